Background: an optimization exercise with open tools, aiming at small area, a short achievable clock period and few clock cycles per item. Do not read the settings as production practice.
RTL that was checked went through simulation tests only; none was proved equivalent to the original.
Runs are listed by start time; runs that overlapped did not see each other's results, and the first one shown may already differ from the original design.
The series may have gaps, and a smaller design here may also do less where the tests do not look.
The RTL of runs 4 to 8 and 12 was laid out without a check of its function.

$ cat flow/run.sh
#!/bin/bash
# synth_recipe.tcl (not shown) runs the flow's synth.tcl, then flattens the netlist and writes it again
# the make line also repeats each setting of config.mk as NAME=value (left out here)
make -C /OpenROAD-flow-scripts/flow DESIGN_CONFIG=/design/flow/config.mk WORK_HOME=/design/flow/orfs CLKGATE_MAP_FILE= SYNTH_SCRIPT=/design/flow/synth_recipe.tcl finish
$ cat flow/config.mk
export PLATFORM = sky130hd
export DESIGN_NAME = kdf_sha256
export DESIGN_NICKNAME = kdf_sha256
export VERILOG_FILES = /design/flow/design.v
export SDC_FILE = /design/flow/constraint.sdc
export NUM_CORES = 4
export LEC_CHECK = 0
export CAP_MARGIN = 20
export CORE_MARGIN = 2
export CORE_UTILIZATION = 40
export SETUP_SLACK_MARGIN = 0.2
export SLEW_MARGIN = 20
$ cat flow/constraint.sdc
create_clock -name core_clock -period 10.0 [get_ports {clk}]
set_input_delay 2.0000 -clock core_clock [delete_from_list [all_inputs] [get_ports {clk}]]
set_output_delay 2.0000 -clock core_clock [all_outputs]
set_load 0.01 [all_outputs]
$ cat flow/design.v
module kdf_sha256 (
    input  wire         clk,
    input  wire         rst,
    input  wire         in_valid,
    output wire         in_ready,
    input  wire         in_first,
    input  wire [511:0] in_block,
    output wire         out_valid,
    input  wire         out_ready,
    output wire [255:0] out_digest
);
    localparam [1:0] S_IDLE  = 2'd0,
                     S_ROUND = 2'd1,
                     S_ADD   = 2'd2,
                     S_DONE  = 2'd3;
    reg [31:0] k_t;
    reg [5:0]  t;
    always @(*) begin
        case (t)
            6'd0:  k_t = 32'h428a2f98;  6'd1:  k_t = 32'h71374491;
            6'd2:  k_t = 32'hb5c0fbcf;  6'd3:  k_t = 32'he9b5dba5;
            6'd4:  k_t = 32'h3956c25b;  6'd5:  k_t = 32'h59f111f1;
            6'd6:  k_t = 32'h923f82a4;  6'd7:  k_t = 32'hab1c5ed5;
            6'd8:  k_t = 32'hd807aa98;  6'd9:  k_t = 32'h12835b01;
            6'd10: k_t = 32'h243185be;  6'd11: k_t = 32'h550c7dc3;
            6'd12: k_t = 32'h72be5d74;  6'd13: k_t = 32'h80deb1fe;
            6'd14: k_t = 32'h9bdc06a7;  6'd15: k_t = 32'hc19bf174;
            6'd16: k_t = 32'he49b69c1;  6'd17: k_t = 32'hefbe4786;
            6'd18: k_t = 32'h0fc19dc6;  6'd19: k_t = 32'h240ca1cc;
            6'd20: k_t = 32'h2de92c6f;  6'd21: k_t = 32'h4a7484aa;
            6'd22: k_t = 32'h5cb0a9dc;  6'd23: k_t = 32'h76f988da;
            6'd24: k_t = 32'h983e5152;  6'd25: k_t = 32'ha831c66d;
            6'd26: k_t = 32'hb00327c8;  6'd27: k_t = 32'hbf597fc7;
            6'd28: k_t = 32'hc6e00bf3;  6'd29: k_t = 32'hd5a79147;
            6'd30: k_t = 32'h06ca6351;  6'd31: k_t = 32'h14292967;
            6'd32: k_t = 32'h27b70a85;  6'd33: k_t = 32'h2e1b2138;
            6'd34: k_t = 32'h4d2c6dfc;  6'd35: k_t = 32'h53380d13;
            6'd36: k_t = 32'h650a7354;  6'd37: k_t = 32'h766a0abb;
            6'd38: k_t = 32'h81c2c92e;  6'd39: k_t = 32'h92722c85;
            6'd40: k_t = 32'ha2bfe8a1;  6'd41: k_t = 32'ha81a664b;
            6'd42: k_t = 32'hc24b8b70;  6'd43: k_t = 32'hc76c51a3;
            6'd44: k_t = 32'hd192e819;  6'd45: k_t = 32'hd6990624;
            6'd46: k_t = 32'hf40e3585;  6'd47: k_t = 32'h106aa070;
            6'd48: k_t = 32'h19a4c116;  6'd49: k_t = 32'h1e376c08;
            6'd50: k_t = 32'h2748774c;  6'd51: k_t = 32'h34b0bcb5;
            6'd52: k_t = 32'h391c0cb3;  6'd53: k_t = 32'h4ed8aa4a;
            6'd54: k_t = 32'h5b9cca4f;  6'd55: k_t = 32'h682e6ff3;
            6'd56: k_t = 32'h748f82ee;  6'd57: k_t = 32'h78a5636f;
            6'd58: k_t = 32'h84c87814;  6'd59: k_t = 32'h8cc70208;
            6'd60: k_t = 32'h90befffa;  6'd61: k_t = 32'ha4506ceb;
            6'd62: k_t = 32'hbef9a3f7;  default: k_t = 32'hc67178f2;
        endcase
    end
    reg [1:0]  state;
    reg [31:0] h0, h1, h2, h3, h4, h5, h6, h7;    
    reg [31:0] a, b, c, d, e, f, g, h;            
    reg [31:0] w [0:15];                          
    wire [31:0] s1  = {e[5:0], e[31:6]} ^ {e[10:0], e[31:11]} ^ {e[24:0], e[31:25]};
    wire [31:0] ch  = (e & f) ^ (~e & g);
    wire [31:0] t1  = h + s1 + ch + k_t + w[0];
    wire [31:0] s0  = {a[1:0], a[31:2]} ^ {a[12:0], a[31:13]} ^ {a[21:0], a[31:22]};
    wire [31:0] maj = (a & b) ^ (a & c) ^ (b & c);
    wire [31:0] t2  = s0 + maj;
    wire [31:0] w1  = w[1];
    wire [31:0] w14 = w[14];
    wire [31:0] ls0 = {w1[6:0], w1[31:7]} ^ {w1[17:0], w1[31:18]} ^ (w1 >> 3);
    wire [31:0] ls1 = {w14[16:0], w14[31:17]} ^ {w14[18:0], w14[31:19]} ^ (w14 >> 10);
    wire [31:0] w_new = ls1 + w[9] + ls0 + w[0];
    assign in_ready   = (state == S_IDLE);
    assign out_valid  = (state == S_DONE);
    assign out_digest = {h0, h1, h2, h3, h4, h5, h6, h7};
    integer i;
    always @(posedge clk) begin
        if (rst) begin
            state <= S_IDLE;
            t     <= 6'd0;
        end else begin
            case (state)
                S_IDLE: begin
                    if (in_valid) begin
                        for (i = 0; i < 16; i = i + 1)
                            w[i] <= in_block[511-32*i -: 32];
                        if (in_first) begin
                            h0 <= 32'h6a09e667; h1 <= 32'hbb67ae85;
                            h2 <= 32'h3c6ef372; h3 <= 32'ha54ff53a;
                            h4 <= 32'h510e527f; h5 <= 32'h9b05688c;
                            h6 <= 32'h1f83d9ab; h7 <= 32'h5be0cd19;
                            a  <= 32'h6a09e667; b  <= 32'hbb67ae85;
                            c  <= 32'h3c6ef372; d  <= 32'ha54ff53a;
                            e  <= 32'h510e527f; f  <= 32'h9b05688c;
                            g  <= 32'h1f83d9ab; h  <= 32'h5be0cd19;
                        end else begin
                            a <= h0; b <= h1; c <= h2; d <= h3;
                            e <= h4; f <= h5; g <= h6; h <= h7;
                        end
                        t     <= 6'd0;
                        state <= S_ROUND;
                    end
                end
                S_ROUND: begin
                    h <= g;
                    g <= f;
                    f <= e;
                    e <= d + t1;
                    d <= c;
                    c <= b;
                    b <= a;
                    a <= t1 + t2;
                    for (i = 0; i < 15; i = i + 1)
                        w[i] <= w[i+1];
                    w[15] <= w_new;
                    t <= t + 6'd1;
                    if (t == 6'd63)
                        state <= S_ADD;
                end
                S_ADD: begin
                    h0 <= h0 + a; h1 <= h1 + b; h2 <= h2 + c; h3 <= h3 + d;
                    h4 <= h4 + e; h5 <= h5 + f; h6 <= h6 + g; h7 <= h7 + h;
                    state <= S_DONE;
                end
                S_DONE: begin
                    if (out_ready)
                        state <= S_IDLE;
                end
            endcase
        end
    end
endmodule
==> flow_summary.ini, run 1 <==
[worst_setup_path]
reg2reg_depth = 31
worstPathRequired_ps = 10560
cp_slowest_cell = edfxtp_1
crit_path_start_kind = register
r2r_end = a[31]
cp.arrival_ps = 9010
cp_max_fo = 7
cp-end-kind = register
worstSetupPathType = register to register
crit_buf_inv = 5
crit_top_cell = inv_1
rrSetupSlack_ps = 1560
r2r-start = e[8]
max_stage_delay_ps = 530
critPathTopFamily = compound AO/OA/AOI/OAI gates

[hold_path]
hold_start = w[6][31]
hold_class = register to register
hold_path_end = w[5][31]
whs_path_depth = 1

[sta]
timing.final.crit_share_pct = 84.44
fin_skew_ps = 46.23
finalMaxSlewViolations = 0
final_hold_viol_count = 0
finalSetupTns_ps = 0
fin_crit_ps = 8444
final-setup-viol-count = 0
max-slew-margin-rel_pct = 13.38
fmax_ghz = 0.1184
rsz0062_at_grt = no
worst_pin_slew_ps = 1292

[yosys]
ys.flop_type = edfxtp_1
synthArstFlopShare_pct = 0
ys_types = 89
yosysWarningCount = 2
syn_nets = 7963
avgSynthCellArea_um2 = 10.55
ys_seq_area_share_pct = 43.61
synth_seq_cells = 1064
synth-edff-count = 1024
synth_area_um2 = 72340
synthesis.instances = 6858

[clock_tree]
clock_sinks = 1064
worstSkewPairLatency_ps = 810
cts_tree = built
cts_resized = 0
postCtsHoldBufs = 0
post_cts_buffers = 0
clockBufferDepth = 3
cts_buffers = 132
clk_pin_slew_ps = 60
ctsRootBufferMaster = clkbuf_16
htree_levels = 4

[drt]
drtPass1Iterations = 6
wirelength_um = 278900
routedWlPerCell_um = 27.93
drt_iter0_drc = 6268
route.detailed.drc = 0
ant_nets = 0
vias_per_cell = 5.703
vias = 56940

[run]
maxCapViolations = 0

[die]
die_h_um = 429.3
core_area_um2 = 180200
ios = 775
rows = 156
start_util_pct = 40.15
dieArea_um2 = 184300
fp.dieW_um = 429.3

[final_layout]
seqCellArea_um2 = 31550
finalNetCount = 8592
multi_input_area_um2 = 37610
drive_gt1_share_pct = 10.70
area_growth_pct = 19.62
fillers = 16660

[global_routing]
grt_pass1_vias = 55570
grt_max_degree = 223
antenna_found_initial = 56
grt_pass1_wl_um = 395300
gr-total-overflow = 0
grt_usage_pct = 29.46

[placement]
dp_hpwl_um = 215400
place.gp.congestion = 1.000
port_buffers = 774

[outcome]
status = complete, no violations
registers in the layout (all words and copies together), names as in the netlist:
register  count
b            32
a            32
h0           32
h5           32
h7           32
h1           32
w           512
h            32
g            32
h2           32
h4           32
k_t          32
state         2
e            32
d            32
c            32
f            32
h6           32
t             6
h3           32
logic make-up after synthesis:
| kind of cell | share of synthesized area (%) |
|---|---|
| compound gates | 14.70 |
| simple gates | 9.549 |
| xor+xnor | 6.728 |
| flops | 43.61 |
| fa+ha+maj | 12.32 |
| buf+inv | 4.480 |
| mux | 8.610 |
cell usage after synthesis, drive strengths merged, types with 12 or more instances:
| library cell | count | area, um2 |
|---|---|---|
| buf | 40 | 151.4 |
| clkbuf | 290 | 1089 |
| nand3 | 87 | 435.4 |
| a31oi | 42 | 277.8 |
| or4 | 12 | 93.84 |
| a211o | 16 | 140.1 |
| nor2b | 40 | 257.7 |
| mux2i | 35 | 350.3 |
| a21o | 163 | 1224 |
| o21bai | 43 | 322.8 |
| xnor2 | 399 | 3495 |
| ha | 393 | 4917 |
| xor2 | 154 | 1349 |
| mux2 | 522 | 5878 |
| o22ai | 17 | 106.4 |
| and2 | 18 | 112.6 |
| edfxtp | 1024 | 30750 |
| nor2 | 252 | 945.9 |
| o211ai | 50 | 375.4 |
| or3 | 40 | 250.2 |
| nand4 | 28 | 175.2 |
| a21oi | 581 | 2915 |
| fa | 195 | 3904 |
| a31o | 13 | 122.6 |
| nand2b | 73 | 456.7 |
| o21a | 59 | 442.9 |
| a211oi | 58 | 435.4 |
| o21ai | 502 | 2512 |
| or2 | 19 | 118.9 |
| a311oi | 17 | 148.9 |
| o311ai | 24 | 210.2 |
| a21boi | 15 | 112.6 |
| nand3b | 12 | 90.09 |
| and3 | 26 | 162.7 |
| nand2 | 513 | 1926 |
| nor3 | 328 | 1642 |
| nor4 | 12 | 75.07 |
| inv | 529 | 1986 |
| o31ai | 34 | 260.3 |
| dfxtp | 40 | 800.8 |
layout by cell type (no fill, tap or decap), types with 195 or more instances in the layout:
cell type / count
mux2_2: 522
edfxtp_1: 1024
nor2_1: 251
o21ai_0: 499
ha_1: 391
fa_1: 195
a21oi_1: 578
xnor2_1: 399
clkdlybuf4s50_1: 773
nand2_1: 513
nor3_1: 328
inv_1: 527
layer usage:
| layer | vias to the layer above | wire length [um] | track usage, % |
|---|---|---|---|
| li1 | 26240 | - | - |
| met1 | 27730 | 109400 | 36.24 |
| met2 | 2372 | 134600 | 49.76 |
| met3 | 550 | 20990 | 6.423 |
| met4 | 46 | 13700 | 12.53 |
| met5 | - | 277 | 0 |
worst register-to-register path, delay by kind of cell, from the launching register on:
kind | cells | cell delay, ps
AOI/OAI and AO/OA | 16 | 3990
buffers and inverters | 5 | 320
xor gates and xnor gates | 4 | 750
DFF | 1 | 530
adders and majority gates | 6 | 2600
per-stage QoR:
step / cells / hold WS, ps / util [%] / worst slack (ps) / area [um2]
floorplan: 6858 / 499.1 / - / -3925 / 72370
global placement: 9723 / 526.3 / 45.73 / 1696 / 82380
detailed placement: 9723 / 531.2 / 45.73 / 1634 / 82380
CTS: 9961 / 536.3 / 48.00 / 1598 / 86480
global route: 9968 / 553.8 / 48.01 / 1098 / 86490
finish: 9984 / 540.1 / 48.03 / 1556 / 86530
how the worst max path moves through the flow:
stage / start / end / cells after the start
final: e[8] / a[31] / 31
after global routing: e[8] / a[31] / 32
after CTS: e[13] / a[31] / 31
after detailed placement: e[13] / a[31] / 31
after global placement: e[13] / a[31] / 31
after floorplan: in_valid / a[0] / 2
area by class of cell:
class	instances	area share, %
tap	2370	3.427
timing repair buffer	825	9.532
sequential	1064	36.46
antenna	23	0.06651
inverter	533	2.313
clock buffer	163	3.976
multi-input combinational	4931	43.47
clock inverter	75	0.7562
Testbench counts, summed over its fixed seeds: cycles 51,456, items 768.
Power of run 1 is left out: the tool's default activity adds up to more than one toggle a clock period on the data nets, which glitch-free logic cannot reach.
==> run 2, diff against run 1 <==
==> flow/design.v (replaced) <==
module kdf_sha256 (
    input  wire         clk,
    input  wire         rst,
    input  wire         in_valid,
    output wire         in_ready,
    input  wire         in_first,
    input  wire [511:0] in_block,
    output wire         out_valid,
    input  wire         out_ready,
    output wire [255:0] out_digest
);
    localparam [255:0] IV = {32'h6a09e667, 32'hbb67ae85, 32'h3c6ef372, 32'ha54ff53a,
                             32'h510e527f, 32'h9b05688c, 32'h1f83d9ab, 32'h5be0cd19};
    reg [6:0]  q;
    reg        pend;         
    reg        ovld;         
    reg        add_r, go_r, first_r, cur_first;
    reg [3:0]  rph;          
    reg        hen;          
    reg        sel_h;        
    reg        sel_iv;       
    reg        ld_iv;        
    reg [31:0] a, b, c, d, e, f, g, h;
    reg [31:0] H0, H1, H2, H3, H4, H5, H6, H7;
    reg [31:0] w [0:15];     
    reg [31:0] hkw;          
    wire rnd   = ~q[6];
    reg [31:0] k_t;
    always @(*) begin
        case (q[5:0])
            6'd0: k_t = 32'h71374491;
            6'd1: k_t = 32'hb5c0fbcf;
            6'd2: k_t = 32'he9b5dba5;
            6'd3: k_t = 32'h3956c25b;
            6'd4: k_t = 32'h59f111f1;
            6'd5: k_t = 32'h923f82a4;
            6'd6: k_t = 32'hab1c5ed5;
            6'd7: k_t = 32'hd807aa98;
            6'd8: k_t = 32'h12835b01;
            6'd9: k_t = 32'h243185be;
            6'd10: k_t = 32'h550c7dc3;
            6'd11: k_t = 32'h72be5d74;
            6'd12: k_t = 32'h80deb1fe;
            6'd13: k_t = 32'h9bdc06a7;
            6'd14: k_t = 32'hc19bf174;
            6'd15: k_t = 32'he49b69c1;
            6'd16: k_t = 32'hefbe4786;
            6'd17: k_t = 32'h0fc19dc6;
            6'd18: k_t = 32'h240ca1cc;
            6'd19: k_t = 32'h2de92c6f;
            6'd20: k_t = 32'h4a7484aa;
            6'd21: k_t = 32'h5cb0a9dc;
            6'd22: k_t = 32'h76f988da;
            6'd23: k_t = 32'h983e5152;
            6'd24: k_t = 32'ha831c66d;
            6'd25: k_t = 32'hb00327c8;
            6'd26: k_t = 32'hbf597fc7;
            6'd27: k_t = 32'hc6e00bf3;
            6'd28: k_t = 32'hd5a79147;
            6'd29: k_t = 32'h06ca6351;
            6'd30: k_t = 32'h14292967;
            6'd31: k_t = 32'h27b70a85;
            6'd32: k_t = 32'h2e1b2138;
            6'd33: k_t = 32'h4d2c6dfc;
            6'd34: k_t = 32'h53380d13;
            6'd35: k_t = 32'h650a7354;
            6'd36: k_t = 32'h766a0abb;
            6'd37: k_t = 32'h81c2c92e;
            6'd38: k_t = 32'h92722c85;
            6'd39: k_t = 32'ha2bfe8a1;
            6'd40: k_t = 32'ha81a664b;
            6'd41: k_t = 32'hc24b8b70;
            6'd42: k_t = 32'hc76c51a3;
            6'd43: k_t = 32'hd192e819;
            6'd44: k_t = 32'hd6990624;
            6'd45: k_t = 32'hf40e3585;
            6'd46: k_t = 32'h106aa070;
            6'd47: k_t = 32'h19a4c116;
            6'd48: k_t = 32'h1e376c08;
            6'd49: k_t = 32'h2748774c;
            6'd50: k_t = 32'h34b0bcb5;
            6'd51: k_t = 32'h391c0cb3;
            6'd52: k_t = 32'h4ed8aa4a;
            6'd53: k_t = 32'h5b9cca4f;
            6'd54: k_t = 32'h682e6ff3;
            6'd55: k_t = 32'h748f82ee;
            6'd56: k_t = 32'h78a5636f;
            6'd57: k_t = 32'h84c87814;
            6'd58: k_t = 32'h8cc70208;
            6'd59: k_t = 32'h90befffa;
            6'd60: k_t = 32'ha4506ceb;
            6'd61: k_t = 32'hbef9a3f7;
            6'd62: k_t = 32'hc67178f2;
            default: k_t = 32'h428a2f98;
        endcase
    end
    wire [31:0] s1  = {e[5:0], e[31:6]} ^ {e[10:0], e[31:11]} ^ {e[24:0], e[31:25]};
    wire [31:0] ch  = (e & f) ^ (~e & g);
    wire [31:0] s0  = {a[1:0], a[31:2]} ^ {a[12:0], a[31:13]} ^ {a[21:0], a[31:22]};
    wire [31:0] maj = (a & b) ^ (a & c) ^ (b & c);
    wire [31:0] x_s = s1 ^ ch ^ hkw;
    wire [31:0] x_c = {((s1[30:0] & ch[30:0]) | (s1[30:0] & hkw[30:0]) | (ch[30:0] & hkw[30:0])), 1'b0};
    wire [31:0] e_s = x_s ^ x_c ^ d;
    wire [31:0] e_c = {((x_s[30:0] & x_c[30:0]) | (x_s[30:0] & d[30:0]) | (x_c[30:0] & d[30:0])), 1'b0};
    wire [31:0] e_rnd = e_s + e_c;
    wire [31:0] y_s = x_s ^ x_c ^ s0;
    wire [31:0] y_c = {((x_s[30:0] & x_c[30:0]) | (x_s[30:0] & s0[30:0]) | (x_c[30:0] & s0[30:0])), 1'b0};
    wire [31:0] z_s = y_s ^ y_c ^ maj;
    wire [31:0] z_c = {((y_s[30:0] & y_c[30:0]) | (y_s[30:0] & maj[30:0]) | (y_c[30:0] & maj[30:0])), 1'b0};
    wire [31:0] a_rnd = z_s + z_c;
    wire [31:0] w15 = w[15];
    wire [31:0] k_s = g ^ k_t ^ w15;
    wire [31:0] k_c = {((g[30:0] & k_t[30:0]) | (g[30:0] & w15[30:0]) | (k_t[30:0] & w15[30:0])), 1'b0};
    wire [31:0] iv_a = ({32{rph[0]}} & IV[159:128]) | ({32{rph[1]}} & IV[191:160]) |
                       ({32{rph[2]}} & IV[223:192]) | ({32{rph[3]}} & IV[255:224]);
    wire [31:0] iv_e = ({32{rph[0]}} & IV[31:0])    | ({32{rph[1]}} & IV[63:32]) |
                       ({32{rph[2]}} & IV[95:64])   | ({32{rph[3]}} & IV[127:96]);
    wire [31:0] ha   = ({32{sel_h}} & H3) | ({32{sel_iv}} & iv_a);
    wire [31:0] he   = ({32{sel_h}} & H7) | ({32{sel_iv}} & iv_e);
    wire [31:0] sum_a = d + ha;
    wire [31:0] sum_e = h + he;
    wire [31:0] a_ring = ld_iv ? iv_a : sum_a;
    wire [31:0] e_ring = ld_iv ? iv_e : sum_e;
    wire [31:0] w1  = w[1];
    wire [31:0] w14 = w[14];
    wire [31:0] ls0 = {w1[6:0], w1[31:7]} ^ {w1[17:0], w1[31:18]} ^ (w1 >> 3);
    wire [31:0] ls1 = {w14[16:0], w14[31:17]} ^ {w14[18:0], w14[31:19]} ^ (w14 >> 10);
    wire [31:0] w_new = ls1 + w[9] + ls0 + w[0];
    reg  [31:0] w_in;      
    always @(*) begin
        case (q[3:0])
            4'd14:   w_in = in_block[511:480];
            4'd15:   w_in = in_block[479:448];
            default: w_in = in_block[447 - 32*q[3:0] -: 32];
        endcase
    end
    wire        feed  = q[6] | (q < 7'd14);
    assign in_ready   = (q == 7'd13);
    assign out_valid  = ovld;
    assign out_digest = {H0, H1, H2, H3, H4, H5, H6, H7};
    integer i;
    always @(posedge clk) begin
        a <= rnd ? a_rnd : a_ring;
        b <= a; c <= b; d <= c;
        e <= rnd ? e_rnd : e_ring;
        f <= e; g <= f; h <= g;
        for (i = 0; i < 15; i = i + 1)
            w[i] <= w[i+1];
        w[15] <= feed ? w_in : w_new;
        hkw <= k_s + k_c;
        if (hen) begin
            H0 <= sum_a; H1 <= H0; H2 <= H1; H3 <= H2;
            H4 <= sum_e; H5 <= H4; H6 <= H5; H7 <= H6;
        end
    end
    wire enter_ring = (q == 7'd63) | ((q == 7'd127) & ~go_r);
    wire end_add    = (q == 7'd127) & add_r;
    wire pend_nx    = (q == 7'd63) | (pend & ~end_add);
    wire ovld_nx    = end_add | (ovld & ~out_ready);
    wire add_nx     = pend_nx & ~ovld_nx;
    wire go_nx      = in_valid & ~(pend_nx & ovld_nx);
    always @(posedge clk) begin
        if (rst) begin
            q      <= 7'd124;
            pend   <= 1'b0;
            ovld   <= 1'b0;
            add_r  <= 1'b0;
            go_r   <= 1'b0;
            rph    <= 4'b0001;
            hen    <= 1'b0;
            ld_iv  <= 1'b0;
        end else begin
            pend <= pend_nx;
            ovld <= ovld_nx;
            if (q == 7'd63 || enter_ring)
                q <= 7'd124;
            else
                q <= q + 7'd1;
            if (enter_ring) begin
                add_r   <= add_nx;
                go_r    <= go_nx;
                first_r <= in_first;
                rph     <= 4'b0001;
                hen     <= add_nx;
                sel_h   <= add_nx & ~cur_first;
                sel_iv  <= add_nx & cur_first;
                ld_iv   <= go_nx & in_first;
            end else begin
                rph <= {rph[2:0], 1'b0};
                if (q == 7'd127)
                    hen <= 1'b0;
            end
            if (q == 7'd127 && go_r)
                cur_first <= first_r;
        end
    end
endmodule
==> flow_summary.ini, run 2 <==
[outcome]
status = complete, no violations

[die]
fp.dieW_um = 363
ios = 775
rows = 131
die_h_um = 363
start_util_pct = 40.38
core_area_um2 = 127700
dieArea_um2 = 131800

[yosys]
synth_seq_cells = 1109
synthMuxAreaShare_pct = 6.915
synth_fa_ha_area_share_pct = 13.41
synthXorXnorAreaFrac_pct = 7.813
syn_nets = 5466
synthesis.instances = 4547
ys_types = 88
synth-simple-area-share_pct = 7.315
synth-edff-count = 260
netlist.area_leader.share_pct = 32.97
synthArstFlopShare_pct = 0
avgSynthCellArea_um2 = 11.34
yosysTopAreaCell = dfxtp_1
ys_seq_area_share_pct = 48.11
yosysWarningCount = 2
synth_compound_gate_area_share_pct = 13.24
synth_comb_area_leader = adder cells
yosysMostFrequentCell = dfxtp_1
synth_area_um2 = 51550
synthTopCellsByCount = dfxtp_1, nand2_1, xnor2_1, a21oi_1, edfxtp_1
synth_area_leaders = dfxtp_1, edfxtp_1, fa_1, xnor2_1, mux4_2
ys.flop_type = dfxtp_1

[worst_setup_path]
r2r-start = w[14][20]
crit_end = w[15][31]
crit_path_start_kind = register
cp_max_fo = 4
startpoint = w[14][20]
worstPathRequired_ps = 10580
r2r_end = w[15][31]
rrSetupSlack_ps = 4030
reg2reg_depth = 17
cp.arrival_ps = 6540
worstSetupPathType = register to register
cp-end-kind = register

[final_layout]
mostFrequentLayoutCells = dfxtp_1, clkdlybuf4s50_1, nand2_1, xnor2_1, a21oi_1
largest_reg_flops = 512
area_growth_pct = 26.37
layout.cells.non_filler = 7051
drive_gt1_share_pct = 8.268
top_register = w
finalNetCount = 6206
finish.utilization_pct = 51.02
layout_commonest_cell = dfxtp_1

[hold_path]
hold_class = register to register
whs_path_depth = 0
hold_start = w[11][25]

[sta]
fin_skew_ps = 39.75
max-slew-margin-rel_pct = 23.41
final-setup-viol-count = 0
final_hold_viol_count = 0
timing.final.crit_share_pct = 59.66
finalMaxSlewViolations = 0
fin_crit_ps = 5966
finalSetupTns_ps = 0
worst_pin_slew_ps = 1137
fmax_ghz = 0.1676
rsz0062_at_grt = no

[global_routing]
grt_usage_pct = 30.76
grt_pass1_wl_um = 288400
grt_pass1_vias = 38240
gr-total-overflow = 0
antenna_found_initial = 25
grt_max_degree = 158

[clock_tree]
clock_sinks = 1109
cts_buffers = 113
cts_tree = built
cts_resized = 0
clk_pin_slew_ps = 70
post_cts_buffers = 0
ctsRootBufferMaster = clkbuf_16
postCtsHoldBufs = 0
worstSkewPairLatency_ps = 740
htree_levels = 3
clockBufferDepth = 3

[drt]
drt_iter0_drc = 4656
routedWlPerCell_um = 29.54
vias = 40090
ant_nets = 0
drtPass1Iterations = 9
vias_per_cell = 5.686
wirelength_um = 208300
route.detailed.drc = 0

[placement]
dp_hpwl_um = 166800
dp_cells = 6834
place.gp.congestion = 0.9802
port_buffers = 774

[run]
maxCapViolations = 0
## run 2: how the worst min path moves through the flow
stage / end / slack, ps
4_1_cts: w[3][3] / 310
3_5_place_dp: w[12][3] / 310
5_1_grt: w[10][25] / 320
3_3_place_gp: w[9][8] / 310
2_1_floorplan: w[10][0] / 310
6_report: w[10][25] / 310
## run 2: logic make-up after synthesis
logic type / Yosys count
simple gates: 853
flops: 1109
fa+ha+maj: 447
xor+xnor: 459
buf+inv: 429
compound gates: 1048
mux: 202
## run 2: area by class of cell
cell class / instances / area, um2
Antenna cell: 7 / 17.52
Clock buffer: 147 / 3211
Clock inverter: 63 / 764.5
Fill cell: 11360 / 62540
Inverter: 225 / 844.6
Multi-Input combinational cell: 3009 / 25240
Sequential cell: 1109 / 24810
Tap cell: 1662 / 2079
Timing Repair Buffer: 829 / 8173
## run 2: worst max-delay path, cell delays in order (launching register included)
cell	delay (ps)
dfxtp_1	500
xnor2_1	130
xnor2_1	200
fa_1	530
inv_1	80
fa_1	490
inv_1	40
ha_1	220
fa_1	490
a21o_1	250
a2111oi_4	390
a31oi_2	270
a222oi_1	590
o22ai_1	340
o41ai_2	500
o21ai_1	160
xnor2_1	470
mux2i_1	150
## run 2: layer usage
layer / vias up / track usage [%] / wire (um)
li1: 17720 / - / -
met1: 20050 / 45.52 / 93890
met2: 1957 / 43.60 / 86300
met3: 344 / 7.461 / 19880
met4: 20 / 10.41 / 8089
met5: - / 0 / 136
## run 2: per-stage QoR
step                      setup slack [ps]  hold slack [ps]  instance area (um2)
after floorplan                       3456            309.6                51550
after global routing                  3696            320.0                65140
after global placement                3549            309.7                61150
final                                 4034            308.0                65150
after CTS                             4132            311.3                65130
after detailed placement              3485            312.1                61150
Testbench counts for the RTL of run 2, summed over its fixed seeds: cycles 52,296, items 768.
Power of run 2 is left out for the same reason.
==> run 3, diff against run 2 <==
--- a/flow/config.mk
+++ b/flow/config.mk
@@ -10,3 +10,3 @@
 export CORE_UTILIZATION = 40
-export SETUP_SLACK_MARGIN = 0.2
+export SETUP_SLACK_MARGIN = 4
 export SLEW_MARGIN = 20
==> flow_summary.ini, run 3 <==
[worst_setup_path]
worstPathRequired_ps = 10550
cp.arrival_ps = 6220
crit_path_start_kind = input pin
worstSetupPathType = input pin to register
crit_top_cell = o21ai_0
reg2reg_depth = 15
r2r-start = w[1][18]
r2r_end = w[15][21]
path_cells = clkdlybuf4s50_1 > a41oi_2 > inv_2 > nor2_2 > inv_1 > ha_1 > buf_4 > nand2_1 > a31oi_1 > o21ai_0 > o311ai_0 > o21ai_0
rrSetupSlack_ps = 4420
cp_max_fo = 22
cp-end-kind = register
cp_slowest_cell = ha_1
max_stage_delay_ps = 960
crit_end = k_t[5]
startpoint = rst

[clock_tree]
worstSkewPairLatency_ps = 710
cts_buffers = 113
clk_pin_slew_ps = 60
clockBufferDepth = 3
postCtsHoldBufs = 0
ctsRootBufferMaster = clkbuf_16
cts_resized = 0
clock_sinks = 1109
cts_tree = built
post_cts_buffers = 0
htree_levels = 3

[drt]
routedWlPerCell_um = 29.61
vias_per_cell = 5.675
wl_met2_um = 86960
wl_met1_um = 93730
route.detailed.drc = 0
wl_met3_um = 20000
ant_nets = 0
drt_iter0_drc = 4357
wirelength_um = 209200
drtPass1Iterations = 8
routed.top_layer = met5
vias = 40090

[yosys]
yosysMostFrequentCell = dfxtp_1
synth_area_leaders = dfxtp_1, edfxtp_1, fa_1, xnor2_1, mux4_2
syn_nets = 5466
synthArstFlopShare_pct = 0
synthesis.instances = 4547
ys.flop_type = dfxtp_1
synthTopCellsByCount = dfxtp_1, nand2_1, xnor2_1, a21oi_1, edfxtp_1
yosysTopAreaCell = dfxtp_1
avgSynthCellArea_um2 = 11.34
synth-edff-count = 260
ys_types = 88
netlist.area_leader.share_pct = 32.97
synth_seq_cells = 1109
yosysWarningCount = 2
synth_area_um2 = 51550
ys_seq_area_share_pct = 48.11

[final_layout]
top_register = w
layout_commonest_cell = dfxtp_1
mostFrequentLayoutCells = dfxtp_1, clkdlybuf4s50_1, nand2_1, xnor2_1, a21oi_1
area_growth_pct = 26.13
largest_reg_flops = 512
finalNetCount = 6216
layout.cells.non_filler = 7064
drive_gt1_share_pct = 8.253

[sta]
timing.final.ws_setup_ps = 4327
hold_ws_ps = 320.4
fin_crit_ps = 5673
timing.final.crit_share_pct = 56.73
final-setup-viol-count = 0
fmax_ghz = 0.1763
finalSetupTns_ps = 0
fin_skew_ps = 23.76
finalMaxSlewViolations = 0
worst_pin_slew_ps = 1342
rsz0062_at_grt = no
max-slew-margin-rel_pct = 10.55
final_hold_viol_count = 0

[die]
start_util_pct = 40.38
rows = 131
ios = 775
dieArea_um2 = 131800
fp.dieW_um = 363
die_h_um = 363
core_area_um2 = 127700

[placement]
dp_hpwl_um = 167300
place.gp.congestion = 1.002
port_buffers = 774
dp_cells = 6844
place_ws_ps = 3731

[global_routing]
grt_max_degree = 75
grt_pass1_wl_um = 287400
gr-total-overflow = 0
grt_pass1_vias = 38210
antenna_found_initial = 35
grt_usage_pct = 30.80

[outcome]
status = complete, no violations

[run]
maxCapViolations = 0

[hold_path]
hold_class = register to register
run 3: cell counts after synthesis:
Identical to the previous run, type by type.
run 3: layer usage:
metal  GRT usage [%]  up-vias
met4           10.99       34
li1                -    17750
met5               0        -
met3           8.626      349
met1           44.52    20010
met2           43.78     1942
run 3: cells by family (layout without fill, tap and decap cells):
| logic type | after synthesis | in the layout | synth area share [%] |
|---|---|---|---|
| AO/OA/AOI/OAI | 1048 | 1048 | 13.24 |
| XOR/XNOR | 459 | 459 | 7.813 |
| adder cells (fa/ha/maj) | 447 | 447 | 13.41 |
| buffers and inverters | 429 | 1274 | 3.196 |
| flip-flops | 1109 | 1109 | 48.11 |
| multiplexers | 202 | 202 | 6.915 |
| other | 0 | 10 | 0 |
| AND/OR/NAND/NOR | 853 | 853 | 7.315 |
run 3: layout make-up:
class	count	area [um2]
sequential	1109	24810
clock buffer	148	3177
timing repair buffer	839	8235
multi-input combinational	3009	25250
inverter	225	844.6
tap	1662	2079
antenna	10	25.02
fill	11480	62660
clock inverter	62	595.6
run 3: metrics by stage:
step                utilization (%)  cell area [um2]
finish                        50.92            65020
global route                  50.91            65010
CTS                           50.91            65000
detailed placement            47.95            61230
global placement              47.95            61230
floorplan                         -            51550
run 3: worst min-delay path by stage:
stage                          from  depth (start not counted)  slack [ps]         to
after floorplan            w[11][0]                          0         310   w[10][0]
after global placement     w[5][13]                          0         310   w[4][13]
after detailed placement  w[11][30]                          0         310  w[10][30]
after CTS                  w[6][20]                          0         320   w[5][20]
after global routing       w[6][20]                          0         320   w[5][20]
final                       w[5][4]                          0         320    w[4][4]
run 3: worst max-delay path, delay by kind of cell:
kind,cells,cell delay (ps)
compound gates,5,1040
fa+ha+maj,1,960
buf+inv,4,1310
simple gates,2,870
Power of run 3 is left out for the same reason.
==> run 4, diff against run 3 <==
--- a/flow/design.v
+++ b/flow/design.v
@@ -26,72 +26,23 @@
     reg [31:0] hkw;          
+    reg [3:0]  wsel;         
+    reg        feed;         
     wire rnd   = ~q[6];
-    reg [31:0] k_t;
-    always @(*) begin
-        case (q[5:0])
-            6'd0: k_t = 32'h71374491;
-            6'd1: k_t = 32'hb5c0fbcf;
-            6'd2: k_t = 32'he9b5dba5;
-            6'd3: k_t = 32'h3956c25b;
-            6'd4: k_t = 32'h59f111f1;
-            6'd5: k_t = 32'h923f82a4;
-            6'd6: k_t = 32'hab1c5ed5;
-            6'd7: k_t = 32'hd807aa98;
-            6'd8: k_t = 32'h12835b01;
-            6'd9: k_t = 32'h243185be;
-            6'd10: k_t = 32'h550c7dc3;
-            6'd11: k_t = 32'h72be5d74;
-            6'd12: k_t = 32'h80deb1fe;
-            6'd13: k_t = 32'h9bdc06a7;
-            6'd14: k_t = 32'hc19bf174;
-            6'd15: k_t = 32'he49b69c1;
-            6'd16: k_t = 32'hefbe4786;
-            6'd17: k_t = 32'h0fc19dc6;
-            6'd18: k_t = 32'h240ca1cc;
-            6'd19: k_t = 32'h2de92c6f;
-            6'd20: k_t = 32'h4a7484aa;
-            6'd21: k_t = 32'h5cb0a9dc;
-            6'd22: k_t = 32'h76f988da;
-            6'd23: k_t = 32'h983e5152;
-            6'd24: k_t = 32'ha831c66d;
-            6'd25: k_t = 32'hb00327c8;
-            6'd26: k_t = 32'hbf597fc7;
-            6'd27: k_t = 32'hc6e00bf3;
-            6'd28: k_t = 32'hd5a79147;
-            6'd29: k_t = 32'h06ca6351;
-            6'd30: k_t = 32'h14292967;
-            6'd31: k_t = 32'h27b70a85;
-            6'd32: k_t = 32'h2e1b2138;
-            6'd33: k_t = 32'h4d2c6dfc;
-            6'd34: k_t = 32'h53380d13;
-            6'd35: k_t = 32'h650a7354;
-            6'd36: k_t = 32'h766a0abb;
-            6'd37: k_t = 32'h81c2c92e;
-            6'd38: k_t = 32'h92722c85;
-            6'd39: k_t = 32'ha2bfe8a1;
-            6'd40: k_t = 32'ha81a664b;
-            6'd41: k_t = 32'hc24b8b70;
-            6'd42: k_t = 32'hc76c51a3;
-            6'd43: k_t = 32'hd192e819;
-            6'd44: k_t = 32'hd6990624;
-            6'd45: k_t = 32'hf40e3585;
-            6'd46: k_t = 32'h106aa070;
-            6'd47: k_t = 32'h19a4c116;
-            6'd48: k_t = 32'h1e376c08;
-            6'd49: k_t = 32'h2748774c;
-            6'd50: k_t = 32'h34b0bcb5;
-            6'd51: k_t = 32'h391c0cb3;
-            6'd52: k_t = 32'h4ed8aa4a;
-            6'd53: k_t = 32'h5b9cca4f;
-            6'd54: k_t = 32'h682e6ff3;
-            6'd55: k_t = 32'h748f82ee;
-            6'd56: k_t = 32'h78a5636f;
-            6'd57: k_t = 32'h84c87814;
-            6'd58: k_t = 32'h8cc70208;
-            6'd59: k_t = 32'h90befffa;
-            6'd60: k_t = 32'ha4506ceb;
-            6'd61: k_t = 32'hbef9a3f7;
-            6'd62: k_t = 32'hc67178f2;
-            default: k_t = 32'h428a2f98;
-        endcase
-    end
+    localparam [2047:0] KTAB = {
+        32'h428a2f98, 32'hc67178f2, 32'hbef9a3f7, 32'ha4506ceb,
+        32'h90befffa, 32'h8cc70208, 32'h84c87814, 32'h78a5636f,
+        32'h748f82ee, 32'h682e6ff3, 32'h5b9cca4f, 32'h4ed8aa4a,
+        32'h391c0cb3, 32'h34b0bcb5, 32'h2748774c, 32'h1e376c08,
+        32'h19a4c116, 32'h106aa070, 32'hf40e3585, 32'hd6990624,
+        32'hd192e819, 32'hc76c51a3, 32'hc24b8b70, 32'ha81a664b,
+        32'ha2bfe8a1, 32'h92722c85, 32'h81c2c92e, 32'h766a0abb,
+        32'h650a7354, 32'h53380d13, 32'h4d2c6dfc, 32'h2e1b2138,
+        32'h27b70a85, 32'h14292967, 32'h06ca6351, 32'hd5a79147,
+        32'hc6e00bf3, 32'hbf597fc7, 32'hb00327c8, 32'ha831c66d,
+        32'h983e5152, 32'h76f988da, 32'h5cb0a9dc, 32'h4a7484aa,
+        32'h2de92c6f, 32'h240ca1cc, 32'h0fc19dc6, 32'hefbe4786,
+        32'he49b69c1, 32'hc19bf174, 32'h9bdc06a7, 32'h80deb1fe,
+        32'h72be5d74, 32'h550c7dc3, 32'h243185be, 32'h12835b01,
+        32'hd807aa98, 32'hab1c5ed5, 32'h923f82a4, 32'h59f111f1,
+        32'h3956c25b, 32'he9b5dba5, 32'hb5c0fbcf, 32'h71374491};
+    reg  [31:0] k_t;         
     wire [31:0] s1  = {e[5:0], e[31:6]} ^ {e[10:0], e[31:11]} ^ {e[24:0], e[31:25]};
@@ -128,11 +79,3 @@
     wire [31:0] w_new = ls1 + w[9] + ls0 + w[0];
-    reg  [31:0] w_in;      
-    always @(*) begin
-        case (q[3:0])
-            4'd14:   w_in = in_block[511:480];
-            4'd15:   w_in = in_block[479:448];
-            default: w_in = in_block[447 - 32*q[3:0] -: 32];
-        endcase
-    end
-    wire        feed  = q[6] | (q < 7'd14);
+    wire [31:0] w_in  = in_block[511 - 32*wsel -: 32];
     assign in_ready   = (q == 7'd13);
@@ -161,2 +104,8 @@
     wire go_nx      = in_valid & ~(pend_nx & ovld_nx);
+    wire [6:0] q_nx = ((q == 7'd63) | enter_ring) ? 7'd124 : q + 7'd1;
+    always @(posedge clk) begin
+        wsel <= rst ? 4'd14 : q_nx[3:0] + 4'd2;
+        feed <= rst | q_nx[6] | (q_nx < 7'd14);
+        k_t  <= KTAB[32*q_nx[5:0] +: 32];
+    end
     always @(posedge clk) begin
@@ -174,6 +123,3 @@
             ovld <= ovld_nx;
-            if (q == 7'd63 || enter_ring)
-                q <= 7'd124;
-            else
-                q <= q + 7'd1;
+            q <= q_nx;
             if (enter_ring) begin
--- a/flow/config.mk
+++ b/flow/config.mk
@@ -9,4 +9,4 @@
 export CORE_MARGIN = 2
-export CORE_UTILIZATION = 40
-export SETUP_SLACK_MARGIN = 4
-export SLEW_MARGIN = 20
+export CORE_UTILIZATION = 55
+export SETUP_SLACK_MARGIN = 5
+export SLEW_MARGIN = 30
==> flow_summary.ini, run 4 <==
[outcome]
status = complete, no violations

[global_routing]
gr-total-overflow = 0
grt_max_degree = 174
antenna_found_initial = 56
grt_pass1_vias = 39200
grt_usage_pct = 42.23
grt_pass1_wl_um = 283800

[drt]
routedWlPerCell_um = 31.32
ant_nets = 0
route.detailed.drc = 0
drt_iter0_drc = 6071
vias_per_cell = 6.230
vias = 40800
wirelength_um = 205100
drtPass1Iterations = 9

[die]
start_util_pct = 55.49
core_area_um2 = 91660
die_h_um = 308.1
rows = 111
dieArea_um2 = 94920
fp.dieW_um = 308.1
ios = 775

[final_layout]
fillers = 6527
layout_commonest_cell = dfxtp_1
finalNetCount = 6149
area_growth_pct = 27.30
top_register = w
layout.cells.non_filler = 6548
drive_gt1_share_pct = 10.17
largest_reg_flops = 512
mostFrequentLayoutCells = dfxtp_1, clkdlybuf4s50_1, nand2_1, xnor2_1, edfxtp_1

[yosys]
syn_nets = 5380
yosysMostFrequentCell = dfxtp_1
avgSynthCellArea_um2 = 11.38
ys_seq_area_share_pct = 48.93
ys_types = 90
synthArstFlopShare_pct = 0
synth-edff-count = 260
yosysTopAreaCell = dfxtp_1
synthTopCellsByCount = dfxtp_1, nand2_1, xnor2_1, edfxtp_1, a21oi_1
netlist.area_leader.share_pct = 33.58
ys.flop_type = dfxtp_1
synth_seq_cells = 1113
synth_area_leaders = dfxtp_1, edfxtp_1, fa_1, xnor2_1, ha_1
yosysWarningCount = 2
synthesis.instances = 4470
synth_area_um2 = 50860

[sta]
fmax_ghz = 0.1997
fin_crit_ps = 5008
worst_pin_slew_ps = 1114
final-setup-viol-count = 0
rsz0062_at_grt = yes
final_hold_viol_count = 0
finalSetupTns_ps = 0
finalMaxSlewViolations = 0
timing.final.crit_share_pct = 50.08
fin_skew_ps = 94.42
max-slew-margin-rel_pct = 23.62

[hold_path]
hold_class = register to register
hold_start = w[5][1]

[run]
maxCapViolations = 0

[placement]
port_buffers = 774
place.gp.congestion = 1.152
dp_hpwl_um = 161500
dp_cells = 6299

[worst_setup_path]
r2r-start = e[12]
worstPathRequired_ps = 10590
startpoint = e[12]
cp_max_fo = 5
cp-end-kind = register
cp.arrival_ps = 5600
worstSetupPathType = register to register
crit_path_start_kind = register

[clock_tree]
ctsRootBufferMaster = clkbuf_16
clockBufferDepth = 3
clk_pin_slew_ps = 70
clock_sinks = 1113
cts_buffers = 105
cts_tree = built
worstSkewPairLatency_ps = 760
htree_levels = 3
==> run 4: cell count changes after synthesis, sizes merged, moves of 11 or more <==
cell and change:
inv -12, mux2i +20, nand2b +20, a21oi -35, o22ai -13, buf -15, nand2 -11, nand3 -24
a222oi -24, mux4 -26, a31oi -11, o211ai +78, nand4 -13
==> run 4: path summary, 6_finish.rpt <==
path | slack (ps) | endpoint | depth (start not counted)
max | 4990 | a[29] | 17
min | 240 | w[4][1] | 0
max reg2reg | 4990 | a[29] | 17
min reg2reg | 240 | w[4][1] | 0
==> run 4: cells by family after synthesis <==
kind of cell / Yosys count / synth area share, %
and+or+nand+nor: 833 / 7.368
muxes: 198 / 6.295
AOI/OAI and AO/OA: 1033 / 13.19
xor gates and xnor gates: 458 / 7.887
adders and majority gates: 438 / 13.37
buffers and inverters: 397 / 2.964
DFF: 1113 / 48.93
==> run 4: cell type report <==
cell class | instances | area, um2 | share of cell area, %
clock inverter | 55 | 814.5 | 1.258
clock buffer | 145 | 3018 | 4.661
inverter | 213 | 799.5 | 1.235
tap | 1186 | 1484 | 2.292
multi-input combinational | 2960 | 25240 | 38.99
sequential | 1113 | 24980 | 38.58
timing repair buffer | 846 | 8333 | 12.87
antenna | 30 | 75.07 | 0.1159
==> run 4: worst max-delay path, stage by stage, from the launching register on <==
cell and delay (ps):
dfxtp_4 410, xor2_1 190, xnor2_1 160, fa_1 530, xnor2_2 240, xor2_1 230, fa_1 450, ha_1 350
o21ai_0 420, a21oi_1 220, o211ai_1 260, o2111ai_2 260, o211ai_1 360, o211ai_1 130, o211ai_1 140, o21ai_1 120
xor2_1 160, o221a_2 260
==> run 4: routing by layer <==
metal  track usage [%]  up-vias  part of all wire, %
met4             19.90       46                  5.5
met3             17.27      576                   14
met5             2.377        -                 0.35
met2             60.83     2765                   42
met1             55.04    19960                   38
li1                  -    17450                    -
==> run 4: repair_timing <==
action / 4_1_cts / 5_1_grt
setup endpoints to repair: 35 / 40
pin swaps: 7 / 37
setup buffers: 5 / 14
gates resized for setup: 60 / 108
hold buffers: 0 / 0
==> run 4: through the flow <==
stage	util, %	worst slack, ps	hold slack [ps]	instance area [um2]
after global placement	65.35	4479	309.6	59900
after detailed placement	65.39	4509	312.1	59940
after global routing	70.62	4859	254.2	64730
final	70.64	4992	237.2	64750
after floorplan	-	5220	309.6	50860
after CTS	69.90	5001	248.6	64080
Power of run 4 is left out for the same reason.
==> run 5, diff against run 4 <==
--- a/flow/config.mk
+++ b/flow/config.mk
@@ -9,3 +9,3 @@
 export CORE_MARGIN = 2
-export CORE_UTILIZATION = 55
+export CORE_UTILIZATION = 40
 export SETUP_SLACK_MARGIN = 5
==> flow_summary.ini, run 5 <==
[global_routing]
gr-total-overflow = 0
antenna_found_initial = 43
grt_pass1_wl_um = 295600
grt_pass1_vias = 38060
grt_max_degree = 102
grt_usage_pct = 32.22

[worst_setup_path]
reg2reg_depth = 17
cp_max_fo = 9
cp.arrival_ps = 5750
r2r-start = e[20]
crit_path_start_kind = register
startpoint = e[20]
worstSetupPathType = register to register
worstPathRequired_ps = 10660
r2r_end = a[30]
cp-end-kind = register
crit_end = a[30]
rrSetupSlack_ps = 4910

[yosys]
netlist.area_leader.share_pct = 33.58
yosysTopAreaCell = dfxtp_1
yosysMostFrequentCell = dfxtp_1
ys.flop_type = dfxtp_1
synth_seq_cells = 1113
synth_area_um2 = 50860
synthTopCellsByCount = dfxtp_1, nand2_1, xnor2_1, edfxtp_1, a21oi_1
syn_nets = 5380
synth_area_leaders = dfxtp_1, edfxtp_1, fa_1, xnor2_1, ha_1
avgSynthCellArea_um2 = 11.38
yosysWarningCount = 2
synthesis.instances = 4470
ys_types = 90
synthArstFlopShare_pct = 0
ys_seq_area_share_pct = 48.93
synth-edff-count = 260

[clock_tree]
cts_tree = built
ctsRootBufferMaster = clkbuf_16
cts_buffers = 111
clock_sinks = 1113
clockBufferDepth = 3
htree_levels = 3
clk_pin_slew_ps = 70
worstSkewPairLatency_ps = 770

[die]
dieArea_um2 = 130000
die_h_um = 360.6
fp.dieW_um = 360.6
rows = 130
ios = 775
start_util_pct = 40.40
core_area_um2 = 125900

[sta]
fin_skew_ps = 84.23
finalMaxSlewViolations = 0
finalSetupTns_ps = 0
timing.final.crit_share_pct = 50.93
hold_ws_ps = 257.4
worst_pin_slew_ps = 1164
final-setup-viol-count = 0
max-slew-margin-rel_pct = 21.58
rsz0062_at_grt = yes
fmax_ghz = 0.1963
fin_crit_ps = 5093
final_hold_viol_count = 0

[drt]
vias = 39190
wirelength_um = 214500
route.detailed.drc = 0
ant_nets = 0
drtPass1Iterations = 6
drt_iter0_drc = 4232
vias_per_cell = 5.593
routedWlPerCell_um = 30.61

[final_layout]
layout_commonest_cell = dfxtp_1
top_register = w
finalNetCount = 6157
drive_gt1_share_pct = 9.472
largest_reg_flops = 512
mostFrequentLayoutCells = dfxtp_1, clkdlybuf4s50_1, nand2_1, xnor2_1, edfxtp_1
area_growth_pct = 28.09
fillers = 11230

[placement]
port_buffers = 774
place.gp.congestion = 0.9975
dp_hpwl_um = 174700

[hold_path]
hold_class = register to register
whs_path_depth = 0

[run]
maxCapViolations = 0

[outcome]
status = complete, no violations
## run 5: critical path, cell delays in order (launching register included)
cell      delay, ps
dfxtp_2         360
xor2_2          200
xnor2_2         230
fa_2            520
xnor2_2         230
xor2_1          210
fa_1            500
ha_4            360
nand4_1         160
or2_1           290
or3b_4          430
a31oi_4         260
o21ai_4         100
a21oi_4         250
a221oi_4        110
a211o_1         290
a311o_1         310
a211o_1         220
## run 5: how the worst min path moves through the flow
stage	endpoint	start	slack [ps]
after CTS	w[2][18]	w[3][18]	240
after floorplan	w[10][0]	w[11][0]	310
after global routing	w[2][18]	w[3][18]	270
final	w[2][18]	w[3][18]	260
after detailed placement	w[11][6]	w[12][6]	310
after global placement	w[2][10]	w[3][10]	310
## run 5: metrics by stage
stage                     cells  cell area [um2]  utilization [%]  setup slack, ps
final                      7006            65150            51.75             4907
after global routing       6998            65130            51.73             4783
after CTS                  6989            64870            51.52             4861
after detailed placement   6773            60570            48.11             4288
after global placement     6773            60560            48.10             3906
after floorplan            4470            50860                -             5220
## run 5: final cells by class
type | count | area [um2] | share of cell area, %
antenna | 14 | 35.03 | 0.05378
inverter | 213 | 799.5 | 1.227
clock inverter | 51 | 720.7 | 1.106
sequential | 1113 | 24940 | 38.28
timing repair buffer | 848 | 8323 | 12.78
tap | 1650 | 2064 | 3.169
multi-input combinational | 2960 | 24990 | 38.36
clock buffer | 157 | 3272 | 5.022
## run 5: cells by family after synthesis
kind of cell	Yosys count	share of synthesized area, %
AOI/OAI and AO/OA	1033	13.19
adders and majority gates	438	13.37
buffers and inverters	397	2.964
xor gates and xnor gates	458	7.887
muxes	198	6.295
DFF	1113	48.93
and+or+nand+nor	833	7.368
## run 5: layer usage
metal,global-route usage [%],share of wire (%),wire [um]
met2,47.49,43,92140
met3,5.398,7.8,16650
met5,0,0.073,157
met4,10.53,3.5,7419
met1,47.84,46,98100
## run 5: repair_timing
item                       in CTS  in global routing
setup endpoints to repair      29                 37
pin swaps                      13                 22
hold endpoints to repair        0                  0
setup buffers                   8                  3
gates cloned                    0                  0
gates resized for setup        57                 55
hold buffers                    0                  0
Power of run 5 is left out for the same reason.
==> run 6, diff against run 5 <==
==> flow/flow/run.sh (new file) <==
#!/bin/bash
# The standard layout (standard.sh, which runs ORFS from synthesis to the
# final layout), with the I/O port buffers that global placement inserts made
# sky130_fd_sc_hd__buf_1 instead of the buffer ORFS picks by itself
# (clkdlybuf4s50_1, 2.7x the area).  Every port still gets its buffer.
set -euo pipefail
export BUFFER_PORTS_ARGS="-buffer_cell sky130_fd_sc_hd__buf_1"
bash standard.sh > standard.log 2>&1
==> flow/standard.sh (new file) <==
#!/bin/bash
# synth_recipe.tcl (not shown) runs the flow's synth.tcl, then flattens the netlist and writes it again
# the make line also repeats each setting of config.mk as NAME=value (left out here)
make -C /OpenROAD-flow-scripts/flow DESIGN_CONFIG=/design/flow/config.mk WORK_HOME=/design/flow/orfs CLKGATE_MAP_FILE= SYNTH_SCRIPT=/design/flow/synth_recipe.tcl "${@:-finish}"
removed: flow/run.sh
==> flow_summary.ini, run 6 <==
[outcome]
status = complete, no violations

[clock_tree]
clock_sinks = 1113
clk_pin_slew_ps = 60
postCtsHoldBufs = 0
cts_tree = built
htree_levels = 3
cts_buffers = 110
ctsRootBufferMaster = clkbuf_16
worstSkewPairLatency_ps = 730
clockBufferDepth = 3

[sta]
timing.final.ws_setup_ps = 4844
fin_crit_ps = 5156
hold_ws_ps = 298.1
fmax_ghz = 0.1940
timing.final.crit_share_pct = 51.56
fin_skew_ps = 57.34
max-slew-margin-rel_pct = 26.81
rsz0062_at_grt = yes
final-setup-viol-count = 0
finalMaxSlewViolations = 0
worst_pin_slew_ps = 1095
finalSetupTns_ps = 0
final_hold_viol_count = 0

[final_layout]
fillers = 11690
largest_reg_flops = 512
multi_input_area_um2 = 25200
seqCellArea_um2 = 24970
area_growth_pct = 18.70
drive_gt1_share_pct = 9.802
mostFrequentLayoutCells = dfxtp_1, buf_1, nand2_1, xnor2_1, edfxtp_1
layout.cells.non_filler = 7008
finalNetCount = 6165
top_register = w
layout_commonest_cell = dfxtp_1

[placement]
dp_hpwl_um = 169700
port_buffers = 774
place_ws_ps = 4488
place.gp.congestion = 1.020
dp_cells = 6770

[drt]
drt_iter0_drc = 4507
route.detailed.drc = 0
drtPass1Iterations = 6
vias_per_cell = 5.601
vias = 39250
routedWlPerCell_um = 29.74
ant_nets = 0
wirelength_um = 208400

[yosys]
netlist.area_leader.share_pct = 33.58
yosysWarningCount = 2
ys_seq_area_share_pct = 48.93
syn_nets = 5380
ys.flop_type = dfxtp_1
synth-edff-count = 260
yosysMostFrequentCell = dfxtp_1
synthTopCellsByCount = dfxtp_1, nand2_1, xnor2_1, edfxtp_1, a21oi_1
synthesis.instances = 4470
synth_area_leaders = dfxtp_1, edfxtp_1, fa_1, xnor2_1, ha_1
synth_seq_cells = 1113
synth_area_um2 = 50860
avgSynthCellArea_um2 = 11.38
yosysTopAreaCell = dfxtp_1
ys_types = 90
synthArstFlopShare_pct = 0

[die]
rows = 130
die_h_um = 360.6
ios = 775
core_area_um2 = 125900
fp.dieW_um = 360.6
dieArea_um2 = 130000
start_util_pct = 40.40

[worst_setup_path]
worstPathRequired_ps = 10600
r2r-start = e[20]
crit_path_start_kind = register
worstSetupPathType = register to register
cp-end-kind = register
reg2reg_depth = 17
r2r_end = a[30]
rrSetupSlack_ps = 4840
cp.arrival_ps = 5760
cp_max_fo = 5

[global_routing]
antenna_found_initial = 41
grt_max_degree = 80
grt_pass1_wl_um = 286900
grt_pass1_vias = 37430
grt_usage_pct = 31.13
gr-total-overflow = 0

[hold_path]
hold_path_end = w[10][30]
hold_class = register to register
whs_path_depth = 0
hold_start = w[11][30]

[run]
maxCapViolations = 0
==> run 6: cell counts after synthesis <==
Identical to the previous run, type by type.
==> run 6: through the flow <==
| stage | cell area [um2] | util (%) |
|---|---|---|
| finish | 60370 | 47.95 |
| global route | 60350 | 47.94 |
| CTS | 59670 | 47.40 |
| global placement | 55670 | 44.22 |
| detailed placement | 55690 | 44.23 |
| floorplan | 50860 | - |
==> run 6: area by class of cell <==
| class | instances | share of cell area (%) |
|---|---|---|
| clock inverters | 35 | 0.8186 |
| inverters | 213 | 1.324 |
| multi-input cells | 2960 | 41.74 |
| well taps | 1650 | 3.420 |
| diodes | 12 | 0.04974 |
| clock buffers | 168 | 5.399 |
| flip-flops and latches | 1113 | 41.36 |
| repair buffers | 857 | 5.890 |
==> run 6: kinds of logic (layout without fill, tap and decap cells) <==
logic type      after synthesis  in the layout  share of synthesized area [%]
compound gates             1033           1033                          13.19
other cells                   0             12                              0
mux                         198            198                          6.295
flops                      1113           1113                          48.93
simple gates                833            833                          7.368
fa+ha+maj                   438            438                          13.37
xor+xnor                    458            458                          7.887
buf+inv                     397           1273                          2.964
==> run 6: metal layers <==
layer,share of wire (%),up-vias,GRT usage (%)
met5,0.033,-,0
li1,-,17460,-
met1,45,19660,46.50
met2,43,1836,46.21
met3,8.0,278,4.710
met4,3.3,10,9.550
==> run 6: what timing repair did <==
action | 4_1_cts | 5_1_grt
setup endpoints to repair | 22 | 39
gates resized for setup | 49 | 108
pin swaps | 6 | 45
setup buffers | 4 | 18
==> run 6: worst max path at each step <==
stage,slack (ps),cells after the start,from,endpoint
floorplan,5220,16,e[15],a[30]
global placement,4440,15,e[15],a[30]
detailed placement,4490,15,e[15],a[30]
CTS,4790,17,e[5],a[30]
global route,4790,17,e[11],a[30]
finish,4840,17,e[20],a[30]
==> run 6: critical path, stage by stage (launching register included) <==
cell and delay (ps):
dfxtp_2 410, xor2_1 210, xnor2_1 170, fa_1 510
xnor2_1 300, xor2_1 240, fa_1 450, ha_1 380
nand3_1 90, nor3_1 290, or3b_4 450, a31oi_4 250
o21ai_4 100, a21oi_4 250, a221oi_4 110, a211o_1 330
a311o_1 320, a211o_1 220
Power of run 6 is left out for the same reason.
==> run 7, diff against run 6 <==
--- a/flow/design.v
+++ b/flow/design.v
@@ -51,11 +51,13 @@
     wire [31:0] maj = (a & b) ^ (a & c) ^ (b & c);
-    wire [31:0] x_s = s1 ^ ch ^ hkw;
-    wire [31:0] x_c = {((s1[30:0] & ch[30:0]) | (s1[30:0] & hkw[30:0]) | (ch[30:0] & hkw[30:0])), 1'b0};
-    wire [31:0] e_s = x_s ^ x_c ^ d;
-    wire [31:0] e_c = {((x_s[30:0] & x_c[30:0]) | (x_s[30:0] & d[30:0]) | (x_c[30:0] & d[30:0])), 1'b0};
+    wire [31:0] u_s = hkw ^ ch ^ d;
+    wire [31:0] u_c = {((hkw[30:0] & ch[30:0]) | (hkw[30:0] & d[30:0]) | (ch[30:0] & d[30:0])), 1'b0};
+    wire [31:0] e_s = u_s ^ u_c ^ s1;
+    wire [31:0] e_c = {((u_s[30:0] & u_c[30:0]) | (u_s[30:0] & s1[30:0]) | (u_c[30:0] & s1[30:0])), 1'b0};
     wire [31:0] e_rnd = e_s + e_c;
-    wire [31:0] y_s = x_s ^ x_c ^ s0;
-    wire [31:0] y_c = {((x_s[30:0] & x_c[30:0]) | (x_s[30:0] & s0[30:0]) | (x_c[30:0] & s0[30:0])), 1'b0};
-    wire [31:0] z_s = y_s ^ y_c ^ maj;
-    wire [31:0] z_c = {((y_s[30:0] & y_c[30:0]) | (y_s[30:0] & maj[30:0]) | (y_c[30:0] & maj[30:0])), 1'b0};
+    wire [31:0] v_s = hkw ^ ch ^ maj;
+    wire [31:0] v_c = {((hkw[30:0] & ch[30:0]) | (hkw[30:0] & maj[30:0]) | (ch[30:0] & maj[30:0])), 1'b0};
+    wire [31:0] y_s = v_s ^ v_c ^ s1;
+    wire [31:0] y_c = {((v_s[30:0] & v_c[30:0]) | (v_s[30:0] & s1[30:0]) | (v_c[30:0] & s1[30:0])), 1'b0};
+    wire [31:0] z_s = y_s ^ y_c ^ s0;
+    wire [31:0] z_c = {((y_s[30:0] & y_c[30:0]) | (y_s[30:0] & s0[30:0]) | (y_c[30:0] & s0[30:0])), 1'b0};
     wire [31:0] a_rnd = z_s + z_c;
@@ -78,3 +80,9 @@
     wire [31:0] ls1 = {w14[16:0], w14[31:17]} ^ {w14[18:0], w14[31:19]} ^ (w14 >> 10);
-    wire [31:0] w_new = ls1 + w[9] + ls0 + w[0];
+    wire [31:0] w9  = w[9];
+    wire [31:0] w0  = w[0];
+    wire [31:0] m_s = w9 ^ w0 ^ ls0;
+    wire [31:0] m_c = {((w9[30:0] & w0[30:0]) | (w9[30:0] & ls0[30:0]) | (w0[30:0] & ls0[30:0])), 1'b0};
+    wire [31:0] n_s = m_s ^ m_c ^ ls1;
+    wire [31:0] n_c = {((m_s[30:0] & m_c[30:0]) | (m_s[30:0] & ls1[30:0]) | (m_c[30:0] & ls1[30:0])), 1'b0};
+    wire [31:0] w_new = n_s + n_c;
     wire [31:0] w_in  = in_block[511 - 32*wsel -: 32];
--- a/flow/config.mk
+++ b/flow/config.mk
@@ -10,2 +10,3 @@
 export CORE_UTILIZATION = 40
+export CTS_BUF_LIST = sky130_fd_sc_hd__clkbuf_4 sky130_fd_sc_hd__clkbuf_8
 export SETUP_SLACK_MARGIN = 5
==> flow_summary.ini, run 7 <==
[sta]
rsz0062_at_grt = yes
finalSetupTns_ps = 0
fin_skew_ps = 81.26
timing.final.crit_share_pct = 50.90
worst_pin_slew_ps = 1137
hold_ws_ps = 287.0
max-slew-margin-rel_pct = 24.20
finalMaxSlewViolations = 0
final_hold_viol_count = 0
fin_crit_ps = 5090
fmax_ghz = 0.1965
final-setup-viol-count = 0

[worst_setup_path]
cp.arrival_ps = 5880
reg2reg_depth = 14
cp_max_fo = 7
crit_path_start_kind = register
cp-end-kind = register
worstSetupPathType = register to register
worstPathRequired_ps = 10790

[run]
maxCapViolations = 0

[drt]
ant_nets = 0
vias_per_cell = 5.574
routedWlPerCell_um = 28.25
route.detailed.drc = 0
wirelength_um = 202400
drt_iter0_drc = 4402
drtPass1Iterations = 6
vias = 39940

[die]
fp.dieW_um = 363.1
ios = 775
die_h_um = 363.1
rows = 131
start_util_pct = 40.36
core_area_um2 = 127800
dieArea_um2 = 131900

[final_layout]
fin_area_um2 = 60870
largest_reg_flops = 512
top_register = w
finish.utilization_pct = 47.61
area_growth_pct = 17.98
fillers = 11970
mostFrequentLayoutCells = dfxtp_1, buf_1, nand2_1, xnor2_1, inv_1
drive_gt1_share_pct = 10.87
finalNetCount = 6312
layout_commonest_cell = dfxtp_1

[outcome]
status = complete, no violations

[yosys]
synthArstFlopShare_pct = 0
ys_seq_area_share_pct = 48.23
avgSynthCellArea_um2 = 11.42
ys_types = 84
syn_nets = 5487
synthTopCellsByCount = dfxtp_1, nand2_1, xnor2_1, inv_1, edfxtp_1
synth_area_leaders = dfxtp_1, edfxtp_1, fa_1, xnor2_1, ha_1
synthesis.instances = 4518
yosysWarningCount = 2
synth_seq_cells = 1113
synth-edff-count = 260
ys.flop_type = dfxtp_1
yosysMostFrequentCell = dfxtp_1
yosysTopAreaCell = dfxtp_1
netlist.area_leader.share_pct = 33.10
synth_area_um2 = 51590

[clock_tree]
htree_levels = 4
clock_sinks = 1113
cts_tree = built
cts_buffers = 178
ctsRootBufferMaster = clkbuf_8
clk_pin_slew_ps = 60
worstSkewPairLatency_ps = 930
postCtsHoldBufs = 0
clockBufferDepth = 3

[global_routing]
grt_usage_pct = 30.04
grt_pass1_wl_um = 281900
gr-total-overflow = 0
grt_pass1_vias = 38400
grt_max_degree = 101
antenna_found_initial = 27

[hold_path]
whs_path_depth = 0
hold_class = register to register

[placement]
place.gp.congestion = 1.001
place_area_um2 = 56420
port_buffers = 774
dp_hpwl_um = 160700
run 7: cell types whose count changed in the layout (fill, tap and decap cells not counted), moves of 44 or more:
cell,before,now
fa_1,177,250
inv_1,208,263
maj3_1,45,1
clkbuf_16,113,0
clkbuf_8,22,215
clkbuf_4,1,53
o211ai_1,127,78
run 7: layer usage:
metal	wire [um]	GRT usage, %	up-vias
li1	-	-	17640
met1	90040	43.59	19870
met2	84770	42.44	2089
met3	20270	8.395	327
met4	7089	10.85	16
met5	252	0	-
run 7: logic make-up (layout without fill, tap and decap cells):
family	count (synthesis)	after routing	synth area share, %
flops	1113	1113	48.23
compound gates	1080	1080	13.46
simple gates	790	790	6.894
buf+inv	461	1435	3.378
fa+ha+maj	453	453	14.62
xor+xnor	428	428	7.266
mux	193	193	6.150
other cells	0	12	0
run 7: cell type report:
cell class,count,area (um2),area share [%]
Multi-Input combinational cell,2944,25280,41.53
Clock inverter,61,737.0,1.211
Clock buffer,268,3357,5.515
Sequential cell,1113,24920,40.93
Antenna cell,12,30.03,0.04933
Timing Repair Buffer,839,3470,5.700
Tap cell,1662,2079,3.416
Inverter,267,1003,1.649
run 7: worst paths after layout:
check | from | end | slack [ps]
worst max register to register | sel_iv | e[30] | 4910
worst max-delay path | sel_iv | e[30] | 4910
worst min-delay path | w[2][31] | w[1][31] | 290
worst min register to register | w[2][31] | w[1][31] | 290
run 7: repair_timing:
item	4_1_cts	5_1_grt
setup buffers	4	4
pin swaps	2	7
gates resized for setup	24	35
setup endpoints to repair	65	25
run 7: metrics by stage:
stage | instances | setup WS, ps
after global placement | 6815 | 3960
after detailed placement | 6816 | 3967
final | 7166 | 4910
after CTS | 7149 | 5022
after floorplan | 4518 | 5501
after global routing | 7160 | 4807
run 7: worst max-delay path, stage by stage, from the launching register on:
cell	delay, ps
edfxtp_1	560
nand2_1	640
and3_2	630
nand2_1	110
ha_1	330
nor2b_1	310
o31ai_2	130
a31o_2	300
nor4_1	640
nor4_1	160
buf_4	220
o311ai_1	330
o211ai_1	170
xnor2_1	170
a211o_1	260
Power of run 7 is left out for the same reason.
==> run 8, diff against run 7 <==
--- a/flow/flow/run.sh
+++ b/flow/flow/run.sh
@@ -7,2 +7,2 @@
 export BUFFER_PORTS_ARGS="-buffer_cell sky130_fd_sc_hd__buf_1"
-bash standard.sh > standard.log 2>&1
+bash standard.sh SETUP_SLACK_MARGIN=6 finish > standard.log 2>&1
--- a/flow/config.mk
+++ b/flow/config.mk
@@ -10,3 +10,2 @@
 export CORE_UTILIZATION = 40
-export CTS_BUF_LIST = sky130_fd_sc_hd__clkbuf_4 sky130_fd_sc_hd__clkbuf_8
 export SETUP_SLACK_MARGIN = 5
==> flow_summary.ini, run 8 <==
[outcome]
status = complete, no violations

[yosys]
avgSynthCellArea_um2 = 11.42
yosysWarningCount = 2
yosysTopAreaCell = dfxtp_1
synth_area_leaders = dfxtp_1, edfxtp_1, fa_1, xnor2_1, ha_1
synthArstFlopShare_pct = 0
netlist.area_leader.share_pct = 33.10
synth_area_um2 = 51590
ys.flop_type = dfxtp_1
synthTopCellsByCount = dfxtp_1, nand2_1, xnor2_1, inv_1, edfxtp_1
synthesis.instances = 4518
syn_nets = 5487
ys_seq_area_share_pct = 48.23
synth-edff-count = 260
yosysMostFrequentCell = dfxtp_1
ys_types = 84
synth_seq_cells = 1113

[final_layout]
layout_commonest_cell = buf_1
top_register = w
drive_gt1_share_pct = 16.63
largest_reg_flops = 512
mostFrequentLayoutCells = buf_1, dfxtp_1, nand2_1, xnor2_1, edfxtp_1
finish.utilization_pct = 50.02
area_growth_pct = 23.94
finalNetCount = 6354

[clock_tree]
ctsRootBufferMaster = clkbuf_16
htree_levels = 3
cts_buffers = 110
postCtsHoldBufs = 0
cts_tree = built
clock_sinks = 1113
worstSkewPairLatency_ps = 750
clockBufferDepth = 3
clk_pin_slew_ps = 70

[global_routing]
met3_usage_pct = 9.255
grt_pass1_vias = 38340
grt_pass1_wl_um = 278700
grt_use_met1_pct = 42.15
top_usage_layer = met2
grt_usage_pct = 29.59
gr-total-overflow = 0
grt_max_degree = 103
grt.met2_usage_pct = 42.52
antenna_found_initial = 36

[sta]
rsz0062_at_grt = yes
max-slew-margin-rel_pct = 25.48
fin_skew_ps = 82.92
finalSetupTns_ps = 0
final_hold_viol_count = 0
worst_pin_slew_ps = 1118
final-setup-viol-count = 0
hold_ws_ps = 249.5
finalMaxSlewViolations = 0
timing.final.crit_share_pct = 44.94
fin_crit_ps = 4494
fmax_ghz = 0.2225

[die]
core_area_um2 = 127800
start_util_pct = 40.36
die_h_um = 363.1
dieArea_um2 = 131900
fp.dieW_um = 363.1
rows = 131
ios = 775

[worst_setup_path]
cp_slowest_cell = fa_1
crit_path_start_kind = register
crit_top_cell = fa_1
cp-end-kind = register
worstSetupPathType = register to register
worstPathRequired_ps = 10590
cp.arrival_ps = 5080
max_stage_delay_ps = 540
path_cells = mux2i_4 > fa_1 > fa_1 > inv_2 > fa_1 > ha_4 > and4_4 > nand4_1 > a21o_1 > a31o_4 > a31oi_4 > a31oi_4 > o21ai_2 > xnor2_1 > a21oi_1
cp_max_fo = 5

[drt]
ant_nets = 0
vias = 40160
route.detailed.drc = 0
vias_per_cell = 5.612
drt_iter0_drc = 4221
routedWlPerCell_um = 28.26
wirelength_um = 202200
drtPass1Iterations = 6

[hold_path]
hold_class = register to register

[placement]
dp_hpwl_um = 157500
place.gp.congestion = 1.004
port_buffers = 774

[run]
maxCapViolations = 0
-- run 8: stage by stage --
| step | setup WS (ps) | instances | instance area, um2 |
|---|---|---|---|
| floorplan | 5804 | 4518 | 51840 |
| global placement | 4758 | 6815 | 56570 |
| detailed placement | 4709 | 6816 | 56580 |
| CTS | 5466 | 7080 | 62200 |
| global route | 5395 | 7148 | 63930 |
| finish | 5506 | 7156 | 63950 |
-- run 8: layout make-up --
type	count	area (um2)
tap	1662	2079
antenna	15	37.54
sequential	1113	25150
clock buffer	143	3146
fill	11560	63900
timing repair buffer	949	4453
clock inverter	63	844.6
multi-input combinational	2944	27230
inverter	267	1008
-- run 8: worst max-delay path: cells and delay by family (launching register included) --
family	cells	cell delay [ps]
compound gates	6	1170
xor+xnor	1	140
fa+ha+maj	4	1840
buf+inv	1	40
flops	1	380
mux	1	280
simple gates	2	450
-- run 8: routing by layer --
| metal | up-vias | wire length (um) |
|---|---|---|
| met3 | 330 | 20760 |
| met2 | 2023 | 85790 |
| met5 | - | 204 |
| met1 | 20070 | 88200 |
| li1 | 17710 | - |
| met4 | 30 | 7266 |
-- run 8: final timing paths --
path	slack, ps	start	endpoint	depth (start not counted)
max	5510	e[10]	a[30]	15
min	250	w[13][17]	w[12][17]	0
max reg2reg	5510	e[10]	a[30]	15
min reg2reg	250	w[13][17]	w[12][17]	0
-- run 8: cells by family after synthesis --
logic type / share of synthesized area [%]
buf+inv: 3.378
xor+xnor: 7.266
simple gates: 6.894
fa+ha+maj: 14.62
flops: 48.23
mux: 6.150
compound gates: 13.46
-- run 8: repair_timing --
| item | CTS | global route |
|---|---|---|
| endpoints found under the setup margin | 160 | 113 |
| hold endpoints to repair | 0 | 0 |
| gates resized for setup | 295 | 278 |
| cloned | 0 | 1 |
| setup buffers | 58 | 60 |
| pin swaps | 119 | 150 |
Power of run 8 is left out for the same reason.
==> run 9, diff against run 8 <==
--- a/flow/design.v
+++ b/flow/design.v
@@ -26,3 +26,3 @@
     reg [31:0] hkw;          
-    reg [3:0]  wsel;         
+    reg [15:0] wsel;         
     reg        feed;         
@@ -47,2 +47,21 @@
     reg  [31:0] k_t;         
+    function [31:0] add_bk(input [31:0] x, input [31:0] y);
+        reg [31:0] gg, pp;
+        integer i, k;
+        begin
+            gg = x & y;
+            pp = x ^ y;
+            for (k = 1; k < 32; k = k * 2)
+                for (i = 2*k - 1; i < 32; i = i + 2*k) begin
+                    gg[i] = gg[i] | (pp[i] & gg[i-k]);
+                    pp[i] = pp[i] & pp[i-k];
+                end
+            for (k = 8; k >= 1; k = k / 2)
+                for (i = 3*k - 1; i < 32; i = i + 2*k) begin
+                    gg[i] = gg[i] | (pp[i] & gg[i-k]);
+                    pp[i] = pp[i] & pp[i-k];
+                end
+            add_bk = (x ^ y) ^ {gg[30:0], 1'b0};
+        end
+    endfunction
     wire [31:0] s1  = {e[5:0], e[31:6]} ^ {e[10:0], e[31:11]} ^ {e[24:0], e[31:25]};
@@ -72,4 +91,4 @@
     wire [31:0] he   = ({32{sel_h}} & H7) | ({32{sel_iv}} & iv_e);
-    wire [31:0] sum_a = d + ha;
-    wire [31:0] sum_e = h + he;
+    wire [31:0] sum_a = add_bk(d, ha);
+    wire [31:0] sum_e = add_bk(h, he);
     wire [31:0] a_ring = ld_iv ? iv_a : sum_a;
@@ -87,3 +106,9 @@
     wire [31:0] w_new = n_s + n_c;
-    wire [31:0] w_in  = in_block[511 - 32*wsel -: 32];
+    reg  [31:0] w_in;
+    integer j;
+    always @(*) begin
+        w_in = 32'd0;
+        for (j = 0; j < 16; j = j + 1)
+            w_in = w_in | ({32{wsel[j]}} & in_block[511 - 32*j -: 32]);
+    end
     assign in_ready   = (q == 7'd13);
@@ -100,3 +125,3 @@
         w[15] <= feed ? w_in : w_new;
-        hkw <= k_s + k_c;
+        hkw <= add_bk(k_s, k_c);
         if (hen) begin
@@ -114,3 +139,3 @@
     always @(posedge clk) begin
-        wsel <= rst ? 4'd14 : q_nx[3:0] + 4'd2;
+        wsel <= rst ? 16'h4000 : 16'd1 << (q_nx[3:0] + 4'd2);
         feed <= rst | q_nx[6] | (q_nx < 7'd14);
--- a/flow/flow/run.sh
+++ b/flow/flow/run.sh
@@ -7,2 +7,2 @@
 export BUFFER_PORTS_ARGS="-buffer_cell sky130_fd_sc_hd__buf_1"
-bash standard.sh SETUP_SLACK_MARGIN=6 finish > standard.log 2>&1
+bash standard.sh SETUP_SLACK_MARGIN=6.5 finish > standard.log 2>&1
==> flow_summary.ini, run 9 <==
[sta]
fmax_ghz = 0.2196
max-slew-margin-rel_pct = 24.15
worst_pin_slew_ps = 1136
finalMaxSlewViolations = 0
final_hold_viol_count = 0
final-setup-viol-count = 0
fin_crit_ps = 4553
finalSetupTns_ps = 0
fin_skew_ps = 120.5
timing.final.crit_share_pct = 45.53
rsz0062_at_grt = yes

[yosys]
avgSynthCellArea_um2 = 11.40
netlist.area_leader.share_pct = 34.63
yosysMostFrequentCell = dfxtp_1
synth_seq_cells = 1126
yosysTopAreaCell = dfxtp_1
synthesis.instances = 4393
synth-edff-count = 260
synth_area_leaders = dfxtp_1, edfxtp_1, fa_1, xnor2_1, ha_1
ys.flop_type = dfxtp_1
synth_area_um2 = 50070
synthTopCellsByCount = dfxtp_1, nand2_1, xnor2_1, fa_1, inv_1
ys_seq_area_share_pct = 50.22
syn_nets = 5408
yosysWarningCount = 2
synthArstFlopShare_pct = 0
ys_types = 69

[die]
core_area_um2 = 124000
ios = 775
die_h_um = 357.8
start_util_pct = 40.39
rows = 129
fp.dieW_um = 357.8
dieArea_um2 = 128000

[global_routing]
grt_max_degree = 88
antenna_found_initial = 42
grt_usage_pct = 33.17
gr-total-overflow = 0
grt_pass1_vias = 38390
grt_pass1_wl_um = 296900

[drt]
wl_met3_um = 24300
route.detailed.drc = 0
wirelength_um = 219400
wl_met2_um = 92440
routedWlPerCell_um = 30.95
routed.top_layer = met5
vias_per_cell = 5.703
ant_nets = 0
drt_iter0_drc = 4880
vias = 40430
wl_met1_um = 95340
drtPass1Iterations = 7

[worst_setup_path]
worstSetupPathType = register to register
cp.arrival_ps = 5180
reg2reg_depth = 19
crit_path_start_kind = register
rrSetupSlack_ps = 5450
crit_end = a[27]
r2r_end = a[27]
cp_max_fo = 3
cp-end-kind = register
startpoint = e[1]
r2r-start = e[1]
worstPathRequired_ps = 10630

[hold_path]
whs_path_depth = 0
hold_class = register to register

[final_layout]
layout_commonest_cell = buf_1
mostFrequentLayoutCells = buf_1, dfxtp_1, nand2_1, inv_1, fa_1
area_growth_pct = 27.14
fillers = 11190
finalNetCount = 6349
largest_reg_flops = 512
top_register = w
drive_gt1_share_pct = 17.84

[placement]
dp_hpwl_um = 170600
port_buffers = 774
place.gp.congestion = 1.017

[clock_tree]
clock_sinks = 1126
clockBufferDepth = 3
cts_buffers = 113
postCtsHoldBufs = 0
worstSkewPairLatency_ps = 780
cts_tree = built
clk_pin_slew_ps = 60
htree_levels = 3
ctsRootBufferMaster = clkbuf_16

[outcome]
status = complete, no violations

[run]
maxCapViolations = 0
run 9: cell types whose count changed after synthesis, sizes merged, moves of 35 or more:
cell   previous run  this run
a21oi           250       215
a22oi            41       159
fa              250       294
mux4             96         1
nand2           350       302
xnor2           338       299
run 9: layout make-up:
cell class	count	area, um2	area share [%]
inverters	293	1106	1.738
flip-flops and latches	1126	25430	39.95
multi-input cells	2789	25950	40.76
repair buffers	1011	5087	7.992
well taps	1637	2048	3.218
diodes	18	45.04	0.07076
clock buffers	153	3178	4.993
clock inverters	61	810.8	1.274
run 9: how the worst min path moves through the flow:
stage               from   endpoint  slack [ps]
2_1_floorplan   w[2][20]   w[1][20]         310
3_3_place_gp    w[12][5]   w[11][5]         310
3_5_place_dp    w[2][19]   w[1][19]         310
4_1_cts        w[10][29]   w[9][29]         270
5_1_grt        w[15][16]  w[14][16]         280
6_report       w[15][16]  w[14][16]         280
run 9: logic make-up (layout without fill, tap and decap cells):
group | after synthesis | in the layout | share of synthesized area, %
buffers and inverters | 479 | 1518 | 3.596
xor gates and xnor gates | 394 | 395 | 6.892
muxes | 42 | 42 | 0.8671
adders and majority gates | 499 | 499 | 16.87
AOI/OAI and AO/OA | 1120 | 1120 | 14.96
DFF | 1126 | 1126 | 50.22
and+or+nand+nor | 733 | 733 | 6.590
other | 0 | 18 | 0
run 9: timing repair:
action / 4_1_cts / 5_1_grt
pin swaps: 134 / 115
endpoints found under the setup margin: 193 / 135
resized for setup: 469 / 180
cloned: 2 / 2
setup buffers: 118 / 51
run 9: per-layer routing:
layer,vias up,track usage [%]
li1,17360,-
met1,20390,48.28
met2,2312,46.90
met3,343,9.898
met4,20,10.65
met5,-,0
run 9: per-stage QoR:
step,setup slack [ps],utilization [%],hold WS (ps),cell area [um2],instances
floorplan,5748,-,308.9,50660,4393
global placement,4664,44.68,309.6,55390,6681
detailed placement,4527,44.72,312.1,55430,6681
CTS,5489,50.28,273.5,62320,7015
global route,5305,51.34,275.4,63640,7082
finish,5447,51.35,277.4,63660,7088
run 9: worst max-delay path: stages, from the launching register on:
cell and delay, ps:
dfxtp_4 360, mux2i_4 260, fa_1 470, fa_1 520
inv_1 50, fa_1 490, ha_2 190, inv_2 40
fa_2 330, nand2b_4 160, a211oi_4 240, o21ai_2 120
a21oi_4 260, buf_4 160, buf_6 100, a21oi_1 110
o21ai_2 210, a21oi_1 110, xor2_1 160, mux2i_1 90
Testbench counts for the RTL of run 9, summed over its fixed seeds: cycles 52,296, items 768.
Power of run 9 is left out for the same reason.
==> run 10, diff against run 9 <==
--- a/flow/flow/run.sh
+++ b/flow/flow/run.sh
@@ -7,2 +7,2 @@
 export BUFFER_PORTS_ARGS="-buffer_cell sky130_fd_sc_hd__buf_1"
-bash standard.sh SETUP_SLACK_MARGIN=6.5 finish > standard.log 2>&1
+bash standard.sh SETUP_SLACK_MARGIN=7 finish > standard.log 2>&1
==> flow_summary.ini, run 10 <==
[placement]
place.gp.congestion = 1.002
dp_hpwl_um = 171900
port_buffers = 774

[drt]
route.detailed.drc = 0
vias = 41360
routedWlPerCell_um = 30.92
drt_iter0_drc = 4636
drtPass1Iterations = 6
ant_nets = 0
vias_per_cell = 5.686
wirelength_um = 224900

[yosys]
synth_fa_ha_area_share_pct = 16.87
synthArstFlopShare_pct = 0
synth_area_um2 = 50070
yosysTopAreaCell = dfxtp_1
netlist.area_leader.share_pct = 34.63
ys.flop_type = dfxtp_1
synth-edff-count = 260
synthMuxAreaShare_pct = 0.8672
ys_seq_area_share_pct = 50.22
synth_comb_area_leader = adder cells
yosysMostFrequentCell = dfxtp_1
synth_area_leaders = dfxtp_1, edfxtp_1, fa_1, xnor2_1, ha_1
yosysWarningCount = 2
synthesis.instances = 4393
synth_compound_gate_area_share_pct = 14.96
synth-simple-area-share_pct = 6.590
ys_types = 69
synth_seq_cells = 1126
synthXorXnorAreaFrac_pct = 6.892
synthTopCellsByCount = dfxtp_1, nand2_1, xnor2_1, fa_1, inv_1
syn_nets = 5408
avgSynthCellArea_um2 = 11.40

[clock_tree]
ctsRootBufferMaster = clkbuf_16
clockBufferDepth = 3
clock_sinks = 1126
cts_buffers = 113
htree_levels = 3
postCtsHoldBufs = 0
cts_tree = built
worstSkewPairLatency_ps = 780
clk_pin_slew_ps = 60

[die]
die_h_um = 357.8
fp.dieW_um = 357.8
rows = 129
core_area_um2 = 124000
dieArea_um2 = 128000
start_util_pct = 40.39
ios = 775

[sta]
fin_skew_ps = 110.1
finalMaxSlewViolations = 0
final-setup-viol-count = 0
rsz0062_at_grt = yes
worst_pin_slew_ps = 1145
finalSetupTns_ps = 0
final_hold_viol_count = 0
timing.final.crit_share_pct = 46.32
fmax_ghz = 0.2159
fin_crit_ps = 4632
max-slew-margin-rel_pct = 23.64

[worst_setup_path]
cp_max_fo = 3
worstPathRequired_ps = 10680
worstSetupPathType = register to register
rrSetupSlack_ps = 5370
cp-end-kind = register
cp.arrival_ps = 5320
crit_path_start_kind = register
reg2reg_depth = 17

[final_layout]
mostFrequentLayoutCells = dfxtp_1, buf_1, buf_4, inv_1, edfxtp_1
fillers = 10860
layout_commonest_cell = dfxtp_1
seqCellArea_um2 = 25460
largest_reg_flops = 512
multi_input_area_um2 = 27140
finalNetCount = 6538
drive_gt1_share_pct = 27.37
area_growth_pct = 33.57
top_register = w

[global_routing]
antenna_found_initial = 39
grt_max_degree = 148
gr-total-overflow = 0
grt_pass1_wl_um = 301300
grt_usage_pct = 33.63
grt_pass1_vias = 39380

[outcome]
status = complete, no violations

[run]
maxCapViolations = 0

[hold_path]
hold_class = register to register
whs_path_depth = 0
[run 10: kinds of logic (layout without fill, tap and decap cells)]
group	count (synthesis)	count (layout)
buf+inv	479	1707
compound gates	1120	1120
fa+ha+maj	499	499
xor+xnor	394	394
mux	42	42
flops	1126	1126
other cells	0	16
simple gates	733	734
[run 10: stage by stage]
stage	area, um2	instances	hold WS, ps	utilization, %	setup WS, ps
after detailed placement	55780	6681	312.1	45.00	4779
after global placement	55760	6681	309.6	44.98	4870
after global routing	66860	7269	278.2	53.94	5258
final	66880	7275	281.7	53.95	5368
after floorplan	51060	4393	308.9	-	5748
after CTS	63750	7111	276.6	51.43	5474
[run 10: final cells by class]
cell class,count,area share (%)
clock buffers,145,4.636
multi-input cells,2789,40.59
clock inverters,69,1.046
well taps,1637,3.063
inverters,293,1.684
flip-flops and latches,1126,38.07
repair buffers,1200,10.86
diodes,16,0.05987
[run 10: what timing repair did]
action                     CTS  global route
setup buffers              208           146
pin swaps                  206           213
resized for setup          588           541
cloned                       8             1
setup endpoints to repair  469           444
[run 10: metal layers]
metal  GRT usage (%)  vias up  part of all wire, %  wire length, um
met5           1.926        -                 0.23              512
met4           11.30       30                  4.1             9234
met3           10.73      497                   11            24960
met2           47.89     2307                   42            94490
met1           47.86    20780                   43            95720
li1                -    17750                    -                -
[run 10: worst paths after layout]
path         startpoint   endpoint
max                e[1]      a[31]
min           w[15][14]  w[14][14]
max reg2reg        e[1]      a[31]
min reg2reg   w[15][14]  w[14][14]
[run 10: worst max-delay path, cell delays in order (launching register included)]
cell	delay, ps
dfxtp_4	360
mux2i_4	270
fa_1	440
fa_1	520
inv_1	50
fa_1	500
ha_2	190
inv_2	40
fa_2	340
nand2b_4	170
a211oi_4	280
o21ai_2	140
a21oi_4	290
nand3b_1	150
a31o_4	300
a221oi_4	330
nor2_2	60
a211oi_2	130
Power of run 10 is left out for the same reason.
==> run 11, diff against run 10 <==
--- a/flow/flow/run.sh
+++ b/flow/flow/run.sh
@@ -7,2 +7,2 @@
 export BUFFER_PORTS_ARGS="-buffer_cell sky130_fd_sc_hd__buf_1"
-bash standard.sh SETUP_SLACK_MARGIN=7 finish > standard.log 2>&1
+bash standard.sh SETUP_SLACK_MARGIN=6 finish > standard.log 2>&1
==> flow_summary.ini, run 11 <==
[outcome]
status = complete, no violations

[placement]
place.gp.congestion = 1.006
port_buffers = 774
dp_hpwl_um = 170200
place_ws_ps = 4262

[worst_setup_path]
cp_slowest_cell = fa_1
cp-end-kind = register
cp.arrival_ps = 5140
rrSetupSlack_ps = 5440
critPathTopFamily = compound AO/OA/AOI/OAI gates
worstSetupPathType = register to register
cp_max_fo = 4
r2r_end = w[15][31]
startpoint = w[1][10]
crit_path_start_kind = register
r2r-start = w[1][10]
crit_buf_inv = 0
reg2reg_depth = 14
max_stage_delay_ps = 590
worstPathRequired_ps = 10580
path_cells = xnor2_4 > xnor2_2 > fa_1 > fa_1 > ha_4 > nor2b_2 > o31a_1 > o2111a_1 > a211o_1 > o31a_1 > a221o_1 > a221oi_2 > xnor2_2 > a21oi_1

[global_routing]
grt_pass1_wl_um = 292200
grt_pass1_vias = 37830
grt_max_degree = 158
antenna_found_initial = 42
grt_usage_pct = 32.61
gr-total-overflow = 0

[drt]
drt_iter0_drc = 4943
route.detailed.drc = 0
vias = 40230
ant_nets = 0
wirelength_um = 216200
vias_per_cell = 5.708
routedWlPerCell_um = 30.68
drtPass1Iterations = 8

[die]
core_area_um2 = 124000
rows = 129
dieArea_um2 = 128000
start_util_pct = 40.39
ios = 775
fp.dieW_um = 357.8
die_h_um = 357.8

[sta]
fin_skew_ps = 56.58
fin_crit_ps = 4561
fmax_ghz = 0.2192
finalMaxSlewViolations = 0
worst_pin_slew_ps = 1120
finalSetupTns_ps = 0
final_hold_viol_count = 0
rsz0062_at_grt = yes
final-setup-viol-count = 0
max-slew-margin-rel_pct = 25.00
timing.final.ws_setup_ps = 5439
timing.final.crit_share_pct = 45.61

[clock_tree]
cts_buffers = 113
ctsRootBufferMaster = clkbuf_16
clk_pin_slew_ps = 70
clock_sinks = 1126
clockBufferDepth = 3
cts_tree = built
worstSkewPairLatency_ps = 750
htree_levels = 3
postCtsHoldBufs = 0

[yosys]
ys_types = 69
syn_nets = 5408
synthesis.instances = 4393
yosysMostFrequentCell = dfxtp_1
ys.flop_type = dfxtp_1
synthArstFlopShare_pct = 0
yosysTopAreaCell = dfxtp_1
synth_area_um2 = 50070
synth_seq_cells = 1126
yosysWarningCount = 2
avgSynthCellArea_um2 = 11.40
synthTopCellsByCount = dfxtp_1, nand2_1, xnor2_1, fa_1, inv_1
ys_seq_area_share_pct = 50.22
synth-edff-count = 260
netlist.area_leader.share_pct = 34.63
synth_area_leaders = dfxtp_1, edfxtp_1, fa_1, xnor2_1, ha_1

[final_layout]
finish.utilization_pct = 50.61
finalNetCount = 6314
largest_reg_flops = 512
layout_commonest_cell = buf_1
top_register = w
drive_gt1_share_pct = 15.76
mostFrequentLayoutCells = buf_1, dfxtp_1, nand2_1, fa_1, inv_1
area_growth_pct = 25.31

[hold_path]
whs_path_depth = 0
hold_start = w[12][20]
hold_class = register to register
hold_path_end = w[11][20]

[run]
maxCapViolations = 0
run 11: worst max path at each step:
stage	cells after the start	end	slack, ps
2_1_floorplan	18	a[31]	5740
3_3_place_gp	20	a[31]	4310
3_5_place_dp	20	a[31]	4260
4_1_cts	16	w[15][31]	5350
5_1_grt	17	a[31]	5320
6_report	14	w[15][31]	5440
run 11: layout make-up:
type                       count  area (um2)
clock inverter                76       893.4
tap                         1637        2048
timing repair buffer         977        4677
inverter                     293        1107
multi-input combinational   2788       25420
antenna                       12       30.03
fill                       11180       61220
sequential                  1126       25420
clock buffer                 139        3141
run 11: logic make-up (layout without fill, tap and decap cells):
group | after synthesis | in the layout | share of synthesized area [%]
adders and majority gates | 499 | 499 | 16.87
xor gates and xnor gates | 394 | 394 | 6.892
DFF | 1126 | 1126 | 50.22
other | 0 | 12 | 0
buffers and inverters | 479 | 1485 | 3.596
and+or+nand+nor | 733 | 733 | 6.590
AOI/OAI and AO/OA | 1120 | 1120 | 14.96
muxes | 42 | 42 | 0.8671
run 11: metal layers:
| layer | GRT usage (%) | vias to the layer above | part of all wire, % |
|---|---|---|---|
| met5 | 0 | - | 0.094 |
| met4 | 9.833 | 30 | 3.7 |
| met3 | 10.36 | 421 | 11 |
| met2 | 46.40 | 2303 | 42 |
| met1 | 47.07 | 20200 | 43 |
| li1 | - | 17280 | - |
run 11: timing repair:
item / 4_1_cts / 5_1_grt
gates cloned: 1 / 1
pin swaps: 112 / 133
resized for setup: 377 / 235
setup buffers: 74 / 58
hold endpoints to repair: 0 / 0
setup endpoints to repair: 142 / 98
run 11: through the flow:
stage | instance area, um2 | hold WS, ps | instances
after detailed placement | 55140 | 312.1 | 6687
after global routing | 62730 | 301.9 | 7043
after floorplan | 50240 | 309.5 | 4393
after global placement | 55110 | 309.5 | 6686
after CTS | 61240 | 296.2 | 6977
final | 62740 | 308.9 | 7048
Power of run 11 is left out for the same reason.
==> run 12, diff against run 11 <==
--- a/flow/design.v
+++ b/flow/design.v
@@ -91,4 +91,4 @@
     wire [31:0] he   = ({32{sel_h}} & H7) | ({32{sel_iv}} & iv_e);
-    wire [31:0] sum_a = add_bk(d, ha);
-    wire [31:0] sum_e = add_bk(h, he);
+    wire [31:0] sum_a = d + ha;
+    wire [31:0] sum_e = h + he;
     wire [31:0] a_ring = ld_iv ? iv_a : sum_a;
==> flow_summary.ini, run 12 <==
[outcome]
status = complete, no violations

[yosys]
synthTopCellsByCount = dfxtp_1, nand2_1, xnor2_1, fa_1, edfxtp_1
ys_seq_area_share_pct = 49.65
syn_nets = 5517
yosysWarningCount = 2
yosysMostFrequentCell = dfxtp_1
ys.flop_type = dfxtp_1
synth_area_um2 = 50650
synthArstFlopShare_pct = 0
ys_types = 85
avgSynthCellArea_um2 = 11.19
yosysTopAreaCell = dfxtp_1
synth_seq_cells = 1126
netlist.area_leader.share_pct = 34.23
synth_area_leaders = dfxtp_1, edfxtp_1, fa_1, xnor2_1, ha_1
synthesis.instances = 4528
synth-edff-count = 260

[final_layout]
area_growth_pct = 24.35
seqCellArea_um2 = 25380
finish.utilization_pct = 50.15
largest_reg_flops = 512
finalNetCount = 6402
layout_commonest_cell = buf_1
drive_gt1_share_pct = 15.15
mostFrequentLayoutCells = buf_1, dfxtp_1, nand2_1, xnor2_1, edfxtp_1
fillers = 11400
multi_input_area_um2 = 26170
top_register = w
layout.cells.non_filler = 7161

[placement]
dp_cells = 6830
place.gp.congestion = 1.090
port_buffers = 774
dp_hpwl_um = 191600

[drt]
wl_met3_um = 23990
routed.top_layer = met5
vias_per_cell = 5.829
vias = 41750
routedWlPerCell_um = 33.40
wl_met1_um = 114100
wirelength_um = 239200
drtPass1Iterations = 8
route.detailed.drc = 0
wl_met2_um = 95700
ant_nets = 0
drt_iter0_drc = 5731

[worst_setup_path]
crit_path_start_kind = register
cp_max_fo = 3
reg2reg_depth = 18
cp-end-kind = register
worstPathRequired_ps = 10620
cp.arrival_ps = 5240
worstSetupPathType = register to register

[sta]
finalMaxSlewViolations = 0
finalSetupTns_ps = 0
rsz0062_at_grt = yes
max-slew-margin-rel_pct = 19.74
final-setup-viol-count = 0
fin_crit_ps = 4614
fin_skew_ps = 69.95
timing.final.crit_share_pct = 46.14
worst_pin_slew_ps = 1204
fmax_ghz = 0.2167
final_hold_viol_count = 0

[die]
rows = 130
ios = 775
die_h_um = 359.8
core_area_um2 = 125600
fp.dieW_um = 359.8
dieArea_um2 = 129500
start_util_pct = 40.33

[hold_path]
whs_path_depth = 0
hold_class = register to register

[clock_tree]
htree_levels = 3
ctsRootBufferMaster = clkbuf_16
clock_sinks = 1126
cts_tree = built
clk_pin_slew_ps = 70
clockBufferDepth = 3
worstSkewPairLatency_ps = 740
cts_buffers = 106
postCtsHoldBufs = 0

[global_routing]
grt_max_degree = 80
gr-total-overflow = 0
grt_usage_pct = 35.86
antenna_found_initial = 38
grt_pass1_vias = 39240
grt_pass1_wl_um = 323300

[run]
maxCapViolations = 0
-- run 12: cell types whose count changed after synthesis, sizes merged, moves of 10 or more --
cell,delta
a2111oi,+11
xnor2,+13
a31oi,+20
a211oi,+16
buf,+11
nor2,+16
nand2,+25
a21oi,+16
inv,-45
o31a,+10
nor3,+19
fa,-30
-- run 12: path summary, 6_finish.rpt --
check                start       to  slack (ps)
setup / recovery      e[1]    a[27]        5390
hold / removal    w[10][9]  w[9][9]         290
setup reg to reg      e[1]    a[27]        5390
hold reg to reg   w[10][9]  w[9][9]         290
-- run 12: cell type report --
cell class,count,share of cell area (%)
Multi-Input combinational cell,2954,41.55
Sequential cell,1126,40.30
Timing Repair Buffer,975,7.246
Clock buffer,148,4.941
Tap cell,1650,3.278
Inverter,250,1.496
Clock inverter,51,1.162
Antenna cell,7,0.02781
-- run 12: per-layer routing --
layer | GRT usage, % | vias to the layer above
met1 | 57.41 | 21190
met4 | 6.616 | 10
met3 | 7.502 | 281
li1 | - | 17900
met2 | 49.08 | 2370
met5 | 0 | -
-- run 12: cells by family after synthesis --
family                     after synthesis  share of synthesized area (%)
AOI/OAI and AO/OA                     1199                          16.02
xor gates and xnor gates               411                          7.108
adders and majority gates              473                          15.59
buffers and inverters                  449                          3.355
DFF                                   1126                          49.65
muxes                                   36                         0.7115
and+or+nand+nor                        834                          7.565
-- run 12: through the flow --
stage               hold WS [ps]  worst slack, ps  instance area, um2
global route               294.6             5266               62970
finish                     294.3             5386               62980
floorplan                  309.6             5506               50760
CTS                        288.2             5421               61850
detailed placement         312.1             4886               55640
global placement           309.6             4785               55590
-- run 12: timing repair --
action | in CTS | in global routing
pin swaps | 150 | 101
gates resized for setup | 419 | 166
setup buffers | 80 | 43
endpoints found under the setup margin | 137 | 91
hold endpoints to repair | 0 | 0
gates cloned | 1 | 0
-- run 12: critical path, stage by stage (launching register included) --
cell and delay [ps]:
dfxtp_4 360, mux2i_4 260, fa_1 450, fa_1 510, inv_1 50, fa_1 490, ha_2 190, inv_2 40
fa_2 340, nand2b_4 150, a211o_4 350, a211oi_4 200, buf_6 150, o21ai_4 80, o21a_4 250, o21a_1 220
o21ai_1 170, xor2_1 90, a21o_1 160
Power of run 12 is left out for the same reason.
==> run 13, diff against run 12 <==
--- a/flow/design.v
+++ b/flow/design.v
@@ -91,4 +91,4 @@
     wire [31:0] he   = ({32{sel_h}} & H7) | ({32{sel_iv}} & iv_e);
-    wire [31:0] sum_a = d + ha;
-    wire [31:0] sum_e = h + he;
+    wire [31:0] sum_a = add_bk(d, ha);
+    wire [31:0] sum_e = add_bk(h, he);
     wire [31:0] a_ring = ld_iv ? iv_a : sum_a;
--- a/flow/config.mk
+++ b/flow/config.mk
@@ -10,2 +10,4 @@
 export CORE_UTILIZATION = 40
+export CTS_CLUSTER_DIAMETER = 60
+export CTS_CLUSTER_SIZE = 30
 export SETUP_SLACK_MARGIN = 5
==> flow_summary.ini, run 13 <==
[yosys]
ys.flop_type = dfxtp_1
synth_seq_cells = 1126
netlist.area_leader.share_pct = 34.63
synth_area_um2 = 50070
yosysMostFrequentCell = dfxtp_1
ys_seq_area_share_pct = 50.22
syn_nets = 5408
synthesis.instances = 4393
synthTopCellsByCount = dfxtp_1, nand2_1, xnor2_1, fa_1, inv_1
synth_area_leaders = dfxtp_1, edfxtp_1, fa_1, xnor2_1, ha_1
ys_types = 69
yosysTopAreaCell = dfxtp_1
avgSynthCellArea_um2 = 11.40
synthArstFlopShare_pct = 0
yosysWarningCount = 2
synth-edff-count = 260

[die]
core_area_um2 = 124000
start_util_pct = 40.39
ios = 775
dieArea_um2 = 128000
die_h_um = 357.8
fp.dieW_um = 357.8
rows = 129

[global_routing]
grt_pass1_vias = 37760
antenna_found_initial = 38
grt.met2_usage_pct = 46.14
grt_pass1_wl_um = 291200
top_usage_layer = met1
met3_usage_pct = 10.24
gr-total-overflow = 0
grt_usage_pct = 32.49
grt_use_met1_pct = 46.94
grt_max_degree = 158

[clock_tree]
cts_tree = built
ctsRootBufferMaster = clkbuf_16
clock_sinks = 1126
postCtsHoldBufs = 0
htree_levels = 3
clk_pin_slew_ps = 100
worstSkewPairLatency_ps = 720
cts_buffers = 97
clockBufferDepth = 3

[final_layout]
top_register = w
mostFrequentLayoutCells = buf_1, dfxtp_1, nand2_1, inv_1, fa_1
layout.cells.non_filler = 7012
finalNetCount = 6292
fillers = 11220
layout_commonest_cell = buf_1
area_growth_pct = 24.48
largest_reg_flops = 512
drive_gt1_share_pct = 15.09

[worst_setup_path]
worstSetupPathType = register to register
worstPathRequired_ps = 10570
cp.arrival_ps = 5130
crit_path_start_kind = register
cp_max_fo = 3
cp-end-kind = register

[placement]
place_ws_ps = 4262
port_buffers = 774
dp_cells = 6687
dp_hpwl_um = 170200
place.gp.congestion = 1.006

[drt]
vias_per_cell = 5.714
ant_nets = 0
route.detailed.drc = 0
vias = 40060
drt_iter0_drc = 5146
wirelength_um = 215300
drtPass1Iterations = 7
routedWlPerCell_um = 30.70

[sta]
max-slew-margin-rel_pct = 24.12
fmax_ghz = 0.2193
finalSetupTns_ps = 0
timing.final.ws_setup_ps = 5440
final-setup-viol-count = 0
timing.final.crit_share_pct = 45.60
hold_ws_ps = 286.3
finalMaxSlewViolations = 0
final_hold_viol_count = 0
worst_pin_slew_ps = 1133
fin_crit_ps = 4560
fin_skew_ps = 57.78
rsz0062_at_grt = yes

[hold_path]
hold_class = register to register

[outcome]
status = complete, no violations

[run]
maxCapViolations = 0
-- run 13: path summary, 6_finish.rpt --
check             startpoint       end  slack, ps  depth (start not counted)
setup / recovery        e[1]     a[29]       5440                         18
hold reg to reg    w[10][20]  w[9][20]        290                          0
setup reg to reg        e[1]     a[29]       5440                         18
hold / removal     w[10][20]  w[9][20]        290                          0
-- run 13: repair_timing --
item,4_1_cts,5_1_grt
gates cloned,2,0
setup buffers,69,57
gates resized for setup,385,199
endpoints found under the setup margin,141,89
pin swaps,102,119
-- run 13: area by class of cell --
| class | count | area (um2) | share of cell area (%) |
|---|---|---|---|
| diodes | 15 | 37.54 | 0.06023 |
| clock buffers | 105 | 2545 | 4.083 |
| flip-flops and latches | 1126 | 25420 | 40.79 |
| clock inverters | 77 | 1227 | 1.969 |
| well taps | 1637 | 2048 | 3.286 |
| inverters | 293 | 1104 | 1.771 |
| multi-input cells | 2788 | 25300 | 40.60 |
| repair buffers | 971 | 4636 | 7.438 |
-- run 13: stage by stage --
stage	area, um2	utilization (%)
final	62320	50.28
after global placement	55110	44.46
after detailed placement	55140	44.48
after floorplan	50240	-
after global routing	62310	50.27
after CTS	61020	49.23
-- run 13: critical path: stages, from the launching register on --
cell	delay, ps
dfxtp_4	370
mux2i_4	260
fa_1	440
fa_1	520
inv_1	50
fa_1	480
ha_2	190
inv_2	40
fa_2	330
nand2b_4	160
a211oi_4	240
o21ai_2	120
a21oi_4	270
nand3b_1	150
a31o_4	280
buf_4	140
a21oi_2	120
xnor2_1	140
o211ai_1	120
-- run 13: cells by family (layout without fill, tap and decap cells) --
logic type	count (synthesis)	in the layout	synth area share, %
XOR/XNOR	394	394	6.892
adder cells (fa/ha/maj)	499	499	16.87
buffers and inverters	479	1446	3.596
multiplexers	42	42	0.8671
AO/OA/AOI/OAI	1120	1120	14.96
other	0	15	0
flip-flops	1126	1126	50.22
AND/OR/NAND/NOR	733	733	6.590
-- run 13: metal layers --
metal  routed length (um)  vias to the layer above
met1                91970                    20170
met3                24920                      351
met4                 7100                       24
met2                91110                     2267
li1                     -                    17250
met5                  156                        -
Testbench counts for the RTL of run 13, summed over its fixed seeds: cycles 52,296, items 768.
Power of run 13 is left out for the same reason.
==> run 14, diff against run 13 <==
--- a/flow/config.mk
+++ b/flow/config.mk
@@ -10,5 +10,5 @@
 export CORE_UTILIZATION = 40
-export CTS_CLUSTER_DIAMETER = 60
-export CTS_CLUSTER_SIZE = 30
+export CTS_CLUSTER_DIAMETER = 70
+export CTS_CLUSTER_SIZE = 25
 export SETUP_SLACK_MARGIN = 5
-export SLEW_MARGIN = 30
+export SLEW_MARGIN = 20
==> flow_summary.ini, run 14 <==
[final_layout]
mostFrequentLayoutCells = buf_1, dfxtp_1, nand2_1, inv_1, fa_1
layout_commonest_cell = buf_1
top_register = w
finalNetCount = 6278
area_growth_pct = 22.95
drive_gt1_share_pct = 14.54
largest_reg_flops = 512

[global_routing]
grt_pass1_vias = 37630
top_usage_layer = met1
met3_usage_pct = 9.878
grt_use_met1_pct = 47.03
gr-total-overflow = 0
antenna_found_initial = 36
grt_usage_pct = 32.49
grt.met2_usage_pct = 46.44
grt_pass1_wl_um = 291700
grt_max_degree = 158

[drt]
route.detailed.drc = 0
vias = 39910
vias_per_cell = 5.725
drt_iter0_drc = 4938
ant_nets = 0
drtPass1Iterations = 6
wirelength_um = 215200
routedWlPerCell_um = 30.87

[sta]
rsz0062_at_grt = yes
fin_skew_ps = 62.52
fin_crit_ps = 4623
final-setup-viol-count = 0
max-slew-margin-rel_pct = 15.47
finalMaxSlewViolations = 0
worst_pin_slew_ps = 1255
finalSetupTns_ps = 0
final_hold_viol_count = 0
fmax_ghz = 0.2163
hold_ws_ps = 294.8
timing.final.crit_share_pct = 46.23

[die]
ios = 775
die_h_um = 357.8
dieArea_um2 = 128000
core_area_um2 = 124000
fp.dieW_um = 357.8
rows = 129
start_util_pct = 40.39

[placement]
port_buffers = 774
dp_hpwl_um = 170300
place.gp.congestion = 1.006

[clock_tree]
clockBufferDepth = 3
htree_levels = 3
clock_sinks = 1126
ctsRootBufferMaster = clkbuf_16
worstSkewPairLatency_ps = 700
cts_buffers = 81
postCtsHoldBufs = 0
clk_pin_slew_ps = 90
cts_tree = built

[worst_setup_path]
cp-end-kind = register
crit_path_start_kind = register
worstPathRequired_ps = 10610
worstSetupPathType = register to register
cp.arrival_ps = 5230
cp_max_fo = 3

[yosys]
syn_nets = 5408
synth_seq_cells = 1126
yosysWarningCount = 2
synthTopCellsByCount = dfxtp_1, nand2_1, xnor2_1, fa_1, inv_1
synth_area_um2 = 50070
ys.flop_type = dfxtp_1
netlist.area_leader.share_pct = 34.63
ys_types = 69
ys_seq_area_share_pct = 50.22
synth_area_leaders = dfxtp_1, edfxtp_1, fa_1, xnor2_1, ha_1
yosysTopAreaCell = dfxtp_1
yosysMostFrequentCell = dfxtp_1
synth-edff-count = 260
synthesis.instances = 4393
synthArstFlopShare_pct = 0
avgSynthCellArea_um2 = 11.40

[run]
maxCapViolations = 0

[hold_path]
hold_class = register to register

[outcome]
status = complete, no violations
-- run 14: cell counts after synthesis --
Identical to the previous run, type by type.
-- run 14: layout make-up --
cell class	instances	area, um2
Antenna cell	13	32.53
Clock buffer	94	2158
Clock inverter	48	775.7
Fill cell	11310	62400
Inverter	293	1104
Multi-Input combinational cell	2788	25330
Sequential cell	1126	25430
Tap cell	1637	2048
Timing Repair Buffer	973	4678
-- run 14: timing repair --
action / 4_1_cts / 5_1_grt
resized for setup: 379 / 233
endpoints found under the setup margin: 141 / 100
pin swaps: 106 / 155
cloned: 1 / 1
setup buffers: 74 / 55
-- run 14: final timing paths --
kind                            slack (ps)      start   endpoint  cells past startpoint
worst max-delay path                  5380       e[1]      a[31]                     17
worst min-delay path                   290  w[13][20]  w[12][20]                      0
worst max register to register        5380       e[1]      a[31]                     17
worst min register to register         290  w[13][20]  w[12][20]                      0
-- run 14: metal layers --
metal / wire (um) / vias up
met2: 90920 / 2295
li1: - / 17190
met3: 25050 / 362
met5: 373 / -
met4: 6739 / 28
met1: 92150 / 20040
-- run 14: critical path: stages (launching register included) --
cell and delay [ps]:
dfxtp_4 370, mux2i_4 250, fa_1 450, fa_1 570, inv_2 40, fa_1 480
ha_2 180, inv_2 40, fa_2 340, nand2b_4 160, a211oi_4 270, o21ai_4 110
a21oi_4 300, nand3b_1 150, a31o_4 290, a221oi_4 300, nor2_1 80, a211oi_2 150
-- run 14: per-stage QoR --
stage / instances / utilization [%] / area [um2] / setup slack (ps)
final: 6972 / 49.66 / 61560 / 5377
after global routing: 6966 / 49.65 / 61540 / 5221
after CTS: 6903 / 48.50 / 60130 / 5395
after detailed placement: 6686 / 44.46 / 55120 / 4300
after global placement: 6686 / 44.46 / 55110 / 4310
after floorplan: 4393 / - / 50240 / 5736
-- run 14: cells by family after synthesis --
kind of cell	after synthesis	synth area share (%)
flops	1126	50.22
compound gates	1120	14.96
simple gates	733	6.590
fa+ha+maj	499	16.87
buf+inv	479	3.596
xor+xnor	394	6.892
mux	42	0.8671
Power of run 14 is left out for the same reason.
==> run 15, diff against run 14 <==
--- a/flow/config.mk
+++ b/flow/config.mk
@@ -13,2 +13,2 @@
 export SETUP_SLACK_MARGIN = 5
-export SLEW_MARGIN = 20
+export SLEW_MARGIN = 30
==> flow_summary.ini, run 15 <==
[drt]
drtPass1Iterations = 8
drt_iter0_drc = 5233
routed.top_layer = met5
wl_met3_um = 23650
ant_nets = 0
vias_per_cell = 5.718
wl_met2_um = 89970
wl_met1_um = 93790
vias = 39800
routedWlPerCell_um = 30.98
wirelength_um = 215600
route.detailed.drc = 0

[yosys]
avgSynthCellArea_um2 = 11.40
synth_seq_cells = 1126
syn_nets = 5408
synthTopCellsByCount = dfxtp_1, nand2_1, xnor2_1, fa_1, inv_1
synthXorXnorAreaFrac_pct = 6.892
synth-simple-area-share_pct = 6.590
synth-edff-count = 260
synthArstFlopShare_pct = 0
synth_comb_area_leader = adder cells
synth_area_um2 = 50070
yosysMostFrequentCell = dfxtp_1
synthesis.instances = 4393
synth_compound_gate_area_share_pct = 14.96
ys_types = 69
synth_fa_ha_area_share_pct = 16.87
ys.flop_type = dfxtp_1
synthMuxAreaShare_pct = 0.8672
yosysTopAreaCell = dfxtp_1
netlist.area_leader.share_pct = 34.63
yosysWarningCount = 2
ys_seq_area_share_pct = 50.22
synth_area_leaders = dfxtp_1, edfxtp_1, fa_1, xnor2_1, ha_1

[placement]
port_buffers = 774
place_area_um2 = 55140
place.gp.congestion = 1.006
dp_hpwl_um = 170200

[global_routing]
grt_pass1_wl_um = 290500
antenna_found_initial = 38
grt_pass1_vias = 37350
grt_usage_pct = 32.47
gr-total-overflow = 0
grt_max_degree = 158

[final_layout]
fin_area_um2 = 61350
seqCellArea_um2 = 25440
fillers = 11330
drive_gt1_share_pct = 14.50
top_register = w
finish.utilization_pct = 49.49
layout_commonest_cell = buf_1
multi_input_area_um2 = 25350
mostFrequentLayoutCells = buf_1, dfxtp_1, nand2_1, inv_1, fa_1
largest_reg_flops = 512
area_growth_pct = 22.53
finalNetCount = 6273

[clock_tree]
clockBufferDepth = 3
htree_levels = 3
cts_buffers = 79
ctsRootBufferMaster = clkbuf_16
postCtsHoldBufs = 0
worstSkewPairLatency_ps = 690
cts_tree = built
clk_pin_slew_ps = 90
clock_sinks = 1126

[worst_setup_path]
crit_path_start_kind = register
reg2reg_depth = 17
r2r-start = e[1]
cp_max_fo = 2
cp-end-kind = register
worstSetupPathType = register to register
r2r_end = a[31]
worstPathRequired_ps = 10600
cp.arrival_ps = 5160
rrSetupSlack_ps = 5430

[sta]
fmax_ghz = 0.2189
final_hold_viol_count = 0
hold_ws_ps = 301.3
final-setup-viol-count = 0
finalSetupTns_ps = 0
worst_pin_slew_ps = 1095
finalMaxSlewViolations = 0
fin_skew_ps = 61.99
timing.final.crit_share_pct = 45.68
max-slew-margin-rel_pct = 27.03
fin_crit_ps = 4568
rsz0062_at_grt = yes

[die]
rows = 129
die_h_um = 357.8
dieArea_um2 = 128000
core_area_um2 = 124000
start_util_pct = 40.39
ios = 775
fp.dieW_um = 357.8

[hold_path]
hold_start = w[12][20]
hold_class = register to register
whs_path_depth = 0
hold_path_end = w[11][20]

[outcome]
status = complete, no violations

[run]
maxCapViolations = 0
[run 15: changes by cell type in the layout (fill, tap and decap cells not counted), moves of 4 or more]
cell	change
xnor2_4	+4
dfxtp_1	-9
o21ai_4	-4
inv_16	-4
inv_6	+4
inv_2	-5
dfxtp_2	+12
inv_1	+5
nand2_2	+4
clkinv_8	-5
nand2_4	-5
buf_6	-5
inv_8	+6
[run 15: layout make-up]
type | instances | area share, %
sequential | 1126 | 41.46
multi-input combinational | 2788 | 41.32
timing repair buffer | 970 | 7.599
tap | 1637 | 3.339
clock buffer | 87 | 3.322
inverter | 293 | 1.799
clock inverter | 48 | 1.112
antenna | 11 | 0.04487
[run 15: kinds of logic (layout without fill, tap and decap cells)]
logic type,after synthesis,in the layout
other cells,0,11
simple gates,733,733
compound gates,1120,1120
buf+inv,479,1398
xor+xnor,394,394
mux,42,42
flops,1126,1126
fa+ha+maj,499,499
[run 15: repair_timing]
action	in CTS	in global routing
gates resized for setup	374	232
pin swaps	97	122
cloned	2	1
setup buffers	65	59
setup endpoints to repair	141	85
[run 15: worst max path at each step]
stage,from,to,slack [ps]
floorplan,e[1],a[31],5740
global placement,sel_h,a[31],4310
detailed placement,sel_h,a[31],4260
CTS,w[1][8],w[15][31],5400
global route,e[1],a[31],5300
finish,e[1],a[31],5430
[run 15: routing by layer]
metal  track usage, %  up-vias
met5                0        -
met4            10.11       24
met3            9.277      373
met2            46.04     2205
met1            47.53    20020
li1                 -    17180
[run 15: per-stage QoR]
step,instances,setup slack [ps]
2_1_floorplan,4393,5736
3_3_place_gp,6686,4310
3_5_place_dp,6687,4262
4_1_cts,6889,5395
5_1_grt,6956,5302
6_report,6960,5432
[run 15: critical path: stages, from the launching register on]
cell	delay, ps
dfxtp_4	370
mux2i_4	250
fa_1	450
fa_1	570
inv_2	40
fa_1	480
ha_2	190
inv_2	40
fa_2	330
nand2b_4	160
a211oi_4	240
o21ai_2	120
a21oi_4	280
nand3b_1	150
a31o_4	290
a221oi_4	290
nor2_1	80
a211oi_2	150
Power of run 15 is left out for the same reason.
==> run 16, diff against run 15 <==
--- a/flow/flow/run.sh
+++ b/flow/flow/run.sh
@@ -7,2 +7,2 @@
 export BUFFER_PORTS_ARGS="-buffer_cell sky130_fd_sc_hd__buf_1"
-bash standard.sh SETUP_SLACK_MARGIN=6 finish > standard.log 2>&1
+bash standard.sh SETUP_SLACK_MARGIN=6.3 finish > standard.log 2>&1
==> flow_summary.ini, run 16 <==
[yosys]
synthArstFlopShare_pct = 0
netlist.area_leader.share_pct = 34.63
synth_seq_cells = 1126
synthesis.instances = 4393
yosysTopAreaCell = dfxtp_1
synthTopCellsByCount = dfxtp_1, nand2_1, xnor2_1, fa_1, inv_1
ys_seq_area_share_pct = 50.22
yosysMostFrequentCell = dfxtp_1
synth-edff-count = 260
avgSynthCellArea_um2 = 11.40
yosysWarningCount = 2
synth_area_um2 = 50070
ys_types = 69
synth_area_leaders = dfxtp_1, edfxtp_1, fa_1, xnor2_1, ha_1
ys.flop_type = dfxtp_1
syn_nets = 5408

[sta]
rsz0062_at_grt = yes
timing.final.ws_setup_ps = 5374
final-setup-viol-count = 0
worst_pin_slew_ps = 1093
timing.final.crit_share_pct = 46.26
fin_crit_ps = 4626
finalMaxSlewViolations = 0
fmax_ghz = 0.2162
max-slew-margin-rel_pct = 27.15
finalSetupTns_ps = 0
fin_skew_ps = 40.13
final_hold_viol_count = 0

[placement]
port_buffers = 774
place_ws_ps = 4813
dp_hpwl_um = 169000
place_area_um2 = 55300
place.gp.congestion = 1.004

[final_layout]
multi_input_area_um2 = 26030
drive_gt1_share_pct = 17.62
seqCellArea_um2 = 25460
mostFrequentLayoutCells = buf_1, dfxtp_1, inv_1, nand2_1, fa_1
largest_reg_flops = 512
area_growth_pct = 25.10
fillers = 11230
finalNetCount = 6320
top_register = w
layout_commonest_cell = buf_1
fin_area_um2 = 62640

[hold_path]
hold_class = register to register
whs_path_depth = 0

[clock_tree]
ctsRootBufferMaster = clkbuf_16
clk_pin_slew_ps = 100
htree_levels = 3
cts_buffers = 77
clock_sinks = 1126
clockBufferDepth = 3
cts_tree = built
worstSkewPairLatency_ps = 690

[worst_setup_path]
crit_path_start_kind = register
reg2reg_depth = 17
cp_max_fo = 4
worstSetupPathType = register to register
worstPathRequired_ps = 10590
cp-end-kind = register
cp.arrival_ps = 5210

[global_routing]
grt_usage_pct = 32.55
grt_pass1_wl_um = 291400
grt_pass1_vias = 38020
gr-total-overflow = 0
antenna_found_initial = 26
grt_max_degree = 86

[drt]
vias = 39990
drt_iter0_drc = 4986
wirelength_um = 216100
drtPass1Iterations = 7
routedWlPerCell_um = 30.84
ant_nets = 0
route.detailed.drc = 0
vias_per_cell = 5.707

[die]
ios = 775
start_util_pct = 40.39
die_h_um = 357.8
core_area_um2 = 124000
rows = 129
fp.dieW_um = 357.8
dieArea_um2 = 128000

[outcome]
status = complete, no violations

[run]
maxCapViolations = 0
run 16: worst max-delay path, cell delays in order (launching register included):
cell and delay (ps):
dfxtp_4 370, mux2i_4 260, fa_1 440, fa_1 540, inv_1 50, fa_1 490
ha_2 190, inv_2 40, fa_2 330, nand2b_4 160, a211oi_4 300, o21ai_4 100
a21oi_4 280, nand3b_1 150, a31o_4 300, a221oi_4 300, nor2_1 60, a211oi_1 160
run 16: kinds of logic after synthesis:
| family | synth area share, % |
|---|---|
| buf+inv | 3.596 |
| xor+xnor | 6.892 |
| compound gates | 14.96 |
| flops | 50.22 |
| simple gates | 6.590 |
| mux | 0.8671 |
| fa+ha+maj | 16.87 |
run 16: final cells by class:
class                      count  area share (%)
timing repair buffer        1018           8.318
tap                         1637           3.270
clock inverter                47           1.179
inverter                     293           1.774
clock buffer                  86           3.198
multi-input combinational   2789           41.56
sequential                  1126           40.65
antenna                       11         0.04395
run 16: per-layer routing:
layer / part of all wire (%) / GRT usage [%] / wire [um]
met1: 43 / 46.89 / 93240
met2: 42 / 46.39 / 90580
met3: 11 / 9.573 / 23470
met4: 3.7 / 10.42 / 8088
met5: 0.32 / 3.333 / 691
run 16: stage by stage:
step	util [%]	std cells	hold slack [ps]
6_report	50.53	7007	316.9
5_1_grt	50.52	7002	324.3
4_1_cts	49.12	6924	315.9
3_5_place_dp	44.61	6682	312.1
3_3_place_gp	44.57	6680	309.7
2_1_floorplan	-	4393	309.5
run 16: final timing paths:
| kind | start | endpoint | slack (ps) |
|---|---|---|---|
| setup / recovery | e[1] | a[31] | 5370 |
| setup reg to reg | e[1] | a[31] | 5370 |
| hold reg to reg | w[5][15] | w[4][15] | 320 |
| hold / removal | w[5][15] | w[4][15] | 320 |
run 16: what timing repair did:
item / CTS / global route
resized for setup: 480 / 276
setup buffers: 103 / 71
hold buffers: 0 / 0
pin swaps: 147 / 133
endpoints found under the setup margin: 150 / 123
gates cloned: 6 / 0
Power of run 16 is left out for the same reason.
==> run 17, diff against run 16 <==
--- a/flow/flow/run.sh
+++ b/flow/flow/run.sh
@@ -7,2 +7,2 @@
 export BUFFER_PORTS_ARGS="-buffer_cell sky130_fd_sc_hd__buf_1"
-bash standard.sh SETUP_SLACK_MARGIN=6.3 finish > standard.log 2>&1
+bash standard.sh SETUP_SLACK_MARGIN=6 finish > standard.log 2>&1
--- a/flow/config.mk
+++ b/flow/config.mk
@@ -12,2 +12,3 @@
 export CTS_CLUSTER_SIZE = 25
+export PLACE_DENSITY = 0.5
 export SETUP_SLACK_MARGIN = 5
==> flow_summary.ini, run 17 <==
[worst_setup_path]
worstPathRequired_ps = 10610
reg2reg_depth = 20
rrSetupSlack_ps = 5350
r2r_end = a[29]
worstSetupPathType = register to register
r2r-start = a[1]
crit_path_start_kind = register
cp_max_fo = 3
cp-end-kind = register
cp.arrival_ps = 5260

[final_layout]
mostFrequentLayoutCells = buf_1, dfxtp_1, nand2_1, inv_1, fa_1
largest_reg_flops = 512
finalNetCount = 6292
layout_commonest_cell = buf_1
finish.utilization_pct = 49.89
fillers = 11540
drive_gt1_share_pct = 14.52
fin_area_um2 = 61850
area_growth_pct = 23.52
top_register = w

[yosys]
syn_nets = 5408
synthesis.instances = 4393
synth-edff-count = 260
yosysMostFrequentCell = dfxtp_1
ys_seq_area_share_pct = 50.22
synth_area_leaders = dfxtp_1, edfxtp_1, fa_1, xnor2_1, ha_1
avgSynthCellArea_um2 = 11.40
yosysWarningCount = 2
synthTopCellsByCount = dfxtp_1, nand2_1, xnor2_1, fa_1, inv_1
ys_types = 69
yosysTopAreaCell = dfxtp_1
synth_area_um2 = 50070
ys.flop_type = dfxtp_1
synthArstFlopShare_pct = 0
netlist.area_leader.share_pct = 34.63
synth_seq_cells = 1126

[sta]
timing.final.ws_setup_ps = 5354
finalMaxSlewViolations = 0
finalSetupTns_ps = 0
fin_crit_ps = 4646
max-slew-margin-rel_pct = 25.84
fin_skew_ps = 73.49
rsz0062_at_grt = yes
final_hold_viol_count = 0
fmax_ghz = 0.2152
worst_pin_slew_ps = 1112
timing.final.crit_share_pct = 46.46
final-setup-viol-count = 0

[die]
dieArea_um2 = 128000
fp.dieW_um = 357.8
ios = 775
rows = 129
die_h_um = 357.8
core_area_um2 = 124000
start_util_pct = 40.39

[global_routing]
grt_pass1_wl_um = 296300
grt_max_degree = 152
grt_usage_pct = 33.39
antenna_found_initial = 37
grt_pass1_vias = 37180
gr-total-overflow = 0

[clock_tree]
clk_pin_slew_ps = 90
htree_levels = 3
postCtsHoldBufs = 0
ctsRootBufferMaster = clkbuf_16
cts_buffers = 80
worstSkewPairLatency_ps = 740
cts_tree = built
clock_sinks = 1126
clockBufferDepth = 3

[placement]
place_ws_ps = 3879
dp_hpwl_um = 173600
port_buffers = 774
place_area_um2 = 55120
place.gp.congestion = 1.005

[drt]
drt_iter0_drc = 4735
ant_nets = 0
drtPass1Iterations = 6
vias_per_cell = 5.647
routedWlPerCell_um = 31.54
route.detailed.drc = 0
wirelength_um = 220600
vias = 39500

[hold_path]
hold_path_end = w[12][17]
whs_path_depth = 0
hold_start = w[13][17]
hold_class = register to register

[outcome]
status = complete, no violations

[run]
maxCapViolations = 0
run 17: cell counts after synthesis:
Identical to the previous run, type by type.
run 17: critical path: stages (launching register included):
cell,delay [ps]
dfxtp_2,320
buf_6,110
a21o_1,150
o21ai_2,80
fa_1,440
fa_1,550
inv_1,50
fa_1,490
ha_2,190
inv_2,40
fa_2,340
nand2b_4,160
a211oi_4,260
o21ai_2,130
a21oi_4,270
nand3b_1,140
a31o_4,300
buf_4,140
a21oi_2,120
xnor2_1,140
o211ai_1,110
run 17: layout make-up:
type	instances	area [um2]	share of cell area, %
antenna	19	47.55	0.07688
multi-input combinational	2788	25300	40.91
tap	1637	2048	3.312
timing repair buffer	988	4980	8.052
clock buffer	87	2039	3.298
clock inverter	57	900.9	1.457
sequential	1126	25420	41.11
inverter	293	1107	1.790
run 17: what timing repair did:
item / CTS / global route
setup buffers: 91 / 54
resized for setup: 411 / 189
pin swaps: 129 / 121
cloned: 4 / 0
endpoints found under the setup margin: 155 / 101
run 17: per-layer routing:
| layer | share of wire (%) | up-vias | GRT usage [%] |
|---|---|---|---|
| met5 | 0.28 | - | 2.704 |
| met4 | 4.1 | 26 | 11.77 |
| met3 | 11 | 349 | 9.791 |
| met2 | 41 | 2055 | 46.88 |
| met1 | 44 | 19840 | 48.31 |
| li1 | - | 17230 | - |
run 17: cell families after synthesis:
group / share of synthesized area (%)
xor gates and xnor gates: 6.892
and+or+nand+nor: 6.590
muxes: 0.8671
buffers and inverters: 3.596
DFF: 50.22
AOI/OAI and AO/OA: 14.96
adders and majority gates: 16.87
run 17: worst max path at each step:
stage / from / slack, ps / end
final: a[1] / 5350 / a[29]
after global routing: a[1] / 5210 / a[31]
after CTS: w[1][4] / 5300 / w[15][31]
after detailed placement: rph[2] / 3880 / e[31]
after global placement: rph[2] / 3970 / e[31]
after floorplan: e[1] / 5740 / a[31]
run 17: per-stage QoR:
stage	hold WS, ps	cells
3_5_place_dp	312.1	6683
4_1_cts	272.9	6922
3_3_place_gp	309.5	6682
5_1_grt	286.6	6990
2_1_floorplan	309.5	4393
6_report	277.1	6995
Power of run 17 is left out for the same reason.
==> run 18, diff against run 17 <==
--- a/flow/config.mk
+++ b/flow/config.mk
@@ -12,3 +12,3 @@
 export CTS_CLUSTER_SIZE = 25
-export PLACE_DENSITY = 0.5
+export PLACE_DENSITY = 0.7
 export SETUP_SLACK_MARGIN = 5
==> flow_summary.ini, run 18 <==
[clock_tree]
clockBufferDepth = 3
ctsRootBufferMaster = clkbuf_16
clock_sinks = 1126
worstSkewPairLatency_ps = 690
cts_buffers = 75
cts_tree = built
clk_pin_slew_ps = 90
htree_levels = 3
postCtsHoldBufs = 0

[yosys]
yosysWarningCount = 2
ys.flop_type = dfxtp_1
yosysTopAreaCell = dfxtp_1
synthArstFlopShare_pct = 0
avgSynthCellArea_um2 = 11.40
ys_seq_area_share_pct = 50.22
synth_area_leaders = dfxtp_1, edfxtp_1, fa_1, xnor2_1, ha_1
synthTopCellsByCount = dfxtp_1, nand2_1, xnor2_1, fa_1, inv_1
ys_types = 69
synthesis.instances = 4393
synth_seq_cells = 1126
synth_area_um2 = 50070
syn_nets = 5408
netlist.area_leader.share_pct = 34.63
yosysMostFrequentCell = dfxtp_1
synth-edff-count = 260

[sta]
fin_crit_ps = 4565
finalMaxSlewViolations = 0
worst_pin_slew_ps = 1141
rsz0062_at_grt = yes
fin_skew_ps = 45.96
final_hold_viol_count = 0
final-setup-viol-count = 0
fmax_ghz = 0.2191
finalSetupTns_ps = 0
max-slew-margin-rel_pct = 23.77
timing.final.crit_share_pct = 45.65

[worst_setup_path]
crit_path_start_kind = register
cp-end-kind = register
cp.arrival_ps = 5160
worst-path-stages = 17
cp_max_fo = 4
path_cells = mux2i_4 > fa_1 > fa_1 > inv_2 > fa_1 > ha_2 > inv_2 > fa_2 > nand2b_4 > a211oi_4 > o21ai_2 > a21oi_4 > nand3b_1 > a31o_4 > a221oi_4 > nor2_1 > a211oi_1
max_stage_delay_ps = 540
critPathTopFamily = adder cells
reg2reg_depth = 17
crit_top_cell = fa_1
worstSetupPathType = register to register
cp_slowest_cell = fa_1
worstPathRequired_ps = 10590
crit_buf_inv = 2

[placement]
dp_hpwl_um = 169600
port_buffers = 774
place.gp.congestion = 1.014

[global_routing]
grt_pass1_wl_um = 291100
gr-total-overflow = 0
grt_pass1_vias = 38090
grt_max_degree = 83
antenna_found_initial = 41
grt_usage_pct = 32.52

[die]
rows = 129
die_h_um = 357.8
start_util_pct = 40.39
ios = 775
dieArea_um2 = 128000
fp.dieW_um = 357.8
core_area_um2 = 124000

[drt]
ant_nets = 0
wirelength_um = 216400
drt_iter0_drc = 4940
drtPass1Iterations = 7
vias_per_cell = 5.754
vias = 40130
route.detailed.drc = 0
routedWlPerCell_um = 31.03

[final_layout]
fillers = 11130
top_register = w
mostFrequentLayoutCells = buf_1, dfxtp_1, nand2_1, inv_1, fa_1
drive_gt1_share_pct = 14.59
finalNetCount = 6274
area_growth_pct = 22.40
multi_input_area_um2 = 25390
largest_reg_flops = 512
layout_commonest_cell = buf_1
seqCellArea_um2 = 25430

[hold_path]
whs_path_depth = 0
hold_class = register to register

[outcome]
status = complete, no violations

[run]
maxCapViolations = 0
run 18: cell counts after synthesis:
No cell type changed its count.
run 18: path summary, 6_finish.rpt:
| path | start | end | slack [ps] |
|---|---|---|---|
| worst max register to register | e[1] | a[31] | 5440 |
| worst min-delay path | w[5][6] | w[4][6] | 300 |
| worst min register to register | w[5][6] | w[4][6] | 300 |
| worst max-delay path | e[1] | a[31] | 5440 |
run 18: logic make-up (layout without fill, tap and decap cells):
family | count (synthesis) | in the layout | share of synthesized area, %
muxes | 42 | 42 | 0.8671
adders and majority gates | 499 | 499 | 16.87
other | 0 | 24 | 0
and+or+nand+nor | 733 | 733 | 6.590
buffers and inverters | 479 | 1398 | 3.596
DFF | 1126 | 1126 | 50.22
xor gates and xnor gates | 394 | 394 | 6.892
AOI/OAI and AO/OA | 1120 | 1120 | 14.96
run 18: metrics by stage:
step	cell area (um2)	util [%]	instances	hold WS (ps)	setup WS, ps
CTS	60040	48.43	6904	305.6	5359
global placement	55090	44.44	6687	309.6	4641
finish	61280	49.44	6973	304.9	5435
floorplan	50240	-	4393	309.5	5736
global route	61270	49.43	6967	315.6	5287
detailed placement	55100	44.45	6687	312.1	4540
run 18: cell type report:
type	instances	area share, %
clock buffers	86	3.285
repair buffers	975	7.585
multi-input cells	2788	41.43
diodes	24	0.09800
flip-flops and latches	1126	41.50
clock inverters	44	0.9555
well taps	1637	3.342
inverters	293	1.801
run 18: layer usage:
| metal | vias up | global-route usage, % | wire length (um) |
|---|---|---|---|
| li1 | 17190 | - | - |
| met1 | 20010 | 45.63 | 89880 |
| met2 | 2408 | 46.75 | 91230 |
| met3 | 495 | 9.216 | 24040 |
| met4 | 24 | 13.01 | 10410 |
| met5 | - | 4.000 | 819 |
run 18: repair_timing:
| item | 4_1_cts | 5_1_grt |
|---|---|---|
| cloned | 2 | 1 |
| setup buffers | 85 | 44 |
| setup endpoints to repair | 136 | 93 |
| pin swaps | 133 | 132 |
| resized for setup | 424 | 188 |
run 18: worst reg2reg max path: cells and delay by family, from the launching register on:
family / cells / cell delay [ps]
AO/OA/AOI/OAI: 6 / 1340
adder cells (fa/ha/maj): 5 / 2030
buffers and inverters: 2 / 80
flip-flops: 1 / 380
multiplexers: 1 / 270
AND/OR/NAND/NOR: 3 / 380
Power of run 18 is left out for the same reason.

[port drivers added, routing unchanged]
The flow's constraints put no driver on any port. The routed layouts listed below were extracted and timed again, unchanged, in two steps. Step 1 sets driving cells, clkbuf_16 on the clock port and buf_2 on the other inputs (assumed; they add their load-dependent delay and slew). Step 2, shift: input delay + t, output delay - t, t = (earliest + latest rising clock arrival at the registers) / 2. This alone moves slack from input paths to output paths. a / b / c = no drivers / after step 1 / after step 2; a / b = the first two.
run	shift t [ns]	setup slack, ns	worst setup path after step 2	worst data-port slew with drivers (ns)	pins driven straight from the clock port
run 1	0.861	1.556 / 1.556 / 1.556	register to register	0.14	1
run 2	0.793	4.034 / 4.034 / 3.301	input to register	0.19	1
run 3	0.770	4.327 / 4.351 / 3.581	input to register	0.18	1
run 4	0.787	4.992 / 4.992 / 4.992	register to register	0.34	1
run 5	0.810	4.907 / 4.907 / 4.907	register to register	0.32	1
run 6	0.776	4.844 / 4.844 / 4.844	register to register	0.37	1
run 7	0.968	4.910 / 4.910 / 4.910	register to register	0.26	1
run 8	0.786	5.506 / 5.506 / 5.506	register to register	0.24	1
run 9	0.800	5.447 / 5.447 / 5.447	register to register	0.26	1
run 10	0.798	5.368 / 5.368 / 5.368	register to register	0.27	1
run 11	0.799	5.439 / 5.439 / 5.439	register to register	0.30	1
run 12	0.776	5.386 / 5.386 / 5.386	register to register	0.35	1
run 13	0.766	5.440 / 5.440 / 5.440	register to register	0.28	1
run 14	0.744	5.377 / 5.377 / 5.377	register to register	0.29	1
run 15	0.743	5.432 / 5.432 / 5.432	register to register	0.30	1
run 16	0.748	5.374 / 5.374 / 5.316	input to register	0.27	1
run 17	0.777	5.354 / 5.354 / 5.354	register to register	0.28	1
run 18	0.746	5.435 / 5.435 / 5.435	register to register	0.28	1
After both steps setup and hold are still met in every run listed. For run 3, which loses most, drivers alone change the setup slack by +0.024 ns; drivers and shift together by -0.746 ns.
